What follows belongs to an exercise in optimizing a design on an open flow for small area, a short achievable clock period and few clock cycles per item; a production flow would make more cautious choices.
The RTL was checked by simulation tests, not by an equivalence proof against the original design.
Order is by start time. A run may have started before the one above it ended, and the first run may already hold edits.
Some runs may be left out. An edit can pass the tests and still lose a function that they never use.

==> design/flow/constraint.sdc <==
create_clock -name core_clock -period 12.0 [get_ports {clk}]
set_input_delay 2.4000 -clock core_clock [delete_from_list [all_inputs] [get_ports {clk}]]
set_output_delay 2.4000 -clock core_clock [all_outputs]
set_load 0.01 [all_outputs]
==> design/flow/config.mk <==
export PLATFORM = sky130hd
export DESIGN_NAME = aes_engine
export DESIGN_NICKNAME = aes_engine
export VERILOG_FILES = /design/flow/design.v
export SDC_FILE = /design/flow/constraint.sdc
export NUM_CORES = 4
export LEC_CHECK = 0
export CAP_MARGIN = 20
export CELL_PAD_IN_SITES_DETAIL_PLACEMENT = 1
export CELL_PAD_IN_SITES_GLOBAL_PLACEMENT = 2
export CORE_MARGIN = 2
export CORE_UTILIZATION = 30
export SLEW_MARGIN = 20
==> design/flow/run.sh <==
#!/bin/bash
# synth_recipe.tcl (not shown) runs the flow's synth.tcl, then flattens the netlist and writes it again
# the make line also repeats each setting of config.mk as NAME=value (left out here)
make -C /OpenROAD-flow-scripts/flow DESIGN_CONFIG=/design/flow/config.mk WORK_HOME=/design/flow/orfs CLKGATE_MAP_FILE= SYNTH_SCRIPT=/design/flow/synth_recipe.tcl finish
==> design/flow/design.v <==
module aes_sbox (
    input  wire [7:0] a,
    output reg  [7:0] y
);
    always @(*) begin
        case (a)
            8'h00: y = 8'h63;
            8'h01: y = 8'h7c;
            8'h02: y = 8'h77;
            8'h03: y = 8'h7b;
            8'h04: y = 8'hf2;
            8'h05: y = 8'h6b;
            8'h06: y = 8'h6f;
            8'h07: y = 8'hc5;
            8'h08: y = 8'h30;
            8'h09: y = 8'h01;
            8'h0a: y = 8'h67;
            8'h0b: y = 8'h2b;
            8'h0c: y = 8'hfe;
            8'h0d: y = 8'hd7;
            8'h0e: y = 8'hab;
            8'h0f: y = 8'h76;
            8'h10: y = 8'hca;
            8'h11: y = 8'h82;
            8'h12: y = 8'hc9;
            8'h13: y = 8'h7d;
            8'h14: y = 8'hfa;
            8'h15: y = 8'h59;
            8'h16: y = 8'h47;
            8'h17: y = 8'hf0;
            8'h18: y = 8'had;
            8'h19: y = 8'hd4;
            8'h1a: y = 8'ha2;
            8'h1b: y = 8'haf;
            8'h1c: y = 8'h9c;
            8'h1d: y = 8'ha4;
            8'h1e: y = 8'h72;
            8'h1f: y = 8'hc0;
            8'h20: y = 8'hb7;
            8'h21: y = 8'hfd;
            8'h22: y = 8'h93;
            8'h23: y = 8'h26;
            8'h24: y = 8'h36;
            8'h25: y = 8'h3f;
            8'h26: y = 8'hf7;
            8'h27: y = 8'hcc;
            8'h28: y = 8'h34;
            8'h29: y = 8'ha5;
            8'h2a: y = 8'he5;
            8'h2b: y = 8'hf1;
            8'h2c: y = 8'h71;
            8'h2d: y = 8'hd8;
            8'h2e: y = 8'h31;
            8'h2f: y = 8'h15;
            8'h30: y = 8'h04;
            8'h31: y = 8'hc7;
            8'h32: y = 8'h23;
            8'h33: y = 8'hc3;
            8'h34: y = 8'h18;
            8'h35: y = 8'h96;
            8'h36: y = 8'h05;
            8'h37: y = 8'h9a;
            8'h38: y = 8'h07;
            8'h39: y = 8'h12;
            8'h3a: y = 8'h80;
            8'h3b: y = 8'he2;
            8'h3c: y = 8'heb;
            8'h3d: y = 8'h27;
            8'h3e: y = 8'hb2;
            8'h3f: y = 8'h75;
            8'h40: y = 8'h09;
            8'h41: y = 8'h83;
            8'h42: y = 8'h2c;
            8'h43: y = 8'h1a;
            8'h44: y = 8'h1b;
            8'h45: y = 8'h6e;
            8'h46: y = 8'h5a;
            8'h47: y = 8'ha0;
            8'h48: y = 8'h52;
            8'h49: y = 8'h3b;
            8'h4a: y = 8'hd6;
            8'h4b: y = 8'hb3;
            8'h4c: y = 8'h29;
            8'h4d: y = 8'he3;
            8'h4e: y = 8'h2f;
            8'h4f: y = 8'h84;
            8'h50: y = 8'h53;
            8'h51: y = 8'hd1;
            8'h52: y = 8'h00;
            8'h53: y = 8'hed;
            8'h54: y = 8'h20;
            8'h55: y = 8'hfc;
            8'h56: y = 8'hb1;
            8'h57: y = 8'h5b;
            8'h58: y = 8'h6a;
            8'h59: y = 8'hcb;
            8'h5a: y = 8'hbe;
            8'h5b: y = 8'h39;
            8'h5c: y = 8'h4a;
            8'h5d: y = 8'h4c;
            8'h5e: y = 8'h58;
            8'h5f: y = 8'hcf;
            8'h60: y = 8'hd0;
            8'h61: y = 8'hef;
            8'h62: y = 8'haa;
            8'h63: y = 8'hfb;
            8'h64: y = 8'h43;
            8'h65: y = 8'h4d;
            8'h66: y = 8'h33;
            8'h67: y = 8'h85;
            8'h68: y = 8'h45;
            8'h69: y = 8'hf9;
            8'h6a: y = 8'h02;
            8'h6b: y = 8'h7f;
            8'h6c: y = 8'h50;
            8'h6d: y = 8'h3c;
            8'h6e: y = 8'h9f;
            8'h6f: y = 8'ha8;
            8'h70: y = 8'h51;
            8'h71: y = 8'ha3;
            8'h72: y = 8'h40;
            8'h73: y = 8'h8f;
            8'h74: y = 8'h92;
            8'h75: y = 8'h9d;
            8'h76: y = 8'h38;
            8'h77: y = 8'hf5;
            8'h78: y = 8'hbc;
            8'h79: y = 8'hb6;
            8'h7a: y = 8'hda;
            8'h7b: y = 8'h21;
            8'h7c: y = 8'h10;
            8'h7d: y = 8'hff;
            8'h7e: y = 8'hf3;
            8'h7f: y = 8'hd2;
            8'h80: y = 8'hcd;
            8'h81: y = 8'h0c;
            8'h82: y = 8'h13;
            8'h83: y = 8'hec;
            8'h84: y = 8'h5f;
            8'h85: y = 8'h97;
            8'h86: y = 8'h44;
            8'h87: y = 8'h17;
            8'h88: y = 8'hc4;
            8'h89: y = 8'ha7;
            8'h8a: y = 8'h7e;
            8'h8b: y = 8'h3d;
            8'h8c: y = 8'h64;
            8'h8d: y = 8'h5d;
            8'h8e: y = 8'h19;
            8'h8f: y = 8'h73;
            8'h90: y = 8'h60;
            8'h91: y = 8'h81;
            8'h92: y = 8'h4f;
            8'h93: y = 8'hdc;
            8'h94: y = 8'h22;
            8'h95: y = 8'h2a;
            8'h96: y = 8'h90;
            8'h97: y = 8'h88;
            8'h98: y = 8'h46;
            8'h99: y = 8'hee;
            8'h9a: y = 8'hb8;
            8'h9b: y = 8'h14;
            8'h9c: y = 8'hde;
            8'h9d: y = 8'h5e;
            8'h9e: y = 8'h0b;
            8'h9f: y = 8'hdb;
            8'ha0: y = 8'he0;
            8'ha1: y = 8'h32;
            8'ha2: y = 8'h3a;
            8'ha3: y = 8'h0a;
            8'ha4: y = 8'h49;
            8'ha5: y = 8'h06;
            8'ha6: y = 8'h24;
            8'ha7: y = 8'h5c;
            8'ha8: y = 8'hc2;
            8'ha9: y = 8'hd3;
            8'haa: y = 8'hac;
            8'hab: y = 8'h62;
            8'hac: y = 8'h91;
            8'had: y = 8'h95;
            8'hae: y = 8'he4;
            8'haf: y = 8'h79;
            8'hb0: y = 8'he7;
            8'hb1: y = 8'hc8;
            8'hb2: y = 8'h37;
            8'hb3: y = 8'h6d;
            8'hb4: y = 8'h8d;
            8'hb5: y = 8'hd5;
            8'hb6: y = 8'h4e;
            8'hb7: y = 8'ha9;
            8'hb8: y = 8'h6c;
            8'hb9: y = 8'h56;
            8'hba: y = 8'hf4;
            8'hbb: y = 8'hea;
            8'hbc: y = 8'h65;
            8'hbd: y = 8'h7a;
            8'hbe: y = 8'hae;
            8'hbf: y = 8'h08;
            8'hc0: y = 8'hba;
            8'hc1: y = 8'h78;
            8'hc2: y = 8'h25;
            8'hc3: y = 8'h2e;
            8'hc4: y = 8'h1c;
            8'hc5: y = 8'ha6;
            8'hc6: y = 8'hb4;
            8'hc7: y = 8'hc6;
            8'hc8: y = 8'he8;
            8'hc9: y = 8'hdd;
            8'hca: y = 8'h74;
            8'hcb: y = 8'h1f;
            8'hcc: y = 8'h4b;
            8'hcd: y = 8'hbd;
            8'hce: y = 8'h8b;
            8'hcf: y = 8'h8a;
            8'hd0: y = 8'h70;
            8'hd1: y = 8'h3e;
            8'hd2: y = 8'hb5;
            8'hd3: y = 8'h66;
            8'hd4: y = 8'h48;
            8'hd5: y = 8'h03;
            8'hd6: y = 8'hf6;
            8'hd7: y = 8'h0e;
            8'hd8: y = 8'h61;
            8'hd9: y = 8'h35;
            8'hda: y = 8'h57;
            8'hdb: y = 8'hb9;
            8'hdc: y = 8'h86;
            8'hdd: y = 8'hc1;
            8'hde: y = 8'h1d;
            8'hdf: y = 8'h9e;
            8'he0: y = 8'he1;
            8'he1: y = 8'hf8;
            8'he2: y = 8'h98;
            8'he3: y = 8'h11;
            8'he4: y = 8'h69;
            8'he5: y = 8'hd9;
            8'he6: y = 8'h8e;
            8'he7: y = 8'h94;
            8'he8: y = 8'h9b;
            8'he9: y = 8'h1e;
            8'hea: y = 8'h87;
            8'heb: y = 8'he9;
            8'hec: y = 8'hce;
            8'hed: y = 8'h55;
            8'hee: y = 8'h28;
            8'hef: y = 8'hdf;
            8'hf0: y = 8'h8c;
            8'hf1: y = 8'ha1;
            8'hf2: y = 8'h89;
            8'hf3: y = 8'h0d;
            8'hf4: y = 8'hbf;
            8'hf5: y = 8'he6;
            8'hf6: y = 8'h42;
            8'hf7: y = 8'h68;
            8'hf8: y = 8'h41;
            8'hf9: y = 8'h99;
            8'hfa: y = 8'h2d;
            8'hfb: y = 8'h0f;
            8'hfc: y = 8'hb0;
            8'hfd: y = 8'h54;
            8'hfe: y = 8'hbb;
            8'hff: y = 8'h16;
            default: y = 8'h00;
        endcase
    end
endmodule
module aes_engine (
    input  wire         clk,
    input  wire         rst,         
    input  wire         in_valid,
    output wire         in_ready,
    input  wire         aes256,      
    input  wire [255:0] key,
    input  wire [127:0] din,         
    output reg          out_valid,
    output reg  [127:0] dout         
);
    reg         busy;
    reg         mode256;
    reg  [3:0]  rnd;                 
    reg  [127:0] state;
    reg  [255:0] kw;                 
    assign in_ready = !busy;
    wire [3:0] last_rnd = mode256 ? 4'd14 : 4'd10;
    wire       last     = (rnd == last_rnd);
    wire [127:0] sub;
    genvar gi;
    generate
        for (gi = 0; gi < 16; gi = gi + 1) begin : g_sbox
            aes_sbox u_sbox (.a(state[127 - 8*gi -: 8]), .y(sub[127 - 8*gi -: 8]));
        end
    endgenerate
    wire [127:0] shifted;
    generate
        for (gi = 0; gi < 16; gi = gi + 1) begin : g_shift
            localparam integer R = gi % 4;
            localparam integer C = gi / 4;
            localparam integer SRC = R + 4 * ((C + R) % 4);
            assign shifted[127 - 8*gi -: 8] = sub[127 - 8*SRC -: 8];
        end
    endgenerate
    wire [127:0] mixed;
    generate
        for (gi = 0; gi < 4; gi = gi + 1) begin : g_mix
            wire [7:0] a0 = shifted[127 - 32*gi      -: 8];
            wire [7:0] a1 = shifted[127 - 32*gi -  8 -: 8];
            wire [7:0] a2 = shifted[127 - 32*gi - 16 -: 8];
            wire [7:0] a3 = shifted[127 - 32*gi - 24 -: 8];
            wire [7:0] x0 = {a0[6:0], 1'b0} ^ (a0[7] ? 8'h1b : 8'h00);
            wire [7:0] x1 = {a1[6:0], 1'b0} ^ (a1[7] ? 8'h1b : 8'h00);
            wire [7:0] x2 = {a2[6:0], 1'b0} ^ (a2[7] ? 8'h1b : 8'h00);
            wire [7:0] x3 = {a3[6:0], 1'b0} ^ (a3[7] ? 8'h1b : 8'h00);
            assign mixed[127 - 32*gi      -: 8] = x0 ^ x1 ^ a1 ^ a2 ^ a3;
            assign mixed[127 - 32*gi -  8 -: 8] = a0 ^ x1 ^ x2 ^ a2 ^ a3;
            assign mixed[127 - 32*gi - 16 -: 8] = a0 ^ a1 ^ x2 ^ x3 ^ a3;
            assign mixed[127 - 32*gi - 24 -: 8] = x0 ^ a0 ^ a1 ^ a2 ^ x3;
        end
    endgenerate
    wire [31:0] w3_prev  = mode256 ? kw[31:0] : kw[159:128];
    wire        use_rot  = !mode256 || !rnd[0];
    wire [31:0] sb_in    = use_rot ? {w3_prev[23:0], w3_prev[31:24]} : w3_prev;
    wire [31:0] sb_out;
    generate
        for (gi = 0; gi < 4; gi = gi + 1) begin : g_ksbox
            aes_sbox u_sbox (.a(sb_in[31 - 8*gi -: 8]), .y(sb_out[31 - 8*gi -: 8]));
        end
    endgenerate
    wire [3:0] rcon_idx = mode256 ? ((rnd >> 1) - 4'd1) : (rnd - 4'd1);
    reg  [7:0] rcon;
    always @(*) begin
        case (rcon_idx)
            4'd0: rcon = 8'h01;
            4'd1: rcon = 8'h02;
            4'd2: rcon = 8'h04;
            4'd3: rcon = 8'h08;
            4'd4: rcon = 8'h10;
            4'd5: rcon = 8'h20;
            4'd6: rcon = 8'h40;
            4'd7: rcon = 8'h80;
            4'd8: rcon = 8'h1b;
            4'd9: rcon = 8'h36;
            default: rcon = 8'h00;
        endcase
    end
    wire [31:0] t  = sb_out ^ (use_rot ? {rcon, 24'h0} : 32'h0);
    wire [31:0] n0 = kw[255:224] ^ t;
    wire [31:0] n1 = kw[223:192] ^ n0;
    wire [31:0] n2 = kw[191:160] ^ n1;
    wire [31:0] n3 = kw[159:128] ^ n2;
    wire [127:0] next_key = {n0, n1, n2, n3};
    wire [127:0] round_key = (mode256 && rnd == 4'd1) ? kw[127:0] : next_key;
    wire [127:0] round_out = (last ? shifted : mixed) ^ round_key;
    always @(posedge clk) begin
        if (rst) begin
            busy      <= 1'b0;
            out_valid <= 1'b0;
        end else begin
            out_valid <= 1'b0;
            if (!busy) begin
                if (in_valid) begin
                    busy    <= 1'b1;
                    mode256 <= aes256;
                    rnd     <= 4'd1;
                    state   <= din ^ key[255:128];
                    kw      <= key;
                end
            end else begin
                state <= round_out;
                rnd   <= rnd + 4'd1;
                if (!mode256)
                    kw[255:128] <= next_key;
                else if (rnd != 4'd1)
                    kw <= {kw[127:0], next_key};
                if (last) begin
                    busy      <= 1'b0;
                    out_valid <= 1'b1;
                    dout      <= round_out;
                end
            end
        end
    end
endmodule
==> results.txt, run 1 <==
Yosys warning count 2; WL final 822000 um; CTS root buffer clkbuf_16; CTS resizes 0; RSZ-0062 raised after global routing false; share of cells above drive strength 1 9.07%; first-iteration detailed-routing DRC count 21022; Max Slew Vio Count 0; Final ANT Viol Nets 0; area leader, netlist edfxtp_1; reg2reg path depth 25; Startpoint Class register; top-count cell post-synth nor2_1; Critical Path RT 12800 ps; Final Skew 71.3 ps; RR Endpoint g_mix[3].a0[1]; Synth Instances 15522; CTS clk-pin slew, worst paths 60 ps; largest net degree at the start of global routing 127; Die Y 606 um; Setup Buffers After CTS 0; DRC 0; final worst slack 880 ps; Post-synth EDFFs 517; CTS tree built; worst min-delay path class reg2reg; Synth Net Count 16202; Critical path origin rnd[0]; initial core utilization 30.1%; routed vias 142483; number of global-route vias before repair 136547; detailed placer's ending HPWL 613000 um; DP Cell Count 19880; synth cell count leaders nor2_1 (1593), nand2_1 (1524), a21oi_1 (1407); final setup violation count 0; CTS Buf Count 104; non-filler cells in the finished layout 20097; Synth cell types 144; Clk Latency, worst-skew pair 930 ps; fin crit share 92.7%; gr ovfl total 0; Die W 606 um; worst hold margin 661 ps; total track usage 42.6%; pin slew with the least headroom to its limit 1290 ps; io pins 518; critical path type reg2reg; Layout area overhead 12.8%; clock sink count 647; FF+latch count, synth 647; row cnt 221; status complete, no violations; Final Hold Viols 0; gp weighted congestion 1.05; drt first pass iters 8; max-cap violation count 0; achievable frequency 0.0899 GHz; crit end category register; CP max FO 17; Die ar. 0.368 sq mm; Max-slew headroom 13.2%; fillcell total 44201; syn_area_per_cell 7.01 sq um; mapped cell area 0.109 sq mm; initial antenna violation count 51; setup tns final 0 ps; Via density 7.09; ranking of synthesized cells by area edfxtp_1 (14%), a21oi_1 (6.5%), o21ai_0 (5.7%), nor2_1 (5.5%), nand2_1 (5.3%); CTS H-Tree Depth 3; maximum clock insertion buffer count 4; minimum clock period 11120 ps; Layout Nets 15872; CTS Hold Bufs 0; Synth top area share 14.3%; pre-CTS WS 1470 ps; IO buf count 517; CP endpoint g_mix[3].a0[1]; Synth Flop Type edfxtp_1; Async S/R FF share, synth 0%; first-pass GRT wire length 1130000 um; Worst R2R Start rnd[0]; critical path arrival 11920 ps; sequential share of the synthesized area 16.7%; Core Region 0.362 sq mm; R2R Setup Slk 880 ps; Avg WL per Cell 40.9 um
[how the worst min path moves through the flow]
stage / from / to / slack [ps] / cells past startpoint
final: kw[103] / kw[231] / 660 / 2
after global routing: kw[123] / kw[251] / 700 / 2
after CTS: kw[103] / kw[231] / 660 / 2
after detailed placement: kw[103] / kw[231] / 640 / 2
after global placement: kw[91] / kw[219] / 630 / 2
after floorplan: kw[51] / kw[179] / 590 / 2
[logic make-up after synthesis]
kind of cell	after synthesis	synth area share, %
simple gates	5140	21.5
buf+inv	1861	7.42
flops	647	16.7
xor+xnor	962	8.39
fa+ha+maj	293	3.37
compound gates	6295	39.5
mux	324	3.22
[critical path, cell delays in order (launching register included)]
cell and delay [ps]:
edfxtp_1 870, mux2i_1 500, a21o_1 640, inv_1 450, ha_1 490, nand2b_1 220, o22ai_1 750, o21ai_0 310
a21oi_1 210, nand2_1 80, a41oi_2 860, a22o_1 280, o311ai_1 120, or4_1 530, and2_1 360, a21oi_2 750
inv_2 360, ha_1 530, inv_1 440, nor3_1 290, o211a_1 200, a22oi_1 760, nand2_1 260, and4b_1 310
o221ai_1 130, and4_1 270
[layout by cell type (no fill, tap or decap), types with 103 or more instances in the layout]
cell type / instances
a21oi_1: 1380
xor2_1: 281
or3_1: 104
nor3_1: 550
a211oi_1: 427
clkbuf_16: 104
o211ai_1: 416
nand4_1: 103
a221oi_1: 154
mux2i_1: 172
o31ai_1: 154
and2_1: 123
o311ai_0: 190
and3_1: 114
nor2_1: 1577
o22ai_1: 163
xnor2_1: 622
a211o_1: 112
buf_4: 661
dfxtp_1: 129
a21o_1: 124
a311oi_1: 163
nand2_1: 1519
edfxtp_1: 517
inv_1: 177
nand3_1: 569
clkdlybuf4s50_1: 517
a31oi_1: 337
o21ai_0: 1221
o221ai_1: 149
ha_1: 292
mux2_2: 131
[per-stage QoR]
stage	util, %	area, sq um
after global routing	33.9	123000
after floorplan	-	109000
after CTS	33.9	123000
after detailed placement	33.0	119000
after global placement	32.9	119000
final	33.9	123000
[flip-flops by register name (all words and copies together), names as in the netlist]
name	flops
mode256	1
g_mix.a2	32
state	128
g_mix.a3	32
g_mix.a1	32
kw	256
busy	1
rnd	4
out_valid	1
dout	128
g_mix.a0	32
[layer usage]
layer / GRT usage (%) / routed length, um / vias up
met2: 64.1 / 348000 / 9909
met5: 0 / 187 / -
met1: 53.3 / 318000 / 71718
li1: - / - / 58625
met4: 28.8 / 68300 / 26
met3: 10.9 / 86400 / 2205
[layout make-up]
cell class,instances,area [sq um],share of cell area (%)
multi-input cells,13014,83700,68.1
flip-flops and latches,647,18100,14.8
repair buffers,1202,10600,8.64
well taps,4794,6000,4.89
clock buffers,126,2740,2.23
inverters,223,861,0.701
clock inverters,65,732,0.596
diodes,26,65.1,0.0530
Testbench counts, summed over its fixed seeds: cycles 26,792, items 2,048.
Power of run 1 is not shown: the default activity estimate is doubtful for this run.
==> inputs of run 2 (changes only) <==
==> design/flow/design.v (replaced) <==
module aes_sbox (input wire [7:0] a, output wire [7:0] y);
    wire T1, T2, T3, T4, T5, T6, T7, T8, T9, T10, T11, T12, T13, T14, T15, T16, T17, T18, T19, T20, T21, T22, T23, T24, T25, T26, T27, M1, M2, M3, M4, M5, M6, M7, M8, M9, M10, M11, M12, M13, M14, M15, M16, M17, M18, M19, M20, M21, M22, M23, M24, M25, M26, M27, M28, M29, M30, M31, M32, M33, M34, M35, M36, M37, M38, M39, M40, M41, M42, M43, M44, M45, M46, M47, M48, M49, M50, M51, M52, M53, M54, M55, M56, M57, M58, M59, M60, M61, M62, M63, L0, L1, L2, L3, L4, L5, L6, L7, L8, L9, L10, L11, L12, L13, L14, L15, L16, L17, L18, L19, L20, L21, L22, L23, L24, L25, L26, L27, L28, L29, S0, S1, S2, S3, S4, S5, S6, S7;
    wire U0, U1, U2, U3, U4, U5, U6, U7;
    assign U0 = a[7];
    assign U1 = a[6];
    assign U2 = a[5];
    assign U3 = a[4];
    assign U4 = a[3];
    assign U5 = a[2];
    assign U6 = a[1];
    assign U7 = a[0];
    assign T1 = U0 ^ U3;
    assign T2 = U0 ^ U5;
    assign T3 = U0 ^ U6;
    assign T4 = U3 ^ U5;
    assign T5 = U4 ^ U6;
    assign T6 = T1 ^ T5;
    assign T7 = U1 ^ U2;
    assign T8 = U7 ^ T6;
    assign T9 = U7 ^ T7;
    assign T10 = T6 ^ T7;
    assign T11 = U1 ^ U5;
    assign T12 = U2 ^ U5;
    assign T13 = T3 ^ T4;
    assign T14 = T6 ^ T11;
    assign T15 = T5 ^ T11;
    assign T16 = T5 ^ T12;
    assign T17 = T9 ^ T16;
    assign T18 = U3 ^ U7;
    assign T19 = T7 ^ T18;
    assign T20 = T1 ^ T19;
    assign T21 = U6 ^ U7;
    assign T22 = T7 ^ T21;
    assign T23 = T2 ^ T22;
    assign T24 = T2 ^ T10;
    assign T25 = T20 ^ T17;
    assign T26 = T3 ^ T16;
    assign T27 = T1 ^ T12;
    assign M1 = T13 & T6;
    assign M2 = T23 & T8;
    assign M3 = T14 ^ M1;
    assign M4 = T19 & U7;
    assign M5 = M4 ^ M1;
    assign M6 = T3 & T16;
    assign M7 = T22 & T9;
    assign M8 = T26 ^ M6;
    assign M9 = T20 & T17;
    assign M10 = M9 ^ M6;
    assign M11 = T1 & T15;
    assign M12 = T4 & T27;
    assign M13 = M12 ^ M11;
    assign M14 = T2 & T10;
    assign M15 = M14 ^ M11;
    assign M16 = M3 ^ M2;
    assign M17 = M5 ^ T24;
    assign M18 = M8 ^ M7;
    assign M19 = M10 ^ M15;
    assign M20 = M16 ^ M13;
    assign M21 = M17 ^ M15;
    assign M22 = M18 ^ M13;
    assign M23 = M19 ^ T25;
    assign M24 = M22 ^ M23;
    assign M25 = M22 & M20;
    assign M26 = M21 ^ M25;
    assign M27 = M20 ^ M21;
    assign M28 = M23 ^ M25;
    assign M29 = M28 & M27;
    assign M30 = M26 & M24;
    assign M31 = M20 & M23;
    assign M32 = M27 & M31;
    assign M33 = M27 ^ M25;
    assign M34 = M21 & M22;
    assign M35 = M24 & M34;
    assign M36 = M24 ^ M25;
    assign M37 = M21 ^ M29;
    assign M38 = M32 ^ M33;
    assign M39 = M23 ^ M30;
    assign M40 = M35 ^ M36;
    assign M41 = M38 ^ M40;
    assign M42 = M37 ^ M39;
    assign M43 = M37 ^ M38;
    assign M44 = M39 ^ M40;
    assign M45 = M42 ^ M41;
    assign M46 = M44 & T6;
    assign M47 = M40 & T8;
    assign M48 = M39 & U7;
    assign M49 = M43 & T16;
    assign M50 = M38 & T9;
    assign M51 = M37 & T17;
    assign M52 = M42 & T15;
    assign M53 = M45 & T27;
    assign M54 = M41 & T10;
    assign M55 = M44 & T13;
    assign M56 = M40 & T23;
    assign M57 = M39 & T19;
    assign M58 = M43 & T3;
    assign M59 = M38 & T22;
    assign M60 = M37 & T20;
    assign M61 = M42 & T1;
    assign M62 = M45 & T4;
    assign M63 = M41 & T2;
    assign L0 = M61 ^ M62;
    assign L1 = M50 ^ M56;
    assign L2 = M46 ^ M48;
    assign L3 = M47 ^ M55;
    assign L4 = M54 ^ M58;
    assign L5 = M49 ^ M61;
    assign L6 = M62 ^ L5;
    assign L7 = M46 ^ L3;
    assign L8 = M51 ^ M59;
    assign L9 = M52 ^ M53;
    assign L10 = M53 ^ L4;
    assign L11 = M60 ^ L2;
    assign L12 = M48 ^ M51;
    assign L13 = M50 ^ L0;
    assign L14 = M52 ^ M61;
    assign L15 = M55 ^ L1;
    assign L16 = M56 ^ L0;
    assign L17 = M57 ^ L1;
    assign L18 = M58 ^ L8;
    assign L19 = M63 ^ L4;
    assign L20 = L0 ^ L1;
    assign L21 = L1 ^ L7;
    assign L22 = L3 ^ L12;
    assign L23 = L18 ^ L2;
    assign L24 = L15 ^ L9;
    assign L25 = L6 ^ L10;
    assign L26 = L7 ^ L9;
    assign L27 = L8 ^ L10;
    assign L28 = L11 ^ L14;
    assign L29 = L11 ^ L17;
    assign S0 = L6 ^ L24;
    assign S1 = ~(L16 ^ L26);
    assign S2 = ~(L19 ^ L28);
    assign S3 = L6 ^ L21;
    assign S4 = L20 ^ L22;
    assign S5 = L25 ^ L29;
    assign S6 = ~(L13 ^ L27);
    assign S7 = ~(L6 ^ L23);
    assign y[7] = S0;
    assign y[6] = S1;
    assign y[5] = S2;
    assign y[4] = S3;
    assign y[3] = S4;
    assign y[2] = S5;
    assign y[1] = S6;
    assign y[0] = S7;
endmodule
module aes_engine (
    input  wire         clk,
    input  wire         rst,         
    input  wire         in_valid,
    output wire         in_ready,
    input  wire         aes256,      
    input  wire [255:0] key,
    input  wire [127:0] din,         
    output reg          out_valid,
    output reg  [127:0] dout         
);
    reg         busy;
    reg         mode256;
    reg         last;                
    reg         first;               
    reg  [3:0]  rnd;                 
    reg  [7:0]  rcon;
    reg  [127:0] state;
    reg  [255:0] kw;
    assign in_ready = !busy || last;
    wire [127:0] sub;
    genvar gi;
    generate
        for (gi = 0; gi < 16; gi = gi + 1) begin : g_sbox
            aes_sbox u_sbox (.a(state[127 - 8*gi -: 8]), .y(sub[127 - 8*gi -: 8]));
        end
    endgenerate
    wire [127:0] shifted;
    generate
        for (gi = 0; gi < 16; gi = gi + 1) begin : g_shift
            localparam integer R = gi % 4;
            localparam integer C = gi / 4;
            localparam integer SRC = R + 4 * ((C + R) % 4);
            assign shifted[127 - 8*gi -: 8] = sub[127 - 8*SRC -: 8];
        end
    endgenerate
    wire [127:0] mixed;
    generate
        for (gi = 0; gi < 4; gi = gi + 1) begin : g_mix
            wire [7:0] a0 = shifted[127 - 32*gi      -: 8];
            wire [7:0] a1 = shifted[127 - 32*gi -  8 -: 8];
            wire [7:0] a2 = shifted[127 - 32*gi - 16 -: 8];
            wire [7:0] a3 = shifted[127 - 32*gi - 24 -: 8];
            wire [7:0] x0 = {a0[6:0], 1'b0} ^ (a0[7] ? 8'h1b : 8'h00);
            wire [7:0] x1 = {a1[6:0], 1'b0} ^ (a1[7] ? 8'h1b : 8'h00);
            wire [7:0] x2 = {a2[6:0], 1'b0} ^ (a2[7] ? 8'h1b : 8'h00);
            wire [7:0] x3 = {a3[6:0], 1'b0} ^ (a3[7] ? 8'h1b : 8'h00);
            assign mixed[127 - 32*gi      -: 8] = x0 ^ x1 ^ a1 ^ a2 ^ a3;
            assign mixed[127 - 32*gi -  8 -: 8] = a0 ^ x1 ^ x2 ^ a2 ^ a3;
            assign mixed[127 - 32*gi - 16 -: 8] = a0 ^ a1 ^ x2 ^ x3 ^ a3;
            assign mixed[127 - 32*gi - 24 -: 8] = x0 ^ a0 ^ a1 ^ a2 ^ x3;
        end
    endgenerate
    wire [31:0] w3 = kw[31:0];
    wire [31:0] sb_out;
    generate
        for (gi = 0; gi < 4; gi = gi + 1) begin : g_ksbox
            aes_sbox u_sbox (.a(w3[31 - 8*gi -: 8]), .y(sb_out[31 - 8*gi -: 8]));
        end
    endgenerate
    wire         use_rot = !mode256 || !rnd[0];
    wire [31:0]  t       = use_rot ? ({sb_out[23:0], sb_out[31:24]} ^ {rcon, 24'h0}) : sb_out;
    wire [127:0] base    = mode256 ? kw[255:128] : kw[127:0];
    wire [31:0]  p0      = base[127:96];
    wire [31:0]  p1      = base[127:96] ^ base[95:64];
    wire [31:0]  p2      = p1 ^ base[63:32];
    wire [31:0]  p3      = p2 ^ base[31:0];
    wire [127:0] next_key = {p0 ^ t, p1 ^ t, p2 ^ t, p3 ^ t};
    wire         key_hold  = mode256 && first;
    wire [127:0] round_key = key_hold ? kw[127:0] : next_key;
    wire         take = in_valid && in_ready;
    always @(posedge clk) begin
        if (rst) begin
            busy      <= 1'b0;
            last      <= 1'b0;
            out_valid <= 1'b0;
        end else begin
            out_valid <= busy && last;
            if (take) begin
                busy  <= 1'b1;
                last  <= 1'b0;
            end else if (busy && last) begin
                busy  <= 1'b0;
                last  <= 1'b0;
            end else if (busy) begin
                last  <= (rnd == 4'd1);
            end
        end
        if (take) begin
            mode256 <= aes256;
            first   <= 1'b1;
            rnd     <= aes256 ? 4'd13 : 4'd9;
            rcon    <= 8'h01;
            state   <= din ^ key[255:128];
            kw      <= aes256 ? key : {key[255:128], key[255:128]};
        end else begin
            first   <= 1'b0;
            rnd     <= rnd - 4'd1;
            state   <= mixed ^ round_key;
            if (!key_hold) begin
                kw <= {kw[127:0], next_key};
                if (use_rot)
                    rcon <= {rcon[6:0], 1'b0} ^ (rcon[7] ? 8'h1b : 8'h00);
            end
        end
        if (busy && last)
            dout <= shifted ^ round_key;
    end
endmodule
==> results.txt, run 2 <==
status complete, no violations; setup tns final 0 ps; final worst slack 2860 ps; final setup violation count 0; fin crit share 76.1%; area leader, netlist edfxtp_1; io pins 518; worst hold path startpoint rcon[5]; routed vias 74316; worst min-delay path class reg2reg; DRC 0; fillcell total 29226; most frequent cells in the layout xnor2_1 (1266), nand2_1 (1069), nor2_1 (685); R2R Setup Slk 2860 ps; achievable frequency 0.109 GHz; critical path type reg2reg; Max stage delay on crit path 760 ps; FF+latch count, synth 529; Largest register FFs 256; Largest regs kw: 256 flops, dout: 128 flops, state: 128 flops; CTS clk-pin slew, worst paths 60 ps; top sig layer met5; total track usage 31.2%; number of global-route vias before repair 73380; share of cells above drive strength 1 6.47%; Die ar. 0.255 sq mm; Core Region 0.249 sq mm; Synth cell types 107; Worst R2R Start kw[15]; first-iteration detailed-routing DRC count 6656; CP max FO 15; Synth Flop Type edfxtp_1; Final Skew 62.2 ps; DR WL met3 22500 um; CTS Buf Count 78; CTS H-Tree Depth 3; Die W 505 um; worst hold margin 482 ps; Synth Instances 9163; mapped cell area 0.0752 sq mm; clock sink count 529; CP dominant cell by count xnor3_1; Avg WL per Cell 32.4 um; Max Slew Vio Count 0; wire length on met2 185000 um; initial core utilization 30.2%; CTS resizes 0; Crit path buffers/inverters 1; RSZ-0062 raised after global routing false; reg2reg path depth 18; Yosys warning count 1; initial antenna violation count 25; Synth top area share 15.4%; maximum clock insertion buffer count 3; WL final 414000 um; RR Endpoint state[106]; critical path's slowest cell edfxtp_1; synth cell count leaders xnor2_1 (1291), nand2_1 (1073), nor2_1 (691); pin slew with the least headroom to its limit 1240 ps; minimum clock period 9140 ps; top-count cell post-synth xnor2_1; Layout Nets 9808; commonest non-fill, non-tap cell in the layout xnor2_1; Layout area overhead 15.6%; detailed placer's ending HPWL 332000 um; Clk Latency, worst-skew pair 760 ps; delay-heaviest family, CP XOR/XNOR gates; row cnt 183; CTS tree built; drt first pass iters 6; syn_area_per_cell 8.20 sq um; gp weighted congestion 0.923; Via density 5.81; ranking of synthesized cells by area edfxtp_1 (15%), xnor2_1 (15%), xor2_1 (8.0%), xnor3_1 (7.6%), nand2_1 (5.4%); CTS Hold Bufs 0; Synth Net Count 9593; Async S/R FF share, synth 0%; gr ovfl total 0; first-pass GRT wire length 578000 um; Largest Register kw; cells along the critical path xnor3_1, xor2_1, xnor2_1, inv_1, ha_1, xnor3_1, xnor3_1, xnor3_1, mux2i_1, a21oi_1, a311oi_1, xor2_1, xnor3_1, a311oi_1, nand3_1, o21ai_0, xor2_1, o21ai_1; utilization after layout 34.9%; pre-CTS WS 3140 ps; sequential share of the synthesized area 19.2%; WL met1 188000 um; largest net degree at the start of global routing 125; max-cap violation count 0; Worst Hold End rcon[6]; Final Hold Viols 0; Max-slew headroom 17.1%; IO buf count 517; Final ANT Viol Nets 0; crit end category register; Startpoint Class register; Setup Buffers After CTS 0; Die Y 505 um; Post-synth EDFFs 385; Critical Path RT 12550 ps; CTS root buffer clkbuf_16; WHS Path Cells 2; critical path arrival 9690 ps
[run 2: cell type report]
class | instances | area [sq um] | area share [%]
Multi-Input combinational cell | 7931 | 58300 | 67.2
Sequential cell | 529 | 14400 | 16.6
Timing Repair Buffer | 737 | 6880 | 7.91
Tap cell | 3330 | 4170 | 4.80
Clock buffer | 104 | 2210 | 2.54
Clock inverter | 42 | 439 | 0.505
Inverter | 101 | 388 | 0.446
Antenna cell | 8 | 20.0 | 0.0230
[run 2: metal layers]
metal  global-route usage (%)  vias up
met5                        0        -
met4                     12.6       10
met3                     3.50      407
met2                     49.1     2422
met1                     43.2    37986
li1                         -    33491
[run 2: how the worst max path moves through the flow]
stage | from | to | cells after the start
floorplan | in_valid | kw[0] | 5
global placement | kw[15] | state[106] | 18
detailed placement | kw[15] | state[106] | 18
CTS | state[17] | state[41] | 18
global route | kw[15] | state[106] | 18
finish | kw[15] | state[106] | 18
[run 2: cells by family (layout without fill, tap and decap cells)]
group	Yosys count	in the layout	synth area share [%]
simple gates	2736	2736	16.5
compound gates	2446	2446	21.5
xor+xnor	2325	2325	33.2
buf+inv	703	984	3.67
flops	529	529	19.2
mux	368	368	5.00
fa+ha+maj	56	56	0.885
other cells	0	8	0
[run 2: stage by stage]
step / instance area, sq um / instances
finish: 86900 / 12782
CTS: 86800 / 12773
global placement: 84100 / 12624
global route: 86900 / 12777
detailed placement: 84200 / 12627
floorplan: 75200 / 9163
[run 2: tightest hold or removal path, delay by kind of cell (launching register included)]
kind	cells	cell delay [ps]
flops	1	320
simple gates	1	60
compound gates	1	50
Testbench counts for the RTL of run 2, summed over its fixed seeds: cycles 24,752, items 2,048.
Power of run 2 is not shown: default switching activity piles up to over one toggle a cycle in this logic, so the estimate is an artifact.
==> inputs of run 3 (changes only) <==
--- a/design/flow/design.v
+++ b/design/flow/design.v
@@ -1,6 +1,6 @@
-module aes_sbox (input wire [7:0] a, output wire [7:0] y);
-    wire T1, T2, T3, T4, T5, T6, T7, T8, T9, T10, T11, T12, T13, T14, T15, T16, T17, T18, T19, T20, T21, T22, T23, T24, T25, T26, T27, M1, M2, M3, M4, M5, M6, M7, M8, M9, M10, M11, M12, M13, M14, M15, M16, M17, M18, M19, M20, M21, M22, M23, M24, M25, M26, M27, M28, M29, M30, M31, M32, M33, M34, M35, M36, M37, M38, M39, M40, M41, M42, M43, M44, M45, M46, M47, M48, M49, M50, M51, M52, M53, M54, M55, M56, M57, M58, M59, M60, M61, M62, M63, L0, L1, L2, L3, L4, L5, L6, L7, L8, L9, L10, L11, L12, L13, L14, L15, L16, L17, L18, L19, L20, L21, L22, L23, L24, L25, L26, L27, L28, L29, S0, S1, S2, S3, S4, S5, S6, S7;
+module aes_sbox_a (input wire [7:0] a, output wire [3:0] m);
     wire U0, U1, U2, U3, U4, U5, U6, U7;
+    wire T1, T2, T3, T4, T5, T6, T7, T8, T9, T10, T11, T12, T13, T14, T15, T16, T17, T18, T19, T20, T21, T22, T23, T24, T25, T26, T27, M1, M2, M3, M4, M5, M6, M7, M8, M9, M10, M11, M12, M13, M14, M15, M16, M17, M18, M19, M20, M21, M22, M23, M24, M25, M26, M27, M28, M29, M30, M31, M32, M33, M34, M35, M36, M37, M38, M39, M40;
     assign U0 = a[7];
     assign U1 = a[6];
     assign U2 = a[5];
@@ -76,6 +76,46 @@
     assign M38 = M32 ^ M33;
     assign M39 = M23 ^ M30;
     assign M40 = M35 ^ M36;
+    assign m[3] = M37;
+    assign m[2] = M38;
+    assign m[1] = M39;
+    assign m[0] = M40;
+endmodule
+module aes_sbox_b (input wire [7:0] a, input wire [3:0] m, output wire [7:0] y);
+    wire U0, U1, U2, U3, U4, U5, U6, U7;
+    wire M37, M38, M39, M40;
+    wire T1, T2, T3, T4, T5, T6, T7, T8, T9, T10, T11, T12, T13, T15, T16, T17, T18, T19, T20, T21, T22, T23, T27, M41, M42, M43, M44, M45, M46, M47, M48, M49, M50, M51, M52, M53, M54, M55, M56, M57, M58, M59, M60, M61, M62, M63, L0, L1, L2, L3, L4, L5, L6, L7, L8, L9, L10, L11, L12, L13, L14, L15, L16, L17, L18, L19, L20, L21, L22, L23, L24, L25, L26, L27, L28, L29, S0, S1, S2, S3, S4, S5, S6, S7;
+    assign U0 = a[7];
+    assign U1 = a[6];
+    assign U2 = a[5];
+    assign U3 = a[4];
+    assign U4 = a[3];
+    assign U5 = a[2];
+    assign U6 = a[1];
+    assign U7 = a[0];
+    assign T1 = U0 ^ U3;
+    assign T2 = U0 ^ U5;
+    assign T3 = U0 ^ U6;
+    assign T4 = U3 ^ U5;
+    assign T5 = U4 ^ U6;
+    assign T6 = T1 ^ T5;
+    assign T7 = U1 ^ U2;
+    assign T8 = U7 ^ T6;
+    assign T9 = U7 ^ T7;
+    assign T10 = T6 ^ T7;
+    assign T11 = U1 ^ U5;
+    assign T12 = U2 ^ U5;
+    assign T13 = T3 ^ T4;
+    assign T15 = T5 ^ T11;
+    assign T16 = T5 ^ T12;
+    assign T17 = T9 ^ T16;
+    assign T18 = U3 ^ U7;
+    assign T19 = T7 ^ T18;
+    assign T20 = T1 ^ T19;
+    assign T21 = U6 ^ U7;
+    assign T22 = T7 ^ T21;
+    assign T23 = T2 ^ T22;
+    assign T27 = T1 ^ T12;
     assign M41 = M38 ^ M40;
     assign M42 = M37 ^ M39;
     assign M43 = M37 ^ M38;
@@ -145,6 +185,10 @@
     assign y[2] = S5;
     assign y[1] = S6;
     assign y[0] = S7;
+    assign M37 = m[3];
+    assign M38 = m[2];
+    assign M39 = m[1];
+    assign M40 = m[0];
 endmodule
 module aes_engine (
     input  wire         clk,
@@ -157,20 +201,34 @@
     output reg          out_valid,
     output reg  [127:0] dout         
 );
-    reg         busy;
-    reg         mode256;
-    reg         last;                
-    reg         first;               
-    reg  [3:0]  rnd;                 
-    reg  [7:0]  rcon;
-    reg  [127:0] state;
-    reg  [255:0] kw;
-    assign in_ready = !busy || last;
+    reg          s_busy, p_busy;
+    reg          s_m256, p_m256;
+    reg  [3:0]   s_rnd,  p_rnd;
+    reg  [127:0] s_state;            
+    reg  [255:0] s_kw,   p_kw;       
+    reg  [127:0] p_u;                
+    reg  [63:0]  p_m;                
+    reg  [15:0]  p_km;               
+    reg          ready;
+    assign in_ready = ready;
+    wire take = in_valid && ready;
+    wire [127:0] u = s_state ^ s_kw[127:0];
+    wire [63:0]  m;
+    wire [15:0]  km;
+    genvar gi;
+    generate
+        for (gi = 0; gi < 16; gi = gi + 1) begin : g_sa
+            aes_sbox_a u_sa (.a(u[127 - 8*gi -: 8]), .m(m[63 - 4*gi -: 4]));
+        end
+        for (gi = 0; gi < 4; gi = gi + 1) begin : g_ksa
+            aes_sbox_a u_ksa (.a(s_kw[31 - 8*gi -: 8]), .m(km[15 - 4*gi -: 4]));
+        end
+    endgenerate
     wire [127:0] sub;
-    genvar gi;
-    generate
-        for (gi = 0; gi < 16; gi = gi + 1) begin : g_sbox
-            aes_sbox u_sbox (.a(state[127 - 8*gi -: 8]), .y(sub[127 - 8*gi -: 8]));
+    generate
+        for (gi = 0; gi < 16; gi = gi + 1) begin : g_sb
+            aes_sbox_b u_sb (.a(p_u[127 - 8*gi -: 8]), .m(p_m[63 - 4*gi -: 4]),
+                             .y(sub[127 - 8*gi -: 8]));
         end
     endgenerate
     wire [127:0] shifted;
@@ -199,59 +257,71 @@
             assign mixed[127 - 32*gi - 24 -: 8] = x0 ^ a0 ^ a1 ^ a2 ^ x3;
         end
     endgenerate
-    wire [31:0] w3 = kw[31:0];
-    wire [31:0] sb_out;
-    generate
-        for (gi = 0; gi < 4; gi = gi + 1) begin : g_ksbox
-            aes_sbox u_sbox (.a(w3[31 - 8*gi -: 8]), .y(sb_out[31 - 8*gi -: 8]));
-        end
-    endgenerate
-    wire         use_rot = !mode256 || !rnd[0];
-    wire [31:0]  t       = use_rot ? ({sb_out[23:0], sb_out[31:24]} ^ {rcon, 24'h0}) : sb_out;
-    wire [127:0] base    = mode256 ? kw[255:128] : kw[127:0];
-    wire [31:0]  p0      = base[127:96];
-    wire [31:0]  p1      = base[127:96] ^ base[95:64];
-    wire [31:0]  p2      = p1 ^ base[63:32];
-    wire [31:0]  p3      = p2 ^ base[31:0];
-    wire [127:0] next_key = {p0 ^ t, p1 ^ t, p2 ^ t, p3 ^ t};
-    wire         key_hold  = mode256 && first;
-    wire [127:0] round_key = key_hold ? kw[127:0] : next_key;
-    wire         take = in_valid && in_ready;
+    wire [31:0] ksub;
+    generate
+        for (gi = 0; gi < 4; gi = gi + 1) begin : g_ksb
+            aes_sbox_b u_ksb (.a(p_kw[31 - 8*gi -: 8]), .m(p_km[15 - 4*gi -: 4]),
+                              .y(ksub[31 - 8*gi -: 8]));
+        end
+    endgenerate
+    wire p_last  = (p_rnd == 4'd0);
+    wire p_swap  = p_m256 && (p_rnd == 4'd13);
+    wire use_rot = !p_m256 || !p_rnd[0];
+    wire [3:0] rcon_idx = p_m256 ? (4'd6 - {1'b0, p_rnd[3:1]}) : (4'd9 - p_rnd);
+    reg  [7:0] rcon;
+    always @(*) begin
+        case (rcon_idx)
+            4'd0: rcon = 8'h01;
+            4'd1: rcon = 8'h02;
+            4'd2: rcon = 8'h04;
+            4'd3: rcon = 8'h08;
+            4'd4: rcon = 8'h10;
+            4'd5: rcon = 8'h20;
+            4'd6: rcon = 8'h40;
+            4'd7: rcon = 8'h80;
+            4'd8: rcon = 8'h1b;
+            4'd9: rcon = 8'h36;
+            default: rcon = 8'h00;
+        endcase
+    end
+    wire [31:0]  t    = use_rot ? ({ksub[23:0], ksub[31:24]} ^ {rcon, 24'h0}) : ksub;
+    wire [127:0] base = p_m256 ? p_kw[255:128] : p_kw[127:0];
+    wire [31:0]  q1   = base[127:96] ^ base[95:64];
+    wire [31:0]  q2   = q1 ^ base[63:32];
+    wire [31:0]  q3   = q2 ^ base[31:0];
+    wire [127:0] next_key = {base[127:96] ^ t, q1 ^ t, q2 ^ t, q3 ^ t};
+    wire n_free     = !s_busy || (s_rnd == 4'd0);
+    wire n_conflict = take ? aes256
+                           : (p_busy && !p_last && p_m256 && (p_rnd >= 4'd11));
     always @(posedge clk) begin
+        p_busy <= s_busy;
+        p_m256 <= s_m256;
+        p_rnd  <= s_rnd;
+        p_u    <= u;
+        p_m    <= m;
+        p_kw   <= s_kw;
+        p_km   <= km;
+        if (ready) begin
+            s_m256  <= aes256;
+            s_rnd   <= aes256 ? 4'd13 : 4'd9;
+            s_state <= din;
+            s_kw    <= {key[127:0], key[255:128]};
+        end else begin
+            s_m256  <= p_m256;
+            s_rnd   <= p_rnd - 4'd1;
+            s_state <= mixed;
+            s_kw    <= {p_kw[127:0], p_swap ? p_kw[255:128] : next_key};
+        end
+        dout <= shifted ^ next_key;
         if (rst) begin
-            busy      <= 1'b0;
-            last      <= 1'b0;
+            s_busy    <= 1'b0;
+            p_busy    <= 1'b0;
             out_valid <= 1'b0;
+            ready     <= 1'b1;
         end else begin
-            out_valid <= busy && last;
-            if (take) begin
-                busy  <= 1'b1;
-                last  <= 1'b0;
-            end else if (busy && last) begin
-                busy  <= 1'b0;
-                last  <= 1'b0;
-            end else if (busy) begin
-                last  <= (rnd == 4'd1);
-            end
-        end
-        if (take) begin
-            mode256 <= aes256;
-            first   <= 1'b1;
-            rnd     <= aes256 ? 4'd13 : 4'd9;
-            rcon    <= 8'h01;
-            state   <= din ^ key[255:128];
-            kw      <= aes256 ? key : {key[255:128], key[255:128]};
-        end else begin
-            first   <= 1'b0;
-            rnd     <= rnd - 4'd1;
-            state   <= mixed ^ round_key;
-            if (!key_hold) begin
-                kw <= {kw[127:0], next_key};
-                if (use_rot)
-                    rcon <= {rcon[6:0], 1'b0} ^ (rcon[7] ? 8'h1b : 8'h00);
-            end
-        end
-        if (busy && last)
-            dout <= shifted ^ round_key;
+            s_busy    <= take || (!ready && p_busy && !p_last);
+            out_valid <= p_busy && p_last;
+            ready     <= n_free && !n_conflict;
+        end
     end
 endmodule
==> results.txt, run 3 <==
status complete, no violations; Layout Nets 8197; Synth Net Count 7816; crit end category register; largest family of logic cells by synthesized area XOR/XNOR gates; achievable frequency 0.194 GHz; row cnt 174; fin crit share 43.0%; CTS Hold Bufs 0; first-pass GRT wire length 425000 um; XOR/XNOR Fraction of Synth Area 38.9%; Final ANT Viol Nets 0; largest net degree at the start of global routing 73; WL final 305000 um; synth cell count leaders xnor2_1 (1681), dfxtp_1 (990), xor2_1 (679); DP Cell Count 10623; post-synthesis adder-cell area fraction 0.829%; share of cells above drive strength 1 9.53%; Max stage delay on crit path 860 ps; syn_area_per_cell 9.20 sq um; critical path type reg2reg; Setup Buffers After CTS 0; worst min-delay path class reg2reg; Synth Instances 7383; detailed placer's ending HPWL 250000 um; CTS Buf Count 130; utilization after layout 36.0%; setup tns final 0 ps; Avg WL per Cell 28.1 um; Post-synth EDFFs 0; Synth cell types 109; Die ar. 0.230 sq mm; maximum clock insertion buffer count 3; first-iteration detailed-routing DRC count 3351; minimum clock period 5160 ps; worst hold margin 307 ps; mapped cell area 0.0679 sq mm; Layout area overhead 19.2%; final setup violation count 0; Final Hold Viols 0; critical path's slowest cell nor3_1; RSZ-0062 raised after global routing false; Clk Latency, worst-skew pair 790 ps; CTS tree built; IO buf count 517; Final Skew 30.9 ps; number of global-route vias before repair 55281; CTS resizes 0; initial antenna violation count 34; Yosys warning count 1; commonest non-fill, non-tap cell in the layout xnor2_1; CTS clk-pin slew, worst paths 60 ps; drt first pass iters 5; Die W 480 um; Max-slew headroom 21.2%; Via density 4.95; area leader, netlist dfxtp_1; sequential share of the synthesized area 29.2%; gr ovfl total 0; initial core utilization 30.2%; Die Y 480 um; FF+latch count, synth 990; Async S/R FF share, synth 0%; cells along the critical path inv_1, ha_1, xnor2_1, o21ai_0, nor3_1, nor2_1, o21ai_0, nor4bb_1, and2_1, mux2i_1, a32oi_1; clock sink count 990; DRC 0; mux contribution to synthesized area 6.47%; ranking of synthesized cells by area dfxtp_1 (29%), xnor2_1 (22%), xor2_1 (8.8%), xnor3_1 (3.7%), nand2_1 (3.3%); critical path arrival 5800 ps; simple-gate portion of the synthesized area 9.87%; most frequent cells in the layout xnor2_1 (1658), dfxtp_1 (988), xor2_1 (677); CTS root buffer clkbuf_16; routed vias 53863; Largest regs p_kw: 256 flops, s_kw: 256 flops; total track usage 25.9%; pin slew with the least headroom to its limit 1170 ps; top-count cell post-synth xnor2_1; gp weighted congestion 0.892; Startpoint Class register; CP max FO 18; CTS H-Tree Depth 4; Compound-Gate Fraction of Synth Area 11.5%; CP dominant cell by count o21ai_0; Core Region 0.225 sq mm; max-cap violation count 0; Critical Path RT 12640 ps; Synth top area share 29.2%; Synth Flop Type dfxtp_1; non-filler cells in the finished layout 10877; io pins 518; Max Slew Vio Count 0
[run 3: changes by cell type in the layout (fill, tap and decap cells not counted), sizes merged, moves of 139 or more]
cell    previous run  this run
a21oi            630       294
nand2           1073       593
dfxtp            144       990
xnor2           1332      1781
edfxtp           385         0
nor2             694       482
mux2              46       193
xnor3            258       119
[run 3: final cells by class]
cell class	instances	area, sq um
fillers	25353	144000
multi-input cells	5858	46100
flip-flops and latches	990	19800
repair buffers	613	5910
well taps	2992	3740
clock buffers	171	3730
clock inverters	65	963
inverters	171	648
diodes	17	42.5
[run 3: path summary, 6_finish.rpt]
path / startpoint / end / slack [ps] / depth (start not counted)
setup / recovery: p_rnd[1] / s_kw[31] / 6840 / 11
hold / removal: s_kw[214] / p_kw[214] / 310 / 0
setup reg to reg: p_rnd[1] / s_kw[31] / 6840 / 11
hold reg to reg: s_kw[214] / p_kw[214] / 310 / 0
[run 3: worst max-delay path, delay by kind of cell, from the launching register on]
family,cells,cell delay (ps)
fa+ha+maj,1,300
xor+xnor,1,510
mux,1,280
compound gates,3,620
simple gates,4,2370
flops,1,720
buf+inv,1,230
[run 3: through the flow]
| step | cell area [sq um] | setup slack (ps) |
|---|---|---|
| 3_3_place_gp | 76100 | 6420 |
| 3_5_place_dp | 76300 | 6940 |
| 5_1_grt | 81000 | 6430 |
| 6_report | 81000 | 6840 |
| 2_1_floorplan | 67900 | 8450 |
| 4_1_cts | 81000 | 6910 |
[run 3: cells by family (layout without fill, tap and decap cells)]
group / after synthesis / after routing
xor gates and xnor gates: 2643 / 2643
and+or+nand+nor: 1511 / 1511
AOI/OAI and AO/OA: 1245 / 1245
DFF: 990 / 990
buffers and inverters: 535 / 1020
muxes: 414 / 414
adders and majority gates: 45 / 45
other: 0 / 17
[run 3: metal layers]
| layer | vias up | wire [um] | GRT usage, % | share of wire [%] |
|---|---|---|---|---|
| met2 | 1181 | 138000 | 41.7 | 45 |
| met3 | 256 | 11700 | 3.04 | 3.8 |
| met1 | 26936 | 145000 | 35.8 | 47 |
| met4 | 4 | 10500 | 8.38 | 3.4 |
| li1 | 25486 | - | - | - |
| met5 | - | 25 | 0 | 0.0082 |
Testbench counts for the RTL of run 3, summed over its fixed seeds: cycles 24,932, items 2,048.
Power of run 3 is left out for the same reason.
==> inputs of run 4 (changes only) <==
--- a/design/flow/design.v
+++ b/design/flow/design.v
@@ -1,4 +1,4 @@
-module aes_sbox_a (input wire [7:0] a, output wire [3:0] m);
+module aes_sbox_a (input wire [7:0] a, output wire [3:0] m, output wire [4:0] x);
     wire U0, U1, U2, U3, U4, U5, U6, U7;
     wire T1, T2, T3, T4, T5, T6, T7, T8, T9, T10, T11, T12, T13, T14, T15, T16, T17, T18, T19, T20, T21, T22, T23, T24, T25, T26, T27, M1, M2, M3, M4, M5, M6, M7, M8, M9, M10, M11, M12, M13, M14, M15, M16, M17, M18, M19, M20, M21, M22, M23, M24, M25, M26, M27, M28, M29, M30, M31, M32, M33, M34, M35, M36, M37, M38, M39, M40;
     assign U0 = a[7];
@@ -80,11 +80,16 @@
     assign m[2] = M38;
     assign m[1] = M39;
     assign m[0] = M40;
+    assign x[4] = T8;
+    assign x[3] = T10;
+    assign x[2] = T17;
+    assign x[1] = T20;
+    assign x[0] = T23;
 endmodule
-module aes_sbox_b (input wire [7:0] a, input wire [3:0] m, output wire [7:0] y);
+module aes_sbox_b (input wire [7:0] a, input wire [3:0] m, input wire [4:0] x, output wire [7:0] y);
     wire U0, U1, U2, U3, U4, U5, U6, U7;
-    wire M37, M38, M39, M40;
-    wire T1, T2, T3, T4, T5, T6, T7, T8, T9, T10, T11, T12, T13, T15, T16, T17, T18, T19, T20, T21, T22, T23, T27, M41, M42, M43, M44, M45, M46, M47, M48, M49, M50, M51, M52, M53, M54, M55, M56, M57, M58, M59, M60, M61, M62, M63, L0, L1, L2, L3, L4, L5, L6, L7, L8, L9, L10, L11, L12, L13, L14, L15, L16, L17, L18, L19, L20, L21, L22, L23, L24, L25, L26, L27, L28, L29, S0, S1, S2, S3, S4, S5, S6, S7;
+    wire M37, M38, M39, M40, T8, T10, T17, T20, T23;
+    wire T1, T2, T3, T4, T5, T6, T7, T9, T11, T12, T13, T15, T16, T18, T19, T21, T22, T27, M41, M42, M43, M44, M45, M46, M47, M48, M49, M50, M51, M52, M53, M54, M55, M56, M57, M58, M59, M60, M61, M62, M63, L0, L1, L2, L3, L4, L5, L6, L7, L8, L9, L10, L11, L12, L13, L14, L15, L16, L17, L18, L19, L20, L21, L22, L23, L24, L25, L26, L27, L28, L29, S0, S1, S2, S3, S4, S5, S6, S7;
     assign U0 = a[7];
     assign U1 = a[6];
     assign U2 = a[5];
@@ -93,6 +98,15 @@
     assign U5 = a[2];
     assign U6 = a[1];
     assign U7 = a[0];
+    assign M37 = m[3];
+    assign M38 = m[2];
+    assign M39 = m[1];
+    assign M40 = m[0];
+    assign T8 = x[4];
+    assign T10 = x[3];
+    assign T17 = x[2];
+    assign T20 = x[1];
+    assign T23 = x[0];
     assign T1 = U0 ^ U3;
     assign T2 = U0 ^ U5;
     assign T3 = U0 ^ U6;
@@ -100,21 +114,16 @@
     assign T5 = U4 ^ U6;
     assign T6 = T1 ^ T5;
     assign T7 = U1 ^ U2;
-    assign T8 = U7 ^ T6;
     assign T9 = U7 ^ T7;
-    assign T10 = T6 ^ T7;
     assign T11 = U1 ^ U5;
     assign T12 = U2 ^ U5;
     assign T13 = T3 ^ T4;
     assign T15 = T5 ^ T11;
     assign T16 = T5 ^ T12;
-    assign T17 = T9 ^ T16;
     assign T18 = U3 ^ U7;
     assign T19 = T7 ^ T18;
-    assign T20 = T1 ^ T19;
     assign T21 = U6 ^ U7;
     assign T22 = T7 ^ T21;
-    assign T23 = T2 ^ T22;
     assign T27 = T1 ^ T12;
     assign M41 = M38 ^ M40;
     assign M42 = M37 ^ M39;
@@ -185,10 +194,6 @@
     assign y[2] = S5;
     assign y[1] = S6;
     assign y[0] = S7;
-    assign M37 = m[3];
-    assign M38 = m[2];
-    assign M39 = m[1];
-    assign M40 = m[0];
 endmodule
 module aes_engine (
     input  wire         clk,
@@ -208,26 +213,35 @@
     reg  [255:0] s_kw,   p_kw;       
     reg  [127:0] p_u;                
     reg  [63:0]  p_m;                
+    reg  [79:0]  p_x;                
     reg  [15:0]  p_km;               
+    reg  [19:0]  p_kx;               
+    reg          p_last;             
+    reg          p_swap;             
+    reg          p_rot;              
+    reg  [7:0]   p_rcon;             
+    reg          ready_o;            
     reg          ready;
-    assign in_ready = ready;
-    wire take = in_valid && ready;
+    assign in_ready = ready_o;
+    wire take = in_valid && ready_o;
     wire [127:0] u = s_state ^ s_kw[127:0];
     wire [63:0]  m;
+    wire [79:0]  x;
     wire [15:0]  km;
+    wire [19:0]  kx;
     genvar gi;
     generate
         for (gi = 0; gi < 16; gi = gi + 1) begin : g_sa
-            aes_sbox_a u_sa (.a(u[127 - 8*gi -: 8]), .m(m[63 - 4*gi -: 4]));
+            aes_sbox_a u_sa (.a(u[127 - 8*gi -: 8]), .m(m[63 - 4*gi -: 4]), .x(x[79 - 5*gi -: 5]));
         end
         for (gi = 0; gi < 4; gi = gi + 1) begin : g_ksa
-            aes_sbox_a u_ksa (.a(s_kw[31 - 8*gi -: 8]), .m(km[15 - 4*gi -: 4]));
+            aes_sbox_a u_ksa (.a(s_kw[31 - 8*gi -: 8]), .m(km[15 - 4*gi -: 4]), .x(kx[19 - 5*gi -: 5]));
         end
     endgenerate
     wire [127:0] sub;
     generate
         for (gi = 0; gi < 16; gi = gi + 1) begin : g_sb
-            aes_sbox_b u_sb (.a(p_u[127 - 8*gi -: 8]), .m(p_m[63 - 4*gi -: 4]),
+            aes_sbox_b u_sb (.a(p_u[127 - 8*gi -: 8]), .m(p_m[63 - 4*gi -: 4]), .x(p_x[79 - 5*gi -: 5]),
                              .y(sub[127 - 8*gi -: 8]));
         end
     endgenerate
@@ -260,14 +274,11 @@
     wire [31:0] ksub;
     generate
         for (gi = 0; gi < 4; gi = gi + 1) begin : g_ksb
-            aes_sbox_b u_ksb (.a(p_kw[31 - 8*gi -: 8]), .m(p_km[15 - 4*gi -: 4]),
+            aes_sbox_b u_ksb (.a(p_kw[31 - 8*gi -: 8]), .m(p_km[15 - 4*gi -: 4]), .x(p_kx[19 - 5*gi -: 5]),
                               .y(ksub[31 - 8*gi -: 8]));
         end
     endgenerate
-    wire p_last  = (p_rnd == 4'd0);
-    wire p_swap  = p_m256 && (p_rnd == 4'd13);
-    wire use_rot = !p_m256 || !p_rnd[0];
-    wire [3:0] rcon_idx = p_m256 ? (4'd6 - {1'b0, p_rnd[3:1]}) : (4'd9 - p_rnd);
+    wire [3:0] rcon_idx = s_m256 ? (4'd6 - {1'b0, s_rnd[3:1]}) : (4'd9 - s_rnd);
     reg  [7:0] rcon;
     always @(*) begin
         case (rcon_idx)
@@ -284,12 +295,18 @@
             default: rcon = 8'h00;
         endcase
     end
-    wire [31:0]  t    = use_rot ? ({ksub[23:0], ksub[31:24]} ^ {rcon, 24'h0}) : ksub;
+    wire         k_new  = !ready && !p_swap;
+    wire         k_rot  = k_new && p_rot;
+    wire         k_nrot = k_new && !p_rot;
+    wire [31:0]  t    = ({ksub[23:0], ksub[31:24]} & {32{k_rot}}) | (ksub & {32{k_nrot}});
     wire [127:0] base = p_m256 ? p_kw[255:128] : p_kw[127:0];
-    wire [31:0]  q1   = base[127:96] ^ base[95:64];
+    wire [31:0]  q0   = base[127:96] ^ {p_rcon, 24'h0};
+    wire [31:0]  q1   = q0 ^ base[95:64];
     wire [31:0]  q2   = q1 ^ base[63:32];
     wire [31:0]  q3   = q2 ^ base[31:0];
-    wire [127:0] next_key = {base[127:96] ^ t, q1 ^ t, q2 ^ t, q3 ^ t};
+    wire [127:0] a    = ready  ? key[255:128] :
+                        p_swap ? p_kw[255:128] : {q0, q1, q2, q3};
+    wire [127:0] next_newer = a ^ {t, t, t, t};
     wire n_free     = !s_busy || (s_rnd == 4'd0);
     wire n_conflict = take ? aes256
                            : (p_busy && !p_last && p_m256 && (p_rnd >= 4'd11));
@@ -297,31 +314,40 @@
         p_busy <= s_busy;
         p_m256 <= s_m256;
         p_rnd  <= s_rnd;
+        p_last <= (s_rnd == 4'd0);
+        p_swap <= s_m256 && (s_rnd == 4'd13);
+        p_rot  <= !s_m256 || !s_rnd[0];
+        p_rcon <= (!s_m256 || !s_rnd[0]) ? rcon : 8'h00;
         p_u    <= u;
         p_m    <= m;
+        p_x    <= x;
         p_kw   <= s_kw;
         p_km   <= km;
+        p_kx   <= kx;
         if (ready) begin
             s_m256  <= aes256;
             s_rnd   <= aes256 ? 4'd13 : 4'd9;
             s_state <= din;
-            s_kw    <= {key[127:0], key[255:128]};
+            s_kw[255:128] <= key[127:0];
         end else begin
             s_m256  <= p_m256;
             s_rnd   <= p_rnd - 4'd1;
             s_state <= mixed;
-            s_kw    <= {p_kw[127:0], p_swap ? p_kw[255:128] : next_key};
+            s_kw[255:128] <= p_kw[127:0];
         end
-        dout <= shifted ^ next_key;
+        s_kw[127:0] <= next_newer;
+        dout <= shifted ^ ({q0, q1, q2, q3} ^ {4{ksub[23:0], ksub[31:24]}});
         if (rst) begin
             s_busy    <= 1'b0;
             p_busy    <= 1'b0;
             out_valid <= 1'b0;
             ready     <= 1'b1;
+            ready_o   <= 1'b0;
         end else begin
             s_busy    <= take || (!ready && p_busy && !p_last);
             out_valid <= p_busy && p_last;
             ready     <= n_free && !n_conflict;
+            ready_o   <= n_free && !n_conflict;
         end
     end
 endmodule
==> design/flow/flow/run.sh (new file) <==
#!/bin/bash
# Layout: the standard flow (standard.sh), with the standard synthesis
# unchanged. Only two things differ from the standard layout:
#  - timing repair (after floorplan, CTS and global routing) aims for
#    SETUP_SLACK_MARGIN ns of setup slack at the design's clock, so the
#    resizer sizes the critical paths instead of stopping at 12 ns;
#  - the port buffers are buf_2 cells instead of the default delay buffers.
# Gate cloning stays off so that every register keeps its name and count.
# Each step's full output is in synth.log and layout.log here, and in the
# per-step logs ORFS writes under orfs/logs.
set -uo pipefail
MARGIN=$(cat flow/margin.txt)
bash standard.sh synth > synth.log 2>&1 || exit 1
bash standard.sh SETUP_SLACK_MARGIN="$MARGIN" SKIP_GATE_CLONING=1 \
    BUFFER_PORTS_ARGS="-buffer_cell sky130_fd_sc_hd__buf_2" finish > layout.log 2>&1 || exit 1
==> design/flow/flow/margin.txt (new file) <==
8.5
==> design/flow/standard.sh (new file) <==
#!/bin/bash
# synth_recipe.tcl (not shown) runs the flow's synth.tcl, then flattens the netlist and writes it again
# the make line also repeats each setting of config.mk as NAME=value (left out here)
make -C /OpenROAD-flow-scripts/flow DESIGN_CONFIG=/design/flow/config.mk WORK_HOME=/design/flow/orfs CLKGATE_MAP_FILE= SYNTH_SCRIPT=/design/flow/synth_recipe.tcl "${@:-finish}"
--- a/design/flow/config.mk
+++ b/design/flow/config.mk
@@ -9,5 +9,5 @@
 export CELL_PAD_IN_SITES_DETAIL_PLACEMENT = 1
 export CELL_PAD_IN_SITES_GLOBAL_PLACEMENT = 2
 export CORE_MARGIN = 2
-export CORE_UTILIZATION = 30
+export CORE_UTILIZATION = 50
 export SLEW_MARGIN = 20
removed: design/flow/run.sh
==> results.txt, run 4 <==
utilization after layout 61.8%; area leader, netlist dfxtp_1; WL final 290000 um; critical path type reg2out; number of global-route vias before repair 56920; Final Hold Viols 0; Synth Flop Type dfxtp_1; gr ovfl total 0; mapped cell area 0.0703 sq mm; first-pass GRT wire length 400000 um; Post-synth EDFFs 0; syn_area_per_cell 9.69 sq um; DP Cell Count 9437; CTS clk-pin slew, worst paths 70 ps; fin crit share 31.5%; share of cells above drive strength 1 26.3%; status complete, no violations; DRC 0; CTS tree built; Synth Net Count 7688; Worst path depth 1; io pins 518; simple-gate portion of the synthesized area 8.02%; Via density 5.79; mux contribution to synthesized area 6.12%; Synth top area share 31.4%; RSZ-0062 raised after global routing true; initial core utilization 50.4%; cells along the critical path buf_6; CTS Hold Bufs 0; FF+latch count, synth 1102; Synth cell types 99; setup tns final 0 ps; maximum clock insertion buffer count 3; largest net degree at the start of global routing 186; Synth Instances 7256; WHS Path Cells 0; drt first pass iters 6; Layout Nets 8269; Crit path buffers/inverters 1; reg2reg path depth 10; most frequent cells in the layout xnor2_1 (1445), dfxtp_1 (874), nand2_1 (508); synth cell count leaders xnor2_1 (1721), dfxtp_1 (1102), xor2_1 (616); delay-heaviest family, CP flip-flops; Die Y 379 um; Async S/R FF share, synth 0%; Final ANT Viol Nets 0; CTS Buf Count 131; Startpoint Class register; worst hold margin 315 ps; Yosys warning count 1; gp weighted congestion 0.988; Critical Path RT 9600 ps; detailed placer's ending HPWL 222000 um; Die W 379 um; total track usage 38.6%; crit end category output port; post-synthesis adder-cell area fraction 0.840%; clock sink count 1102; Max Slew Vio Count 0; row cnt 137; non-filler cells in the finished layout 9825; Core Region 0.140 sq mm; CTS root buffer clkbuf_16; commonest non-fill, non-tap cell in the layout xnor2_1; CP max FO 1; achievable frequency 0.264 GHz; Layout area overhead 22.7%; CTS H-Tree Depth 4; final setup violation count 0; Final Skew 28.5 ps; R2R Setup Slk 8300 ps; XOR/XNOR Fraction of Synth Area 40.2%; critical path arrival 1380 ps; IO buf count 517; ranking of synthesized cells by area dfxtp_1 (31%), xnor2_1 (21%), xor2_1 (7.7%), xnor3_1 (7.0%), mux2_2 (3.1%); initial antenna violation count 16; Avg WL per Cell 29.5 um; max-cap violation count 0; Max stage delay on crit path 440 ps; sequential share of the synthesized area 31.4%; Largest regs p_kw: 256 flops, s_kw: 256 flops; Max-slew headroom 12.9%; largest family of logic cells by synthesized area XOR/XNOR gates; first-iteration detailed-routing DRC count 4980; minimum clock period 3780 ps; top-count cell post-synth xnor2_1; routed vias 56857; worst min-delay path class reg2reg; pin slew with the least headroom to its limit 1300 ps; Die ar. 0.144 sq mm; Clk Latency, worst-skew pair 820 ps; fillcell total 15053; Compound-Gate Fraction of Synth Area 10.5%; critical path's slowest cell dfxtp_4
[run 4: cell types whose count changed in the layout (fill, tap and decap cells not counted), sizes merged, moves of 21 or more]
cell           previous run  this run
a21oi                   294       389
a211oi                   43        68
nand3                    82        61
o22ai                    53       115
xnor3                   119       228
or3                      34        10
o21ai                   445       287
xor2                    707       639
clkdlybuf4s50           517         0
buf                      96       766
mux2i                   221       198
nand2                   593       509
nand2b                   55        28
dfxtp                   990      1102
[run 4: layout make-up]
class	instances	area, sq um	area share, %
antenna	5	12.5	0.0145
inverter	181	709	0.823
timing repair buffer	766	5110	5.92
sequential	1102	22500	26.0
clock inverter	56	785	0.910
clock buffer	184	3710	4.30
multi-input combinational	5655	51100	59.3
tap	1876	2350	2.72
[run 4: stage by stage]
step / instance area (sq um) / worst slack, ps
2_1_floorplan: 70300 / 8580
3_3_place_gp: 74700 / 7310
3_5_place_dp: 74800 / 7280
4_1_cts: 83000 / 8210
5_1_grt: 86200 / 8230
6_report: 86200 / 8220
[run 4: path summary, 6_finish.rpt]
check | end | from
max | dout[102] | dout[102]
min | p_kw[178] | s_kw[178]
max reg2reg | s_state[103] | p_u[122]
min reg2reg | p_kw[178] | s_kw[178]
[run 4: logic make-up (layout without fill, tap and decap cells)]
family / after synthesis / in the layout
DFF: 1102 / 1102
xor gates and xnor gates: 2698 / 2698
and+or+nand+nor: 1321 / 1321
other: 0 / 5
AOI/OAI and AO/OA: 1190 / 1190
adders and majority gates: 48 / 48
buffers and inverters: 499 / 1187
muxes: 398 / 398
[run 4: routing by layer]
metal  part of all wire, %  vias to the layer above  wire length, um  GRT usage, %
li1                      -                    25377                -             -
met3                   7.5                      635            21900          6.88
met5                 0.012                        -               35             0
met1                    40                    28540           116000          49.4
met2                    46                     2299           132000          60.9
met4                   7.1                        6            20500          22.9
[run 4: what timing repair did]
action,CTS,global route
gates cloned,0,0
setup endpoints to repair,496,425
gates resized for setup,614,428
pin swaps,41,68
setup buffers,44,99
Testbench counts for the RTL of run 4, summed over its fixed seeds: cycles 24,932, items 2,048.
Power of run 4 is left out for the same reason.
==> inputs of run 5 (changes only) <==
--- a/design/flow/design.v
+++ b/design/flow/design.v
@@ -210,16 +210,17 @@
     reg          s_m256, p_m256;
     reg  [3:0]   s_rnd,  p_rnd;
     reg  [127:0] s_state;            
-    reg  [255:0] s_kw,   p_kw;       
+    reg  [255:0] s_kw;               
+    reg  [127:0] p_nw;               
+    reg  [127:0] p_q;                
     reg  [127:0] p_u;                
     reg  [63:0]  p_m;                
     reg  [79:0]  p_x;                
     reg  [15:0]  p_km;               
     reg  [19:0]  p_kx;               
     reg          p_last;             
-    reg          p_swap;             
     reg          p_rot;              
-    reg  [7:0]   p_rcon;             
+    reg          p_nrot;             
     reg          ready_o;            
     reg          ready;
     assign in_ready = ready_o;
@@ -274,7 +275,7 @@
     wire [31:0] ksub;
     generate
         for (gi = 0; gi < 4; gi = gi + 1) begin : g_ksb
-            aes_sbox_b u_ksb (.a(p_kw[31 - 8*gi -: 8]), .m(p_km[15 - 4*gi -: 4]), .x(p_kx[19 - 5*gi -: 5]),
+            aes_sbox_b u_ksb (.a(p_nw[31 - 8*gi -: 8]), .m(p_km[15 - 4*gi -: 4]), .x(p_kx[19 - 5*gi -: 5]),
                               .y(ksub[31 - 8*gi -: 8]));
         end
     endgenerate
@@ -295,18 +296,16 @@
             default: rcon = 8'h00;
         endcase
     end
-    wire         k_new  = !ready && !p_swap;
-    wire         k_rot  = k_new && p_rot;
-    wire         k_nrot = k_new && !p_rot;
-    wire [31:0]  t    = ({ksub[23:0], ksub[31:24]} & {32{k_rot}}) | (ksub & {32{k_nrot}});
-    wire [127:0] base = p_m256 ? p_kw[255:128] : p_kw[127:0];
-    wire [31:0]  q0   = base[127:96] ^ {p_rcon, 24'h0};
+    wire         x_swap = s_m256 && (s_rnd == 4'd13);
+    wire         x_rot  = !s_m256 || !s_rnd[0];
+    wire [127:0] base = s_m256 ? s_kw[255:128] : s_kw[127:0];
+    wire [31:0]  q0   = base[127:96] ^ {x_rot ? rcon : 8'h00, 24'h0};
     wire [31:0]  q1   = q0 ^ base[95:64];
     wire [31:0]  q2   = q1 ^ base[63:32];
     wire [31:0]  q3   = q2 ^ base[31:0];
-    wire [127:0] a    = ready  ? key[255:128] :
-                        p_swap ? p_kw[255:128] : {q0, q1, q2, q3};
-    wire [127:0] next_newer = a ^ {t, t, t, t};
+    wire [127:0] q    = x_swap ? s_kw[255:128] : {q0, q1, q2, q3};
+    wire [31:0]  t  = ({ksub[23:0], ksub[31:24]} & {32{p_rot}}) | (ksub & {32{p_nrot}});
+    wire [127:0] rk = p_q ^ {t, t, t, t};
     wire n_free     = !s_busy || (s_rnd == 4'd0);
     wire n_conflict = take ? aes256
                            : (p_busy && !p_last && p_m256 && (p_rnd >= 4'd11));
@@ -315,28 +314,27 @@
         p_m256 <= s_m256;
         p_rnd  <= s_rnd;
         p_last <= (s_rnd == 4'd0);
-        p_swap <= s_m256 && (s_rnd == 4'd13);
-        p_rot  <= !s_m256 || !s_rnd[0];
-        p_rcon <= (!s_m256 || !s_rnd[0]) ? rcon : 8'h00;
+        p_rot  <= !x_swap && x_rot;
+        p_nrot <= !x_swap && !x_rot;
+        p_q    <= q;
+        p_nw   <= s_kw[127:0];
         p_u    <= u;
         p_m    <= m;
         p_x    <= x;
-        p_kw   <= s_kw;
         p_km   <= km;
         p_kx   <= kx;
         if (ready) begin
             s_m256  <= aes256;
             s_rnd   <= aes256 ? 4'd13 : 4'd9;
             s_state <= din;
-            s_kw[255:128] <= key[127:0];
+            s_kw    <= {key[127:0], key[255:128]};
         end else begin
             s_m256  <= p_m256;
             s_rnd   <= p_rnd - 4'd1;
             s_state <= mixed;
-            s_kw[255:128] <= p_kw[127:0];
+            s_kw    <= {p_nw, rk};
         end
-        s_kw[127:0] <= next_newer;
-        dout <= shifted ^ ({q0, q1, q2, q3} ^ {4{ksub[23:0], ksub[31:24]}});
+        dout <= shifted ^ rk;
         if (rst) begin
             s_busy    <= 1'b0;
             p_busy    <= 1'b0;
==> design/flow/flow/margin.txt (replaced) <==
8.3
==> results.txt, run 5 <==
setup tns final 0 ps; final setup violation count 0; minimum clock period 3700 ps; Synth Instances 6708; number of global-route vias before repair 51315; initial core utilization 50.5%; mapped cell area 0.0665 sq mm; Synth cell types 93; Synth top area share 32.9%; commonest non-fill, non-tap cell in the layout xnor2_1; CTS tree built; pre-CTS WS 7680 ps; CTS H-Tree Depth 3; sequential share of the synthesized area 32.9%; Final Skew 33.4 ps; Final Hold Viols 0; Max Slew Vio Count 0; Post-synth EDFFs 0; CTS Buf Count 119; routed vias 50296; gp weighted congestion 0.968; Clk Latency, worst-skew pair 780 ps; maximum clock insertion buffer count 3; achievable frequency 0.270 GHz; Synth Flop Type dfxtp_1; pin slew with the least headroom to its limit 1150 ps; Largest Register s_kw; Avg WL per Cell 27.3 um; crit end category register; Synth Net Count 7140; first-pass GRT wire length 350000 um; fillcell total 14409; share of cells above drive strength 1 21.1%; critical path type reg2reg; Die W 369 um; IO buf count 517; drt first pass iters 6; worst hold margin 386 ps; Yosys warning count 1; Layout Nets 7590; row cnt 133; Final ANT Viol Nets 0; ranking of synthesized cells by area dfxtp_1 (33%), xnor2_1 (18%), xor2_1 (10%), xnor3_1 (8.3%), mux2_2 (3.6%); CTS root buffer clkbuf_16; area leader, netlist dfxtp_1; synth cell count leaders xnor2_1 (1353), dfxtp_1 (1094), xor2_1 (791); Die ar. 0.136 sq mm; RSZ-0062 raised after global routing true; final worst slack 8300 ps; Async S/R FF share, synth 0%; Core Region 0.132 sq mm; initial antenna violation count 25; FF+latch count, synth 1094; Largest register FFs 256; total track usage 35.1%; Startpoint Class register; non-filler cells in the finished layout 9018; worst min-delay path class reg2reg; Die Y 369 um; max-cap violation count 0; gr ovfl total 0; detailed placer's ending HPWL 195000 um; DRC 0; CTS clk-pin slew, worst paths 60 ps; top-count cell post-synth xnor2_1; Max-slew headroom 23.6%; CTS Hold Bufs 0; Critical Path RT 12660 ps; clock sink count 1094; most frequent cells in the layout xnor2_1 (1207), dfxtp_1 (995), xor2_1 (702); WL final 246000 um; status complete, no violations; critical path arrival 4360 ps; Layout area overhead 16.9%; CP max FO 7; DP Cell Count 8745; fin crit share 30.9%; largest net degree at the start of global routing 173; io pins 518; syn_area_per_cell 9.92 sq um; first-iteration detailed-routing DRC count 3574; Via density 5.58
==> run 5: area by class of cell <==
cell class / count / area [sq um] / area share (%)
antenna: 7 / 17.5 / 0.0225
clock buffer: 165 / 3390 / 4.36
clock inverter: 54 / 734 / 0.944
inverter: 160 / 601 / 0.772
multi-input combinational: 5151 / 45100 / 58.0
sequential: 1094 / 22100 / 28.4
tap: 1755 / 2200 / 2.82
timing repair buffer: 632 / 3710 / 4.77
==> run 5: what timing repair did <==
| item | 4_1_cts | 5_1_grt |
|---|---|---|
| resized for setup | 235 | 219 |
| endpoints found under the setup margin | 309 | 271 |
| pin swaps | 16 | 16 |
| setup buffers | 25 | 22 |
==> run 5: worst paths after layout <==
check / from / endpoint / slack, ps / cells after the start
worst max-delay path: p_m[12] / s_state[9] / 8300 / 9
worst min-delay path: s_kw[110] / p_nw[110] / 390 / 0
worst max register to register: p_m[12] / s_state[9] / 8300 / 9
worst min register to register: s_kw[110] / p_nw[110] / 390 / 0
==> run 5: kinds of logic after synthesis <==
kind of cell	Yosys count	synth area share, %
adder cells (fa/ha/maj)	48	0.888
buffers and inverters	463	2.86
flip-flops	1094	32.9
AND/OR/NAND/NOR	1264	8.11
AO/OA/AOI/OAI	980	9.10
XOR/XNOR	2516	40.6
multiplexers	343	5.56
==> run 5: metal layers <==
layer	part of all wire, %	up-vias	track usage [%]
li1	-	23064	-
met1	43	25237	47.0
met2	46	1567	56.8
met3	5.6	418	4.41
met4	5.1	10	15.4
met5	0.029	-	0
==> run 5: per-stage QoR <==
step,utilization (%),area [sq um]
after global placement,53.6,70600
after CTS,57.9,76300
final,59.0,77800
after global routing,59.0,77800
after floorplan,-,66500
after detailed placement,53.6,70600
==> run 5: critical path: stages, from the launching register on <==
cell and delay, ps:
dfxtp_1 440, xnor2_1 470, nor2_1 150, a22oi_1 350, xnor2_1 170, xnor2_1 790
xnor2_1 320, xor3_1 520, xor2_1 200, o21ai_0 190
Testbench counts for the RTL of run 5, summed over its fixed seeds: cycles 24,932, items 2,048.
Power of run 5 is left out for the same reason.
==> inputs of run 6 (changes only) <==
==> design/flow/flow/margin.txt (replaced) <==
8.25
--- a/design/flow/config.mk
+++ b/design/flow/config.mk
@@ -10,4 +10,6 @@
 export CELL_PAD_IN_SITES_GLOBAL_PLACEMENT = 2
 export CORE_MARGIN = 2
 export CORE_UTILIZATION = 50
+export CTS_CLUSTER_DIAMETER = 100
+export CTS_CLUSTER_SIZE = 30
 export SLEW_MARGIN = 20
==> results.txt, run 6 <==
critical path's slowest cell xnor3_1; RSZ-0062 raised after global routing true; Final ANT Viol Nets 0; Clk Latency, worst-skew pair 730 ps; crit end category register; XOR/XNOR Fraction of Synth Area 40.6%; delay-heaviest family, CP XOR/XNOR gates; Synth cell types 93; Critical Path RT 12580 ps; utilization after layout 56.7%; Largest Register s_kw; Synth top area share 32.9%; ranking of synthesized cells by area dfxtp_1 (33%), xnor2_1 (18%), xor2_1 (10%), xnor3_1 (8.3%), mux2_2 (3.6%); critical path type reg2reg; fin crit share 31.3%; Synth Instances 6708; first-iteration detailed-routing DRC count 3516; Crit path buffers/inverters 0; initial antenna violation count 22; DRC 0; minimum clock period 3760 ps; largest family of logic cells by synthesized area XOR/XNOR gates; Die Y 369 um; Avg WL per Cell 27.1 um; Via density 5.56; mapped cell area 0.0665 sq mm; sequential share of the synthesized area 32.9%; max-cap violation count 0; CTS Hold Bufs 0; most frequent cells in the layout xnor2_1 (1217), dfxtp_1 (1024), xor2_1 (719); gp weighted congestion 0.968; Async S/R FF share, synth 0%; GR Util met1 46.7%; Startpoint Class register; Max-slew headroom 22.7%; Layout area overhead 12.4%; maximum clock insertion buffer count 3; CTS H-Tree Depth 2; initial core utilization 50.5%; Largest register FFs 256; cells along the critical path xnor2_2, xnor2_1, mux2_2, a22oi_1, xor3_1, xnor3_1, xnor2_1, xnor3_1, o21ai_1; CTS root buffer clkbuf_16; WHS Path Cells 0; fillcell total 14617; clock sink count 1094; mux contribution to synthesized area 5.56%; Yosys warning count 1; CTS clk-pin slew, worst paths 110 ps; Final Hold Viols 0; critical path arrival 4340 ps; WL final 240000 um; Final Skew 32.0 ps; Synth Net Count 7140; R2R Setup Slk 8240 ps; Synth Flop Type dfxtp_1; pin slew with the least headroom to its limit 1160 ps; CP max FO 7; share of cells above drive strength 1 18.9%; RR Endpoint s_state[20]; pre-CTS WS 7680 ps; area leader, netlist dfxtp_1; Worst Hold End p_nw[52]; Max stage delay on crit path 580 ps; FF+latch count, synth 1094; grt met3 use 3.59%; io pins 518; Core Region 0.132 sq mm; number of global-route vias before repair 50228; simple-gate portion of the synthesized area 8.11%; row cnt 133; largest net degree at the start of global routing 173; Max Slew Vio Count 0; Die ar. 0.136 sq mm; final worst slack 8240 ps; Compound-Gate Fraction of Synth Area 9.10%; total track usage 34.3%; Post-synth EDFFs 0; CTS Buf Count 49; Most Crowded Layer GR met2; reg2reg path depth 9; status complete, no violations; GRT met2 Usage 55.2%; syn_area_per_cell 9.92 sq um; post-synthesis adder-cell area fraction 0.888%; commonest non-fill, non-tap cell in the layout xnor2_1; Layout Nets 7511; achievable frequency 0.266 GHz; setup tns final 0 ps; detailed placer's ending HPWL 195000 um; synth cell count leaders xnor2_1 (1353), dfxtp_1 (1094), xor2_1 (791); worst hold path startpoint s_kw[52]; CTS tree built; first-pass GRT wire length 343000 um; routed vias 49296; top-count cell post-synth xnor2_1; IO buf count 517; final setup violation count 0; Die W 369 um; gr ovfl total 0; Worst R2R Start p_u[79]; drt first pass iters 5; worst min-delay path class reg2reg
run 6: cell counts after synthesis:
Identical to the previous run, type by type.
run 6: worst max-delay path by stage:
stage             start          end  slack [ps]  depth (start not counted)
2_1_floorplan  s_kw[13]       p_m[7]        8710                         11
3_3_place_gp    p_u[50]  s_state[83]        7510                          9
3_5_place_dp     s_m256      p_q[91]        7680                          8
4_1_cts         p_m[26]  s_state[70]        8230                         10
5_1_grt         p_m[16]  s_state[19]        8110                          9
6_report        p_u[79]  s_state[20]        8240                          9
run 6: area by class of cell:
| cell class | instances | area, sq um | share of cell area [%] |
|---|---|---|---|
| diodes | 5 | 12.5 | 0.0167 |
| clock buffers | 52 | 1240 | 1.66 |
| clock inverters | 29 | 389 | 0.520 |
| inverters | 160 | 601 | 0.803 |
| multi-input cells | 5151 | 44800 | 59.9 |
| flip-flops and latches | 1094 | 22000 | 29.4 |
| well taps | 1755 | 2200 | 2.94 |
| repair buffers | 623 | 3530 | 4.72 |
run 6: cell families (layout without fill, tap and decap cells):
family | after synthesis | after routing
flip-flops | 1094 | 1094
multiplexers | 343 | 343
AND/OR/NAND/NOR | 1264 | 1264
other | 0 | 5
adder cells (fa/ha/maj) | 48 | 48
buffers and inverters | 463 | 864
AO/OA/AOI/OAI | 980 | 980
XOR/XNOR | 2516 | 2516
run 6: metal layers:
| layer | vias up | wire (um) |
|---|---|---|
| met5 | - | 72 |
| met4 | 12 | 12700 |
| met3 | 362 | 12400 |
| met2 | 1407 | 109000 |
| met1 | 24698 | 106000 |
| li1 | 22817 | - |
run 6: through the flow:
step | cell area (sq um) | hold WS (ps) | cells
4_1_cts | 73300 | 390 | 8846
3_3_place_gp | 70600 | 369 | 8745
5_1_grt | 74800 | 397 | 8865
3_5_place_dp | 70600 | 371 | 8745
6_report | 74800 | 390 | 8869
2_1_floorplan | 66500 | 326 | 6708
run 6: what timing repair did:
item / in CTS / in global routing
pin swaps: 15 / 11
endpoints found under the setup margin: 255 / 255
setup buffers: 20 / 18
gates resized for setup: 150 / 206
Power of run 6 is left out for the same reason.
==> inputs of run 7 (changes only) <==
==> design/flow/flow/run.sh (replaced) <==
#!/bin/bash
# Layout: the standard flow (standard.sh), with the standard synthesis
# unchanged. Only two things differ from the standard layout:
#  - timing repair (after floorplan, CTS and global routing) aims for
#    SETUP_SLACK_MARGIN ns of setup slack at the design's clock, so the
#    resizer sizes the critical paths instead of stopping at 12 ns;
#  - the port buffers are buf_1 cells instead of the default delay buffers.
# Gate cloning stays off so that every register keeps its name and count.
# Each step's full output is in synth.log and layout.log here, and in the
# per-step logs ORFS writes under orfs/logs.
set -uo pipefail
MARGIN=$(cat flow/margin.txt)
bash standard.sh synth > synth.log 2>&1 || exit 1
bash standard.sh SETUP_SLACK_MARGIN="$MARGIN" SKIP_GATE_CLONING=1 \
    BUFFER_PORTS_ARGS="-buffer_cell sky130_fd_sc_hd__buf_1" finish > layout.log 2>&1 || exit 1
==> design/flow/config.mk (replaced) <==
export PLATFORM = sky130hd
export DESIGN_NAME = aes_engine
export DESIGN_NICKNAME = aes_engine
export VERILOG_FILES = /design/flow/design.v
export SDC_FILE = /design/flow/constraint.sdc
export NUM_CORES = 4
export LEC_CHECK = 0
export CAP_MARGIN = 20
export CELL_PAD_IN_SITES_DETAIL_PLACEMENT = 0
export CELL_PAD_IN_SITES_GLOBAL_PLACEMENT = 1
export CORE_MARGIN = 2
export CORE_UTILIZATION = 50
export CTS_CLUSTER_DIAMETER = 80
export CTS_CLUSTER_SIZE = 25
export SLEW_MARGIN = 20
==> results.txt, run 7 <==
R2R Setup Slk 8330 ps; maximum clock insertion buffer count 3; cells along the critical path buf_1; IO buf count 517; CTS clk-pin slew, worst paths 100 ps; Final ANT Viol Nets 0; worst min-delay path class reg2reg; Final Hold Viols 0; Worst path depth 1; minimum clock period 3740 ps; clock sink count 1094; Layout Nets 7517; most frequent cells in the layout xnor2_1 (1237), dfxtp_1 (1033), xor2_1 (723); reg2reg path depth 9; Clk Latency, worst-skew pair 710 ps; Max-slew headroom 17.7%; Async S/R FF share, synth 0%; critical path type reg2out; synth cell count leaders xnor2_1 (1353), dfxtp_1 (1094), xor2_1 (791); Final Skew 30.7 ps; area leader, netlist dfxtp_1; Max stage delay on crit path 450 ps; achievable frequency 0.267 GHz; Post-synth EDFFs 0; Layout area overhead 12.1%; number of global-route vias before repair 45872; Synth cell types 93; Synth Instances 6708; mapped cell area 0.0665 sq mm; worst hold margin 385 ps; Synth Net Count 7140; first-iteration detailed-routing DRC count 3834; setup tns final 0 ps; fillcell total 12030; CP endpoint dout[62]; status complete, no violations; Critical Path RT 9600 ps; FF+latch count, synth 1094; delay-heaviest family, CP flip-flops; Largest Register s_kw; CTS H-Tree Depth 3; Die W 369 um; gr ovfl total 0; Worst R2R Start p_u[90]; routed vias 47834; utilization after layout 56.6%; total track usage 32.2%; ranking of synthesized cells by area dfxtp_1 (33%), xnor2_1 (18%), xor2_1 (10%), xnor3_1 (8.3%), mux2_2 (3.6%); row cnt 133; final setup violation count 0; crit end category output port; Max Slew Vio Count 0; syn_area_per_cell 9.92 sq um; Yosys warning count 1; Largest register FFs 256; detailed placer's ending HPWL 182000 um; commonest non-fill, non-tap cell in the layout xnor2_1; largest net degree at the start of global routing 201; pin slew with the least headroom to its limit 1230 ps; RSZ-0062 raised after global routing true; WL final 225000 um; DRC 0; CP max FO 1; Via density 5.38; Die ar. 0.136 sq mm; CTS tree built; Core Region 0.132 sq mm; Startpoint Class register; fin crit share 31.2%; gp weighted congestion 0.980; share of cells above drive strength 1 11.4%; Critical path origin dout[62]; CTS Buf Count 71; max-cap violation count 0; initial core utilization 50.5%; initial antenna violation count 18; critical path arrival 1340 ps; Synth top area share 32.9%; Avg WL per Cell 25.3 um; io pins 518; sequential share of the synthesized area 32.9%; drt first pass iters 6; Die Y 369 um; Crit path buffers/inverters 1; RR Endpoint s_state[67]; critical path's slowest cell dfxtp_1; CTS root buffer clkbuf_16; top-count cell post-synth xnor2_1; Synth Flop Type dfxtp_1; first-pass GRT wire length 318000 um
run 7: cell counts after synthesis:
No cell type changed its count.
run 7: area by class of cell:
type / count / area, sq um / area share, %
inverter: 160 / 601 / 0.805
multi-input combinational: 5151 / 44500 / 59.7
sequential: 1094 / 22000 / 29.5
clock buffer: 79 / 1880 / 2.52
timing repair buffer: 607 / 2690 / 3.60
tap: 1755 / 2200 / 2.94
antenna: 4 / 10.0 / 0.0134
clock inverter: 45 / 698 / 0.936
run 7: logic make-up after synthesis:
family / count (synthesis) / share of synthesized area [%]
simple gates: 1264 / 8.11
flops: 1094 / 32.9
compound gates: 980 / 9.10
fa+ha+maj: 48 / 0.888
mux: 343 / 5.56
xor+xnor: 2516 / 40.6
buf+inv: 463 / 2.86
run 7: per-stage QoR:
stage               instances  instance area (sq um)  setup slack [ps]
floorplan                6708                  66500              8710
global placement         8744                  69900              7580
detailed placement       8745                  69900              7820
CTS                      8880                  73400              8060
global route             8893                  74600              8170
finish                   8895                  74600              8260
run 7: worst min path at each step:
| stage | startpoint | to | slack, ps | cells after the start |
|---|---|---|---|---|
| after floorplan | s_kw[13] | p_nw[13] | 330 | 0 |
| after global placement | s_kw[117] | p_nw[117] | 370 | 0 |
| after detailed placement | s_kw[116] | p_nw[116] | 370 | 0 |
| after CTS | s_kw[114] | p_nw[114] | 380 | 0 |
| after global routing | s_kw[112] | p_nw[112] | 390 | 0 |
| final | s_kw[109] | p_nw[109] | 380 | 0 |
run 7: layer usage:
metal	vias to the layer above	share of wire [%]	track usage, %
met2	1362	46	52.3
met5	-	0.019	0
met3	258	5.4	4.08
li1	22909	-	-
met1	23299	45	44.1
met4	6	3.6	10.8
run 7: timing repair:
action | CTS | global route
gates resized for setup | 118 | 186
endpoints found under the setup margin | 234 | 210
hold buffers | 0 | 0
pin swaps | 6 | 12
setup buffers | 11 | 11
Power of run 7 is left out for the same reason.
==> inputs of run 8 (changes only) <==
==> design/flow/flow/margin.txt (replaced) <==
8.4
==> results.txt, run 8 <==
ranking of synthesized cells by area dfxtp_1 (33%), xnor2_1 (18%), xor2_1 (10%), xnor3_1 (8.3%), mux2_2 (3.6%); Via density 5.40; Synth cell types 93; CTS clk-pin slew, worst paths 100 ps; clock sink count 1094; Critical Path RT 9600 ps; Yosys warning count 1; critical path arrival 1250 ps; top-count cell post-synth xnor2_1; Async S/R FF share, synth 0%; cells along the critical path buf_6; achievable frequency 0.274 GHz; gr ovfl total 0; delay-heaviest family, CP flip-flops; final worst slack 8350 ps; largest net degree at the start of global routing 201; Max Slew Vio Count 0; worst min-delay path class reg2reg; Final ANT Viol Nets 0; detailed placer's ending HPWL 182000 um; initial core utilization 50.5%; total track usage 32.3%; CTS Buf Count 71; pin slew with the least headroom to its limit 1110 ps; DRC 0; Post-synth EDFFs 0; placed cell areas 0.0699 sq mm; gp weighted congestion 0.980; most frequent cells in the layout xnor2_1 (1173), dfxtp_1 (916), xor2_1 (687); CP max FO 1; CTS root buffer clkbuf_16; Synth Instances 6708; RSZ-0062 raised after global routing true; syn_area_per_cell 9.92 sq um; IO buf count 517; Die ar. 0.136 sq mm; number of global-route vias before repair 46159; worst hold path startpoint s_kw[109]; Die Y 369 um; final instance area 0.0770 sq mm; Synth Net Count 7140; first-iteration detailed-routing DRC count 3968; fin crit share 30.5%; R2R Setup Slk 8400 ps; critical path's slowest cell dfxtp_4; status complete, no violations; commonest non-fill, non-tap cell in the layout xnor2_1; CTS Hold Bufs 0; maximum clock insertion buffer count 3; critical path type reg2out; Final Hold Viols 0; Max-slew headroom 25.9%; Avg WL per Cell 25.4 um; crit end category output port; max-cap violation count 0; Largest register FFs 256; mapped cell area 0.0665 sq mm; area leader, netlist dfxtp_1; drt first pass iters 5; Crit path buffers/inverters 1; Core Region 0.132 sq mm; Worst R2R Start p_nw[25]; Layout area overhead 15.7%; setup tns final 0 ps; Largest Register s_kw; WHS Path Cells 0; io pins 518; final setup violation count 0; minimum clock period 3650 ps; pre-CTS WS 7820 ps; CTS H-Tree Depth 3; Worst path depth 1; Clk Latency, worst-skew pair 700 ps; utilization after layout 58.4%; RR Endpoint dout[126]; CTS tree built; Die W 369 um; routed vias 48226; synth cell count leaders xnor2_1 (1353), dfxtp_1 (1094), xor2_1 (791); Worst Hold End p_nw[109]; sequential share of the synthesized area 32.9%; Max stage delay on crit path 430 ps; row cnt 133; Startpoint Class register; Synth top area share 32.9%; initial antenna violation count 17; WL final 227000 um; Synth Flop Type dfxtp_1; Final Skew 29.4 ps; Layout Nets 7557; first-pass GRT wire length 320000 um; FF+latch count, synth 1094; share of cells above drive strength 1 17.1%; reg2reg path depth 10
==> run 8: cell count changes in the layout (fill, tap and decap cells not counted), moves of 10 or more <==
| cell | previous run | this run |
|---|---|---|
| xor2_2 | 78 | 99 |
| buf_6 | 2 | 67 |
| xnor2_2 | 130 | 173 |
| xor2_4 | 13 | 28 |
| xnor2_4 | 24 | 45 |
| buf_2 | 1 | 55 |
| xor2_1 | 723 | 687 |
| buf_4 | 83 | 114 |
| dfxtp_4 | 3 | 22 |
| dfxtp_1 | 1033 | 916 |
| xnor2_1 | 1237 | 1173 |
| dfxtp_2 | 58 | 156 |
| buf_1 | 516 | 393 |
| xnor3_1 | 234 | 224 |
==> run 8: kinds of logic after synthesis <==
group / after synthesis / synth area share (%)
compound gates: 980 / 9.10
fa+ha+maj: 48 / 0.888
buf+inv: 463 / 2.86
xor+xnor: 2516 / 40.6
flops: 1094 / 32.9
simple gates: 1264 / 8.11
mux: 343 / 5.56
==> run 8: final cells by class <==
class                      instances  area [sq um]
fill                           11761         54800
multi-input combinational       5151         45800
sequential                      1094         22200
timing repair buffer             647          3680
tap                             1755          2200
clock buffer                      79          1880
clock inverter                    45           698
inverter                         160           601
antenna                            6          15.0
==> run 8: worst max-delay path by stage <==
stage / startpoint / to / slack, ps
detailed placement: p_km[10] / dout[90] / 7820
CTS: dout[65] / dout[65] / 8310
global placement: p_m[26] / s_state[95] / 7580
global route: dout[89] / dout[89] / 8310
floorplan: s_kw[13] / p_m[7] / 8710
finish: dout[89] / dout[89] / 8350
==> run 8: timing repair <==
action	in CTS	in global routing
setup endpoints to repair	469	340
cloned	0	0
gates resized for setup	488	315
setup buffers	26	36
pin swaps	20	28
==> run 8: routing by layer <==
layer	routed length, um	track usage, %	up-vias	part of all wire, %
li1	-	-	22978	-
met2	105000	52.7	1482	47
met1	100000	44.4	23485	44
met3	12200	3.97	277	5.4
met4	8550	10.8	4	3.8
met5	27	0	-	0.012
==> run 8: stage by stage <==
step                      hold slack (ps)  cells
after floorplan                       326   6708
after global placement                365   8744
after detailed placement              369   8745
after CTS                             385   8895
after global routing                  391   8934
final                                 386   8937
Power of run 8 is left out for the same reason.
==> inputs of run 9 (changes only) <==
==> design/flow/flow/margin.txt (replaced) <==
7.9
==> results.txt, run 9 <==
status complete, no violations; CTS clk-pin slew, worst paths 100 ps; fillcell total 12213; Synth Flop Type dfxtp_1; first-pass GRT wire length 317000 um; R2R Setup Slk 7920 ps; Critical Path RT 12560 ps; Reg area 0.0219 sq mm; achievable frequency 0.245 GHz; clock sink count 1094; Core Region 0.132 sq mm; Worst R2R Start p_m[7]; mux contribution to synthesized area 5.56%; max-cap violation count 0; simple-gate portion of the synthesized area 8.11%; post-synthesis adder-cell area fraction 0.888%; Multi-input gate area 0.0432 sq mm; Layout area overhead 9.73%; Die ar. 0.136 sq mm; Final Hold Viols 0; sequential share of the synthesized area 32.9%; detailed placer's ending HPWL 182000 um; critical path arrival 4650 ps; CP max FO 9; CTS H-Tree Depth 3; minimum clock period 4080 ps; WL final 224000 um; synth cell count leaders xnor2_1 (1353), dfxtp_1 (1094), xor2_1 (791); Final ANT Viol Nets 0; WHS Path Cells 0; Final Skew 35.2 ps; total track usage 32.1%; number of global-route vias before repair 45697; pre-CTS WS 7820 ps; share of cells above drive strength 1 8.18%; RR Endpoint s_state[67]; routed vias 47892; setup tns final 0 ps; area leader, netlist dfxtp_1; maximum clock insertion buffer count 3; critical path type reg2reg; Synth cell types 93; Post-synth EDFFs 0; fin crit share 34.0%; row cnt 133; gp weighted congestion 0.980; first-iteration detailed-routing DRC count 4023; Via density 5.39; Synth Net Count 7140; Compound-Gate Fraction of Synth Area 9.10%; RSZ-0062 raised after global routing true; crit end category register; CTS root buffer clkbuf_16; final worst slack 7920 ps; Max-slew headroom 14.5%; Synth top area share 32.9%; Largest Register s_kw; io pins 518; commonest non-fill, non-tap cell in the layout xnor2_1; IO buf count 517; largest family of logic cells by synthesized area XOR/XNOR gates; Die W 369 um; gr ovfl total 0; Startpoint Class register; Die Y 369 um; Clk Latency, worst-skew pair 710 ps; mapped cell area 0.0665 sq mm; Max Slew Vio Count 0; reg2reg path depth 9; Synth Instances 6708; Worst Hold End p_nw[114]; top-count cell post-synth xnor2_1; Yosys warning count 1; CTS tree built; syn_area_per_cell 9.92 sq um; FF+latch count, synth 1094; CTS Buf Count 71; Largest register FFs 256; initial core utilization 50.5%; worst min-delay path class reg2reg; Layout Nets 7504; drt first pass iters 8; initial antenna violation count 13; Async S/R FF share, synth 0%; Avg WL per Cell 25.2 um; ranking of synthesized cells by area dfxtp_1 (33%), xnor2_1 (18%), xor2_1 (10%), xnor3_1 (8.3%), mux2_2 (3.6%); most frequent cells in the layout xnor2_1 (1316), dfxtp_1 (1091), xor2_1 (779); DRC 0; XOR/XNOR Fraction of Synth Area 40.6%; largest net degree at the start of global routing 201; pin slew with the least headroom to its limit 1270 ps; final setup violation count 0; worst hold path startpoint s_kw[114]
## run 9: cell counts after synthesis
Identical to the previous run, type by type.
## run 9: final cells by class
cell class / count / share of cell area (%)
Multi-Input combinational cell: 5151 / 59.1
Sequential cell: 1094 / 30.0
Timing Repair Buffer: 594 / 3.49
Tap cell: 1755 / 3.01
Clock buffer: 79 / 2.57
Clock inverter: 45 / 0.956
Inverter: 160 / 0.823
Antenna cell: 6 / 0.0206
## run 9: logic make-up (layout without fill, tap and decap cells)
kind of cell / Yosys count / count (layout)
mux: 343 / 343
buf+inv: 463 / 878
simple gates: 1264 / 1264
xor+xnor: 2516 / 2516
fa+ha+maj: 48 / 48
compound gates: 980 / 980
flops: 1094 / 1094
other cells: 0 / 6
## run 9: metrics by stage
step	util (%)	area [sq um]	std cells	hold slack, ps
after detailed placement	53.1	69900	8745	369
after global routing	55.4	73000	8880	391
after CTS	55.0	72500	8869	383
after floorplan	-	66500	6708	326
final	55.4	73000	8884	384
after global placement	53.1	69900	8744	365
## run 9: how the worst max path moves through the flow
stage,from,endpoint,slack (ps),depth (start not counted)
2_1_floorplan,s_kw[13],p_m[7],8710,11
3_3_place_gp,p_m[26],s_state[95],7580,10
3_5_place_dp,p_km[10],dout[90],7820,10
4_1_cts,s_m256,p_q[29],7940,10
5_1_grt,p_m[7],s_state[67],7790,9
6_report,p_m[7],s_state[67],7920,9
## run 9: repair_timing
item                                   4_1_cts  5_1_grt
endpoints found under the hold margin        0        0
resized for setup                            3       51
hold buffers                                 0        0
setup endpoints to repair                    5       85
setup buffers                                0        8
pin swaps                                    0        5
## run 9: layer usage
layer	wire (um)	global-route usage [%]
met1	99900	44.0
met2	104000	52.1
met3	12300	4.06
met4	8010	10.8
met5	13	0
## run 9: worst max-delay path, cell delays in order (launching register included)
cell and delay [ps]:
dfxtp_1 610, xor2_1 400, o22ai_1 130, a221oi_1 280
o21ai_1 200, xor2_1 240, xnor2_1 1000, xnor3_1 590
xnor2_1 130, o21ai_0 370
Power of run 9 is left out for the same reason.
==> inputs of run 10 (changes only) <==
==> design/flow/flow/margin.txt (replaced) <==
8.1
==> results.txt, run 10 <==
status complete, no violations; area leader, netlist dfxtp_1; Synth Net Count 7140; max-cap violation count 0; detailed placer's ending HPWL 182000 um; Clk Latency, worst-skew pair 710 ps; Synth cell types 93; setup tns final 0 ps; CTS Buf Count 71; first-pass GRT wire length 317000 um; Worst R2R Start p_m[11]; initial antenna violation count 14; maximum clock insertion buffer count 3; Die ar. 0.136 sq mm; Final ANT Viol Nets 0; pin slew with the least headroom to its limit 1110 ps; Yosys warning count 1; crit end category register; routed vias 47899; Startpoint Class register; clock sink count 1094; WL final 224000 um; WHS Path Cells 0; row cnt 133; worst hold path startpoint s_kw[109]; ranking of synthesized cells by area dfxtp_1 (33%), xnor2_1 (18%), xor2_1 (10%), xnor3_1 (8.3%), mux2_2 (3.6%); Layout Nets 7507; share of cells above drive strength 1 9.88%; minimum clock period 3850 ps; IO buf count 517; critical path's slowest cell xor2_1; Max Slew Vio Count 0; Async S/R FF share, synth 0%; critical path arrival 4460 ps; Synth Flop Type dfxtp_1; Via density 5.39; DRC 0; Worst Hold End p_nw[109]; final setup violation count 0; Die W 369 um; CP dominant cell by count xnor2_1; largest net degree at the start of global routing 201; drt first pass iters 8; cells along the critical path xnor2_1, nor2_1, a221o_1, a21oi_2, xor2_1, xnor2_1, xnor2_2, xnor3_1, o21ai_0; total track usage 32.1%; most frequent cells in the layout xnor2_1 (1266), dfxtp_1 (1073), xor2_1 (748); synth cell count leaders xnor2_1 (1353), dfxtp_1 (1094), xor2_1 (791); first-iteration detailed-routing DRC count 3827; CTS tree built; Synth top area share 32.9%; mapped cell area 0.0665 sq mm; Max-slew headroom 26.0%; Critical Path RT 12610 ps; CP max FO 8; Largest Register s_kw; Max stage delay on crit path 660 ps; FF+latch count, synth 1094; RR Endpoint s_state[49]; Post-synth EDFFs 0; Final Hold Viols 0; critical path type reg2reg; syn_area_per_cell 9.92 sq um; Die Y 369 um; top-count cell post-synth xnor2_1; achievable frequency 0.260 GHz; reg2reg path depth 9; Avg WL per Cell 25.2 um; CTS H-Tree Depth 3; commonest non-fill, non-tap cell in the layout xnor2_1; gp weighted congestion 0.980; fin crit share 32.1%; initial core utilization 50.5%; Final Skew 37.2 ps; gr ovfl total 0; worst min-delay path class reg2reg; Largest register FFs 256; io pins 518; CTS root buffer clkbuf_16; R2R Setup Slk 8150 ps; Synth Instances 6708; CTS Hold Bufs 0; Core Region 0.132 sq mm; Layout area overhead 11.0%; sequential share of the synthesized area 32.9%; number of global-route vias before repair 45785; RSZ-0062 raised after global routing true; CTS clk-pin slew, worst paths 100 ps
[run 10: cell counts after synthesis]
Identical to the previous run, type by type.
[run 10: logic make-up (layout without fill, tap and decap cells)]
group | count (synthesis) | in the layout | share of synthesized area [%]
other | 0 | 6 | 0
buffers and inverters | 463 | 881 | 2.86
and+or+nand+nor | 1264 | 1264 | 8.11
adders and majority gates | 48 | 48 | 0.888
DFF | 1094 | 1094 | 32.9
AOI/OAI and AO/OA | 980 | 980 | 9.10
muxes | 343 | 343 | 5.56
xor gates and xnor gates | 2516 | 2516 | 40.6
[run 10: metal layers]
metal / routed length [um] / track usage, % / vias to the layer above
li1: - / - / 22914
met5: 13 / 0 / -
met4: 8520 / 11.1 / 2
met3: 12600 / 4.17 / 283
met1: 99600 / 44.1 / 23244
met2: 104000 / 52.0 / 1456
[run 10: stage by stage]
| stage | util, % | cell area [sq um] | cells | setup slack (ps) | hold WS [ps] |
|---|---|---|---|---|---|
| after floorplan | - | 66500 | 6708 | 8710 | 326 |
| after global placement | 53.1 | 69900 | 8744 | 7580 | 365 |
| after detailed placement | 53.1 | 69900 | 8745 | 7820 | 369 |
| after CTS | 55.3 | 72800 | 8872 | 8020 | 383 |
| after global routing | 56.0 | 73800 | 8883 | 8010 | 392 |
| final | 56.0 | 73800 | 8887 | 8150 | 383 |
[run 10: what timing repair did]
item                                    CTS  global route
cloned                                    0             0
resized for setup                        36           144
pin swaps                                 3             4
endpoints found under the hold margin     0             0
endpoints found under the setup margin  107           180
setup buffers                             3             9
[run 10: worst max path at each step]
stage	to	slack [ps]	depth (start not counted)	startpoint
5_1_grt	s_state[11]	8010	9	p_m[16]
2_1_floorplan	p_m[7]	8710	11	s_kw[13]
3_3_place_gp	s_state[95]	7580	10	p_m[26]
3_5_place_dp	dout[90]	7820	10	p_km[10]
4_1_cts	s_kw[2]	8020	9	p_km[3]
6_report	s_state[49]	8150	9	p_m[11]
[run 10: layout make-up]
class                   count  area [sq um]
diodes                      6          15.0
clock buffers              79          1880
clock inverters            45           698
fillers                 12111         57900
inverters                 160           601
multi-input cells        5151         43900
flip-flops and latches   1094         21900
well taps                1755          2200
repair buffers            597          2610
[run 10: worst max-delay path: cells and delay by family (launching register included)]
kind / cells / cell delay [ps]
simple gates: 1 / 120
flops: 1 / 430
compound gates: 3 / 800
xor+xnor: 5 / 2420
Power of run 10 is left out for the same reason.

-- re-timing with driven ports --
In the flow no input, the clock included, has a driving cell. The finished layouts below were timed again as built, in two steps. Step 1 (the two cells are an assumption about what drives the block):
set clk [get_ports {clk}]
set_driving_cell -lib_cell sky130_fd_sc_hd__clkbuf_16 $clk
set_driving_cell -lib_cell sky130_fd_sc_hd__buf_2 [delete_from_list [all_inputs] $clk]
Step 2 adds t to the input delays and takes it off the output delays; t is the mean of the earliest and latest rising clock arrival at the registers after step 1. Input paths then give back, and output paths get back, about the clock's delay inside the block. Three values: ideal ports, drivers, drivers and shift; two values: the first two.
run | t, ns | setup WS [ns] | hold WS [ns] | worst setup path after step 2 | worst slew at a driven data input, ns
run 1 | 1.002 | 0.880 / 0.880 / 0.880 | 0.661 / 0.661 / 0.661 | register to register | 0.26
run 2 | 0.819 | 2.863 / 2.863 / 2.863 | 0.482 / 0.482 / 0.482 | register to register | 0.13
run 3 | 0.873 | 6.837 / 6.837 / 6.837 | 0.307 / 0.307 / 0.307 | register to register | 0.11
run 4 | 0.892 | 8.216 / 8.127 / 8.299 | 0.315 / 0.315 / 0.315 | register to register | 0.13
run 5 | 0.843 | 8.297 / 8.220 / 8.297 | 0.386 / 0.386 / 0.386 | register to register | 0.18
run 6 | 0.797 | 8.245 / 8.191 / 8.245 | 0.390 / 0.390 / 0.390 | register to register | 0.17
run 7 | 0.778 | 8.260 / 8.173 / 8.328 | 0.385 / 0.385 / 0.385 | register to register | 0.12
run 8 | 0.777 | 8.345 / 8.260 / 8.398 | 0.386 / 0.386 / 0.386 | register to register | 0.11
run 9 | 0.777 | 7.916 / 7.916 / 7.916 | 0.384 / 0.384 / 0.384 | register to register | 0.10
run 10 | 0.778 | 8.147 / 8.146 / 8.147 | 0.383 / 0.383 / 0.383 | register to register | 0.10
After both steps every run listed still meets setup and hold.
